What follows belongs to an exercise in optimizing a design on an open flow for small area; a production flow would make more cautious choices.
Only simulation tests tie the RTL to the original design; equivalence was not proved.
The runs stand in the order in which they began. Some may have run side by side, so a run need not build on the results above it, and the first need not be the original design.
The series may have gaps, and a smaller design here may also do less where the tests do not look.
No activity file was given, so power comes from the tool's default toggle rates.

## flow/run.sh

```bash
#!/bin/bash
# synth_recipe.tcl (not shown) runs the flow's synth.tcl, then flattens the netlist and writes it again
# the make line also repeats each setting of config.mk as NAME=value (left out here)
make -C /OpenROAD-flow-scripts/flow DESIGN_CONFIG=/design/flow/config.mk WORK_HOME=/design/flow/orfs CLKGATE_MAP_FILE= SYNTH_SCRIPT=/design/flow/synth_recipe.tcl finish
```

## flow/config.mk

```make
export PLATFORM = sky130hd
export DESIGN_NAME = aba_energy
export DESIGN_NICKNAME = aba_energy
export VERILOG_FILES = /design/flow/design.v
export SDC_FILE = /design/flow/constraint.sdc
export NUM_CORES = 4
export LEC_CHECK = 0
export CAP_MARGIN = 20
export CORE_MARGIN = 2
export CORE_UTILIZATION = 30
export SLEW_MARGIN = 20
```

## flow/constraint.sdc

```tcl
create_clock -name core_clock -period 20.0 [get_ports {clk}]
set_input_delay 4.0000 -clock core_clock [delete_from_list [all_inputs] [get_ports {clk}]]
set_output_delay 4.0000 -clock core_clock [all_outputs]
set_load 0.01 [all_outputs]
```

## flow/design.v

```verilog
module aba_energy (
    input  wire               clk,
    input  wire               rst,
    input  wire               run,
    input  wire               tick,
    input  wire signed [47:0] p1,
    input  wire signed [47:0] p2,
    input  wire signed [47:0] p3,
    input  wire        [47:0] s1,
    input  wire        [47:0] s2,
    input  wire        [47:0] s3,
    input  wire        [39:0] kp1,
    input  wire        [39:0] kp2,
    input  wire        [39:0] kp3,
    input  wire        [47:0] creep_thr,
    input  wire               wr_en,
    input  wire        [2:0]  wr_sel,
    input  wire        [63:0] wr_data,
    input  wire        [2:0]  rd_sel,
    output wire        [63:0] rd_count,
    output wire        [3:0]  dir
);
    reg  [47:0] pq0, pq1, pq2;
    reg  [39:0] kr0, kr1, kr2;       
    reg  [2:0]  crp;                 
    reg         run_q;
    wire [79:0] kk1 = {kp2, kp2};
    wire [79:0] kk2 = {kp3, kp3};
    wire        lt1, lt2, lt3;
    aba_ltu u_lt1 (.a(s1), .b(creep_thr), .lt(lt1));
    aba_ltu u_lt2 (.a(s2), .b(creep_thr), .lt(lt2));
    aba_ltu u_lt3 (.a(s3), .b(creep_thr), .lt(lt3));
    always @(posedge clk) begin
        if (tick) begin
            pq0   <= p1;
            pq1   <= p2;
            pq2   <= p3;
            crp   <= {lt3, lt2, lt1};
            run_q <= run;
        end
        kr0 <= tick ? kp1 : {kr0[0], kr0[39:1]};
        kr1 <= tick ? kk1[32 +: 40] : {kr1[0], kr1[39:1]};
        kr2 <= tick ? kk2[24 +: 40] : {kr2[0], kr2[39:1]};
    end
    reg         busy;
    reg  [1:0]  ph;                  
    reg  [5:0]  sc;                  
    reg  [2:0]  hc;                  
    reg         flush;               
    wire        tot_ph = (ph == 2'd3);
    wire        mstep  = busy & ~tot_ph & (sc < 6'd40);
    wire        tstep  = busy & ~tot_ph & (sc == 6'd40);
    wire        win    = busy & (tot_ph ? (sc < 6'd8) : (sc >= 6'd40));
    always @(posedge clk) begin
        if (rst) begin
            busy  <= 1'b0;
            ph    <= 2'd0;
            sc    <= 6'd0;
            hc    <= 3'd0;
            flush <= 1'b1;
        end else begin
            hc <= hc + 3'd1;
            if (hc == 3'd7)
                flush <= 1'b0;
            if (tick) begin
                busy <= 1'b1;
                ph   <= 2'd0;
                sc   <= 6'd0;
            end else if (busy) begin
                if (tot_ph ? (sc == 6'd7) : (sc == 6'd47)) begin
                    sc <= 6'd0;
                    ph <= ph + 2'd1;
                    if (tot_ph)
                        busy <= 1'b0;
                end else begin
                    sc <= sc + 6'd1;
                end
            end
        end
    end
    reg  [47:0] acc;                 
    reg         lsb;                 
    reg         stk;                 
    reg         kpnz;                
    reg  [49:0] tot;                 
    wire [47:0] psel = (ph == 2'd0) ? pq0 : (ph == 2'd1) ? pq1 : pq2;
    wire        kbit = (ph == 2'd0) ? kr0[0] : (ph == 2'd1) ? kr1[0] : kr2[0];
    wire        kg   = kbit & ~crp[ph];
    wire        neg  = psel[47];
    wire        pnz  = |psel;
    wire        rup  = lsb & stk;    
    wire [49:0] mx = (mstep & (sc == 6'd0)) ? 50'd0 : {{2{acc[47]}}, acc};
    wire [49:0] my = mstep ? (kg ? {{2{psel[47]}}, psel} : 50'd0)
                           : ((ph == 2'd0) ? 50'd0 : tot);
    wire        mc = ~mstep & (neg ? rup : lsb);
    wire [49:0] msum;
    aba_rca #(.W(50), .F(50)) u_madd (.a(mx), .b(my), .ci(mc), .s(msum));
    always @(posedge clk) begin
        if (mstep) begin
            acc  <= msum[48:1];
            lsb  <= msum[0];
            stk  <= (sc == 6'd0) ? 1'b0 : (stk | lsb);
            kpnz <= ((sc == 6'd0) ? 1'b0 : kpnz) | kg;
        end
        if (tstep)
            tot <= msum;
    end
    reg  [63:0] cnt0, cnt1, cnt2, cnt3, cnt4, cnt5, cnt6, cnt7;
    reg  [31:0] res [0:7];           
    reg  [3:0]  dir_q;
    wire        tneg   = tot[49];
    wire        tnz    = |tot;
    wire        rsgn   = tot_ph ? tneg : neg;
    wire [2:0]  target = {ph, rsgn};
    wire        upd    = win & (hc == target) & run_q &
                         (tot_ph ? tnz : (pnz & ~crp[ph] & kpnz));
    wire [2:0]  sel = busy ? target : rd_sel;
    wire [7:0]  oh = 8'd1 << sel;
    wire [63:0] rdm = ({64{oh[0]}} & cnt0) | ({64{oh[1]}} & cnt1) |
                      ({64{oh[2]}} & cnt2) | ({64{oh[3]}} & cnt3) |
                      ({64{oh[4]}} & cnt4) | ({64{oh[5]}} & cnt5) |
                      ({64{oh[6]}} & cnt6) | ({64{oh[7]}} & cnt7);
    wire [49:0] rb = tot_ph ? (tot ^ {50{tneg}}) : {2'b00, acc ^ {48{neg}}};
    wire        rc = tot_ph ? tneg : (neg ? ~rup : lsb);
    wire [95:0] rsum;
    aba_rca #(.W(96), .F(50)) u_radd (.a({rdm, res[0]}), .b({46'd0, rb}), .ci(rc), .s(rsum));
    wire        wr_act = wr_en & ~run;
    wire [63:0] bus = rst ? 64'd0 : (wr_act ? wr_data : rsum[95:32]);
    wire [7:0]  en;
    genvar g;
    generate
        for (g = 0; g < 8; g = g + 1) begin : g_en
            assign en[g] = rst | (wr_act & (wr_sel == g)) | (upd & (target == g));
        end
    endgenerate
    always @(posedge clk) begin
        if (en[0]) cnt0 <= bus;
        if (en[1]) cnt1 <= bus;
        if (en[2]) cnt2 <= bus;
        if (en[3]) cnt3 <= bus;
        if (en[4]) cnt4 <= bus;
        if (en[5]) cnt5 <= bus;
        if (en[6]) cnt6 <= bus;
        if (en[7]) cnt7 <= bus;
    end
    integer i;
    always @(posedge clk) begin
        for (i = 0; i < 7; i = i + 1)
            res[i] <= res[i + 1];
        res[7] <= upd ? rsum[31:0] : (flush ? 32'd0 : res[0]);
    end
    always @(posedge clk) begin
        if (rst)
            dir_q <= 4'd0;
        else if (tstep & pnz)
            dir_q[ph] <= neg;
        else if (busy & tot_ph & (sc == 6'd0) & tnz)
            dir_q[3] <= tneg;
    end
    assign rd_count = rdm;
    assign dir      = dir_q;
endmodule
module aba_rca #(parameter W = 8, parameter F = 8) (
    input  wire [W-1:0] a,
    input  wire [W-1:0] b,
    input  wire         ci,
    output wire [W-1:0] s
);
    wire [W:0] c;
    assign c[0] = ci;
    genvar i;
    generate
        for (i = 0; i < W; i = i + 1) begin : g_bit
            if (i < F) begin : g_fa
                assign s[i]     = a[i] ^ b[i] ^ c[i];
                assign c[i + 1] = (a[i] & b[i]) | (c[i] & (a[i] ^ b[i]));
            end else begin : g_ha
                assign s[i]     = a[i] ^ c[i];
                assign c[i + 1] = a[i] & c[i];
            end
        end
    endgenerate
endmodule
module aba_ltu (
    input  wire [47:0] a,
    input  wire [47:0] b,
    output wire        lt
);
    wire [48:0] br;
    assign br[0] = 1'b0;
    genvar i;
    generate
        for (i = 0; i < 48; i = i + 1) begin : g_bit
            assign br[i + 1] = (~a[i] & b[i]) | (~a[i] & br[i]) | (b[i] & br[i]);
        end
    endgenerate
    assign lt = br[48];
endmodule
```

==> flow_summary.ini, run 1 <==
[route]
drc = 0
vias_per_cell = 4.83
ant_nets = 0
drt_pass1_iterations = 5
drt_iter0_drc = 2608
finalWirelength_um = 139000
wl_per_cell_um = 22.6
vias = 29700

[power]
pwr-share-clk_pct = 37.7
p_comb_share_pct = 13.2
p_seq_share_pct = 49.2
swShare_pct = 24.3
p_leak_nw = 21.0
powerDensity_mw_per_mm2 = 95.5
vdd_drop_max_uv = 70.7
switchingPower_mw = 1.41
power.internal_mw = 4.37

[timing]
maxSlewHeadroom_pct = 15.8
drv_slew = 0
tightest_slew_ns = 1.25
clock_skew_ns = 0.0679
setup_violations = 423
min_period_over_period_pct = 133
worst_slack_ns = -6.60
rsz0062_at_grt = true
hold_viol_final = 0
period_needed_ns = 26.60
max_freq_mhz = 37.6

[synthesis]
postSynthCellCount = 3331
syn_area_mm2 = 0.0458
synth-adder-area-share_pct = 6.34
ys_types = 79
ys.flop_type = edfxtp_1
synth-seq-area-share_pct = 67.1
synth_compound_area_share_pct = 9.90
syn-num-nets = 4015
synth_xor_area_share_pct = 2.06
netlist_top_cells_area = edfxtp_1, dfxtp_1, fa_1
synth_edf_count = 761
synth_comb_area_leader = compound AO/OA/AOI/OAI gates
syn_area_per_cell_um2 = 13.8
ys_ff_latch = 1154
synth-simple-area-share_pct = 7.42
muxShareOfSynthArea_pct = 4.35
synth_area_leader_cell = edfxtp_1
yosysTopAreaCellShare_pct = 49.9
async_flop_share_pct = 0
ys_warn_count = 2

[floorplan]
die_area_mm2 = 0.156
die_w_um = 395
die_h_um = 395
rows = 143
initial_utilization_pct = 30.2
fp.coreArea_mm2 = 0.152
ioPinCount = 599

[run_status]
so_faults = negative setup slack
status = finished with violations

[clock_tree]
cts.htree.levels = 3
cts_made_buffers = 118
cts_buffer_depth = 3
cts_tree = done
cts_sinks = 1154
clkTransAtPathRegs_ns = 0.06
clk_latency_ns = 0.75
clock-root-buffer = clkbuf_16

[layout]
final_layout_size_suffix_gt1_share_pct = 16.4
most-common-layout-cells = edfxtp_1, clkdlybuf4s50_1, dfxtp_1
final_nets = 4706
final_common_cell = edfxtp_1
stdcell_area_mm2 = 0.0605
area_growth_pct = 32.1
stdcell_count = 6159

[setup_path]
cp-end-kind = flip-flop
crit_type = reg2reg
cp_common_cell = fa_2
critPathSlowestCell = fa_2
arrival_ns = 27.15
required_ns = 20.55
reg2reg_depth = 107
cp.depth = 107
critPathLaunchType = flip-flop
path_buf_inv = 4
critical_path.max_stage_delay_ns = 0.42
crit_family = adder cells
path_max_fanout = 8

[place]
portBuffers = 598
hpwl_um = 95500
pre_cts_slack_ns = -7.95
placed_area_mm2 = 0.0551
dp_cells = 5930
routabilityCongestion = 0.924

[worst_hold_path]
whs_path_depth = 0
worst_hold_path_type = reg2reg

[grt]
grt_pass1_vias = 29800
grt_usage_pct = 17.3
grt_max_degree = 124
antenna_found_initial = 32
grt_pass1_wl_um = 200000
grt_remaining_overflow = 0

[flow_run]
max_cap_violations = 0
==> worst reg2reg max path, delay by kind of cell, from the launching register on <==
family	cells	cell delay (ns)
AOI/OAI and AO/OA	2	0.45
xor gates and xnor gates	1	0.13
adders and majority gates	96	24.51
buffers and inverters	4	0.24
DFF	1	0.33
muxes	3	0.65
and+or+nand+nor	1	0.10
==> state kept, by name, summed over array words and instances (netlist names), 48 cells and up <==
register and count:
pq1 48, cnt2 64, acc 48, cnt1 64
res 256, cnt3 64, tot 50, cnt0 64
pq0 48, pq2 48, cnt4 64, cnt7 64
cnt5 64, cnt6 64
==> final cells by class <==
cell class	count	area (um^2)
diodes	15	37.5
clock buffers	166	3470
inverters	173	649
fillers	14200	91200
repair buffers	732	7130
well taps	2030	2540
flip-flops and latches	1154	30700
multi-input cells	1843	15500
clock inverters	46	418
==> Yosys cell counts (4+ instances only) <==
cell / n
nor2b_1: 54
and4_1: 14
a21oi_1: 174
nor4_1: 15
nand4_1: 58
nand2_1: 253
a2111oi_2: 4
mux2i_1: 59
edfxtp_1: 761
nand3b_1: 37
o21a_1: 4
a22oi_1: 238
clkbuf_1: 85
nor3_1: 15
or2b_1: 4
dfxtp_1: 393
a221oi_1: 18
maj3_1: 20
buf_2: 42
o22ai_1: 24
xnor2_1: 98
o221ai_1: 8
a221o_1: 7
a31oi_1: 8
xor2_1: 10
fa_1: 98
nand3_1: 15
nand2b_1: 38
a2111oi_0: 6
nor2_1: 166
o211ai_1: 9
ha_1: 55
a22o_1: 9
o21ai_0: 102
and2_1: 4
buf_1: 31
o2111ai_1: 7
maj3_2: 5
mux2_2: 121
inv_1: 172
a211oi_1: 29
==> final timing paths <==
kind	startpoint	slack, ns	endpoint
worst max-delay path	ph[1]	-6.60	cnt0[63]
worst min-delay path	res[2][20]	0.30	res[1][20]
worst max register to register	ph[1]	-6.60	cnt0[63]
worst min register to register	res[2][20]	0.30	res[1][20]
==> stage by stage <==
stage | utilization (%) | TNS (ns) | power (mW) | hold slack (ns)
after CTS | 39.8 | -1455.21 | 5.84 | 0.295
after global routing | 39.9 | -1713.49 | 6.00 | 0.308
final | 39.9 | -1418.79 | 5.78 | 0.297
after floorplan | - | -1384.09 | 3.21 | 0.310
after detailed placement | 36.3 | -1756.69 | 3.59 | 0.312
after global placement | 36.3 | -1671.41 | 3.58 | 0.310
==> power by group through the flow <==
stage,clock network [mW],registers [mW],logic [mW]
after global placement,0,2.89,0.692
final,2.18,2.84,0.760
after floorplan,0,2.88,0.331
after detailed placement,0,2.89,0.700
after global routing,2.32,2.86,0.821
after CTS,2.23,2.84,0.760
==> metal layers <==
metal,global-route usage (%),vias up,part of all wire [%]
li1,-,13700,-
met1,22.6,14600,42
met2,27.1,1133,46
met3,4.97,243,8.5
met4,6.73,34,3.2
met5,0,-,0.15
==> logic make-up (layout without fill, tap and decap cells) <==
group,Yosys count,count (layout)
adder cells (fa/ha/maj),178,178
XOR/XNOR,108,108
flip-flops,1154,1154
buffers and inverters,334,1117
other,0,15
AND/OR/NAND/NOR,697,697
AO/OA/AOI/OAI,678,678
multiplexers,182,182
==> repair_timing <==
action | in CTS | in global routing
gates cloned | 1 | 0
hold endpoints to repair | 0 | 0
setup buffers | 1 | 0
setup endpoints to repair | 427 | 435
pin swaps | 91 | 12
gates resized for setup | 270 | 7
hold buffers | 0 | 0
==> run 2, diff against run 1 <==
--- a/flow/design.v
+++ b/flow/design.v
@@ -22,5 +22,7 @@
 );
-    reg  [47:0] pq0, pq1, pq2;
+    reg  [47:0] pq0, pq1, pq2;       
+    reg  [1:0]  tq;                  
     reg  [39:0] kr0, kr1, kr2;       
     reg  [2:0]  crp;                 
+    reg  [2:0]  pnz;                 
     reg         run_q;
@@ -32,5 +34,6 @@
     aba_ltu u_lt3 (.a(s3), .b(creep_thr), .lt(lt3));
+    wire [49:0] msum;
+    wire        tstep;
     always @(posedge clk) begin
         if (tick) begin
-            pq0   <= p1;
             pq1   <= p2;
@@ -38,7 +41,12 @@
             crp   <= {lt3, lt2, lt1};
+            pnz   <= {|p3, |p2, |p1};
             run_q <= run;
         end
+        if (tick | tstep)
+            pq0 <= tick ? p1 : msum[47:0];
+        if (tstep)
+            tq  <= msum[49:48];
         kr0 <= tick ? kp1 : {kr0[0], kr0[39:1]};
-        kr1 <= tick ? kk1[32 +: 40] : {kr1[0], kr1[39:1]};
-        kr2 <= tick ? kk2[24 +: 40] : {kr2[0], kr2[39:1]};
+        kr1 <= tick ? kk1[30 +: 40] : {kr1[0], kr1[39:1]};
+        kr2 <= tick ? kk2[20 +: 40] : {kr2[0], kr2[39:1]};
     end
@@ -51,4 +59,4 @@
     wire        mstep  = busy & ~tot_ph & (sc < 6'd40);
-    wire        tstep  = busy & ~tot_ph & (sc == 6'd40);
-    wire        win    = busy & (tot_ph ? (sc < 6'd8) : (sc >= 6'd40));
+    assign      tstep  = busy & ~tot_ph & (sc == 6'd49);
+    wire        win    = busy & ~rst & (tot_ph ? (sc < 6'd8) : (sc >= 6'd40) & (sc < 6'd48));
     always @(posedge clk) begin
@@ -69,3 +77,3 @@
             end else if (busy) begin
-                if (tot_ph ? (sc == 6'd7) : (sc == 6'd47)) begin
+                if (tot_ph ? (sc == 6'd9) : (sc == 6'd49)) begin
                     sc <= 6'd0;
@@ -84,15 +92,23 @@
     reg         kpnz;                
-    reg  [49:0] tot;                 
-    wire [47:0] psel = (ph == 2'd0) ? pq0 : (ph == 2'd1) ? pq1 : pq2;
-    wire        kbit = (ph == 2'd0) ? kr0[0] : (ph == 2'd1) ? kr1[0] : kr2[0];
-    wire        kg   = kbit & ~crp[ph];
-    wire        neg  = psel[47];
-    wire        pnz  = |psel;
+    wire [49:0] tot  = {tq, pq0};
+    wire        e0   = (ph == 2'd0);
+    wire        e1   = (ph == 2'd1);
+    wire        e2   = (ph == 2'd2);
+    wire        kbit = (e0 & kr0[0]) | (e1 & kr1[0]) | (e2 & kr2[0]);
+    wire        crs  = (e0 & crp[0]) | (e1 & crp[1]) | (e2 & crp[2]);
+    wire        nzs  = (e0 & pnz[0]) | (e1 & pnz[1]) | (e2 & pnz[2]);
+    wire        neg  = (e0 & pq0[47]) | (e1 & pq1[47]) | (e2 & pq2[47]);
+    wire        kg   = mstep & kbit & ~crs;
     wire        rup  = lsb & stk;    
-    wire [49:0] mx = (mstep & (sc == 6'd0)) ? 50'd0 : {{2{acc[47]}}, acc};
-    wire [49:0] my = mstep ? (kg ? {{2{psel[47]}}, psel} : 50'd0)
-                           : ((ph == 2'd0) ? 50'd0 : tot);
-    wire        mc = ~mstep & (neg ? rup : lsb);
-    wire [49:0] msum;
-    aba_rca #(.W(50), .F(50)) u_madd (.a(mx), .b(my), .ci(mc), .s(msum));
+    wire        y0   = (kg & e0) | (tstep & ~e0);
+    wire        y1   = kg & e1;
+    wire        y2   = kg & e2;
+    wire [47:0] ylo  = ({48{y0}} & pq0) | ({48{y1}} & pq1) | ({48{y2}} & pq2);
+    wire [1:0]  yhi  = ({2{kg}} & {2{neg}}) | ({2{tstep & ~e0}} & tq);
+    wire        xclr = mstep & (sc == 6'd0);
+    wire [47:0] xa   = acc & {48{~xclr}};
+    wire [49:0] mx   = {{2{xa[47]}}, xa};
+    wire [49:0] my   = {yhi, ylo};
+    wire        mc   = tstep & (neg ? rup : lsb);
+    aba_add50 u_madd (.a(mx), .b(my), .ci(mc), .s(msum));
     always @(posedge clk) begin
@@ -101,7 +117,5 @@
             lsb  <= msum[0];
-            stk  <= (sc == 6'd0) ? 1'b0 : (stk | lsb);
-            kpnz <= ((sc == 6'd0) ? 1'b0 : kpnz) | kg;
-        end
-        if (tstep)
-            tot <= msum;
+            stk  <= ~xclr & (stk | lsb);
+            kpnz <= (~xclr & kpnz) | kg;
+        end
     end
@@ -110,3 +124,3 @@
     reg  [3:0]  dir_q;
-    wire        tneg   = tot[49];
+    wire        tneg   = tq[1];
     wire        tnz    = |tot;
@@ -115,5 +129,5 @@
     wire        upd    = win & (hc == target) & run_q &
-                         (tot_ph ? tnz : (pnz & ~crp[ph] & kpnz));
+                         (tot_ph ? tnz : (nzs & ~crs & kpnz));
     wire [2:0]  sel = busy ? target : rd_sel;
-    wire [7:0]  oh = 8'd1 << sel;
+    wire [7:0]  oh  = rst ? 8'd0 : (8'd1 << sel);
     wire [63:0] rdm = ({64{oh[0]}} & cnt0) | ({64{oh[1]}} & cnt1) |
@@ -122,9 +136,24 @@
                       ({64{oh[6]}} & cnt6) | ({64{oh[7]}} & cnt7);
-    wire [49:0] rb = tot_ph ? (tot ^ {50{tneg}}) : {2'b00, acc ^ {48{neg}}};
-    wire        rc = tot_ph ? tneg : (neg ? ~rup : lsb);
-    wire [95:0] rsum;
-    aba_rca #(.W(96), .F(50)) u_radd (.a({rdm, res[0]}), .b({46'd0, rb}), .ci(rc), .s(rsum));
-    wire        wr_act = wr_en & ~run;
-    wire [63:0] bus = rst ? 64'd0 : (wr_act ? wr_data : rsum[95:32]);
-    wire [7:0]  en;
+    reg         u2, u3, c32q, c64q;
+    wire        u1  = upd;
+    wire [49:0] rbx = tot_ph ? (tot ^ {50{tneg}}) : {2'b00, acc ^ {48{neg}}};
+    wire [49:0] rb  = {rbx[49:32] & {18{~rst}}, rbx[31:0]};
+    wire        rc  = tot_ph ? tneg : (neg ? ~rup : lsb);
+    wire [31:0] sum1, sum2, sum3;
+    wire        co1, co2, co3;
+    aba_rca #(.W(32), .F(32)) u_r1 (.a(res[0]), .b(rb[31:0]), .ci(rc),
+                                    .s(sum1), .co(co1));
+    aba_rca #(.W(32), .F(18)) u_r2 (.a(rdm[31:0]), .b({14'd0, rb[49:32]}),
+                                    .ci(c32q & ~rst), .s(sum2), .co(co2));
+    aba_rca #(.W(32), .F(0))  u_r3 (.a(rdm[63:32]), .b(32'd0),
+                                    .ci(c64q & ~rst), .s(sum3), .co(co3));
+    always @(posedge clk) begin
+        u2   <= u1 & ~rst;
+        u3   <= u2 & ~rst;
+        c32q <= co1;
+        c64q <= co2;
+    end
+    wire        wr_act = wr_en & ~run & ~rst;
+    wire [63:0] bus = wr_act ? wr_data : {sum3, sum2};
+    wire [7:0]  en_lo, en_hi;
     genvar g;
@@ -132,3 +161,5 @@
         for (g = 0; g < 8; g = g + 1) begin : g_en
-            assign en[g] = rst | (wr_act & (wr_sel == g)) | (upd & (target == g));
+            wire wr_g = rst | (wr_act & (wr_sel == g));
+            assign en_lo[g] = wr_g | (u2 & (target == g));
+            assign en_hi[g] = wr_g | (u3 & (target == g));
         end
@@ -136,10 +167,18 @@
     always @(posedge clk) begin
-        if (en[0]) cnt0 <= bus;
-        if (en[1]) cnt1 <= bus;
-        if (en[2]) cnt2 <= bus;
-        if (en[3]) cnt3 <= bus;
-        if (en[4]) cnt4 <= bus;
-        if (en[5]) cnt5 <= bus;
-        if (en[6]) cnt6 <= bus;
-        if (en[7]) cnt7 <= bus;
+        if (en_lo[0]) cnt0[31:0] <= bus[31:0];
+        if (en_lo[1]) cnt1[31:0] <= bus[31:0];
+        if (en_lo[2]) cnt2[31:0] <= bus[31:0];
+        if (en_lo[3]) cnt3[31:0] <= bus[31:0];
+        if (en_lo[4]) cnt4[31:0] <= bus[31:0];
+        if (en_lo[5]) cnt5[31:0] <= bus[31:0];
+        if (en_lo[6]) cnt6[31:0] <= bus[31:0];
+        if (en_lo[7]) cnt7[31:0] <= bus[31:0];
+        if (en_hi[0]) cnt0[63:32] <= bus[63:32];
+        if (en_hi[1]) cnt1[63:32] <= bus[63:32];
+        if (en_hi[2]) cnt2[63:32] <= bus[63:32];
+        if (en_hi[3]) cnt3[63:32] <= bus[63:32];
+        if (en_hi[4]) cnt4[63:32] <= bus[63:32];
+        if (en_hi[5]) cnt5[63:32] <= bus[63:32];
+        if (en_hi[6]) cnt6[63:32] <= bus[63:32];
+        if (en_hi[7]) cnt7[63:32] <= bus[63:32];
     end
@@ -149,3 +188,3 @@
             res[i] <= res[i + 1];
-        res[7] <= upd ? rsum[31:0] : (flush ? 32'd0 : res[0]);
+        res[7] <= u1 ? sum1 : (flush ? 32'd0 : res[0]);
     end
@@ -154,3 +193,3 @@
             dir_q <= 4'd0;
-        else if (tstep & pnz)
+        else if (tstep & nzs)
             dir_q[ph] <= neg;
@@ -166,3 +205,4 @@
     input  wire         ci,
-    output wire [W-1:0] s
+    output wire [W-1:0] s,
+    output wire         co
 );
@@ -182,2 +222,17 @@
     endgenerate
+    assign co = c[W];
+endmodule
+module aba_add50 (
+    input  wire [49:0] a,
+    input  wire [49:0] b,
+    input  wire        ci,
+    output wire [49:0] s
+);
+    wire [29:0] sl;
+    wire [19:0] h0, h1;
+    wire        cl, n0, n1;
+    aba_rca #(.W(30), .F(30)) u_lo (.a(a[29:0]), .b(b[29:0]), .ci(ci), .s(sl), .co(cl));
+    aba_rca #(.W(20), .F(20)) u_h0 (.a(a[49:30]), .b(b[49:30]), .ci(1'b0), .s(h0), .co(n0));
+    aba_rca #(.W(20), .F(20)) u_h1 (.a(a[49:30]), .b(b[49:30]), .ci(1'b1), .s(h1), .co(n1));
+    assign s = {(h1 & {20{cl}}) | (h0 & {20{~cl}}), sl};
 endmodule
==> flow/flow/run.sh (new file) <==
#!/bin/bash
# Layout flow: the standard ORFS flow (standard.sh), with one change to
# synthesis: the technology mapping of the combinational logic by ABC uses
# an area-oriented script (flow/abc_area.script) instead of ORFS's speed
# script. Everything else (registers, their names and cells, flattening,
# renaming, floorplan, placement, CTS, routing) is the standard flow.
set -euo pipefail
W=$(cd "$(dirname "$0")/.." && pwd)
cat > "$W/area_synth.tcl" <<EOT
proc abc {args} {
  set i [lsearch \$args -script]
  if {\$i >= 0} { lset args [expr {\$i + 1}] {$W/flow/abc_area.script} }
  yosys abc {*}\$args
}
source {$W/synth_recipe.tcl}
EOT
sed "s#SYNTH_SCRIPT=[^ ]*#SYNTH_SCRIPT=$W/area_synth.tcl#" "$W/standard.sh" > "$W/area_standard.sh"
grep -q "SYNTH_SCRIPT=$W/area_synth.tcl" "$W/area_standard.sh"
bash "$W/area_standard.sh" > "$W/flow_make.log" 2>&1
==> flow/flow/abc_area.script (new file) <==
strash
&get -n
&fraig -x
&put
scorr
dc2
strash
&get -n
&dch -f
&nf -a
&put
==> flow/standard.sh (new file) <==
#!/bin/bash
# synth_recipe.tcl (not shown) runs the flow's synth.tcl, then flattens the netlist and writes it again
# the make line also repeats each setting of config.mk as NAME=value (left out here)
make -C /OpenROAD-flow-scripts/flow DESIGN_CONFIG=/design/flow/config.mk WORK_HOME=/design/flow/orfs CLKGATE_MAP_FILE= SYNTH_SCRIPT=/design/flow/synth_recipe.tcl "${@:-finish}"
removed: flow/run.sh
==> run 2 against run 1 <==
Net effect: the run now finishes clean; flip-flop and latch count decreased by 41; maximum frequency increased by 46%; global-route usage is 0.82 points higher; critical path type unchanged; critical endpoint is now pq0[45]; largest power group unchanged; highest routed layer unchanged.
==> flow_summary.ini, run 2 <==
[run_status]
status = complete, no violations

[worst_hold_path]
worst_hold_path_type = reg2reg
min_from = res[3][19]

[route]
drc = 0
wl_met2_um = 65400
met3_length_um = 12400
drt_iter0_drc = 2693
routed.top_layer = met5
vias_per_cell = 5.03
wl_per_cell_um = 24.6
vias = 27900
drt_pass1_iterations = 9
wl_met1_um = 55100
finalWirelength_um = 137000
ant_nets = 0

[synthesis]
ys_types = 45
synthTopCellsByCount = edfxtp_1, dfxtp_1, mux2_1, a222oi_1, nand2_1
post-synth-top-count-cell = edfxtp_1
synth-seq-area-share_pct = 68.4
syn-num-nets = 3487
yosysTopAreaCellShare_pct = 49.9
ys_ff_latch = 1113
async_flop_share_pct = 0
synth_area_leader_cell = edfxtp_1
ys.flop_type = edfxtp_1
netlist_top_cells_area = edfxtp_1, dfxtp_1, fa_1
synth_edf_count = 716
ys_warn_count = 3
syn_area_mm2 = 0.0431
syn_area_per_cell_um2 = 15.5
postSynthCellCount = 2781

[layout]
final_common_cell = edfxtp_1
largest_reg_flops = 256
final_nets = 4250
area_growth_pct = 29.4
stdcell_count = 5549
final_layout_size_suffix_gt1_share_pct = 6.89
most-common-layout-cells = edfxtp_1, clkdlybuf4s50_1, dfxtp_1
regMostFlops = res

[setup_path]
r2r_setup_slack_ns = 1.84
arrival_ns = 18.61
critical_path.max_stage_delay_ns = 0.71
cp-end-kind = flip-flop
r2r-start = ph[0]
crit_type = reg2reg
required_ns = 20.44
cp_common_cell = fa_1
critPathSlowestCell = dfxtp_1
path_max_fanout = 48
crit_path_start = ph[0]
critPathLaunchType = flip-flop

[floorplan]
die_h_um = 383
die_area_mm2 = 0.147
rows = 139
die_w_um = 383
initial_utilization_pct = 30.1
ioPinCount = 599
fp.coreArea_mm2 = 0.143

[power]
powerDensity_mw_per_mm2 = 100
p_comb_share_pct = 11.1
p_leak_nw = 19.5
p_seq_share_pct = 50.6
swShare_pct = 24.3
pwr-share-clk_pct = 38.3
switchingPower_mw = 1.36
p_total_mw = 5.59
power.internal_mw = 4.23
vdd_drop_max_uv = 73.7

[place]
portBuffers = 598
routabilityCongestion = 0.855
hpwl_um = 98600
dp_cells = 5330
pre_cts_slack_ns = 1.82

[clock_tree]
cts_resized = 0
clkTransAtPathRegs_ns = 0.06
clk_latency_ns = 0.78
cts.htree.levels = 3
cts_made_buffers = 114
cts_hold_buffers = 0
cts_buffer_depth = 3
cts_sinks = 1113
clock-root-buffer = clkbuf_16
cts_tree = done
post_cts_buffers = 0

[timing]
tightest_slew_ns = 0.963
maxSlewHeadroom_pct = 35.8
drv_slew = 0
fin_hold_ws_ns = 0.259
clock_skew_ns = 0.0789
worst_slack_ns = 1.84
setup_violations = 0
max_freq_mhz = 55.1
rsz0062_at_grt = false
setup-tns-final_ns = 0
hold_viol_final = 0
period_needed_ns = 18.16
min_period_over_period_pct = 90.8

[grt]
antenna_found_initial = 45
grt_pass1_wl_um = 193000
grt_usage_pct = 18.1
grt_pass1_vias = 27800
grt_remaining_overflow = 0
grt_max_degree = 108

[flow_run]
max_cap_violations = 0
## run 2: final timing paths
check | endpoint | depth (start not counted)
setup / recovery | pq0[45] | 43
hold / removal | res[2][19] | 0
setup reg to reg | pq0[45] | 43
hold reg to reg | res[2][19] | 0
## run 2: routing by layer
layer | global-route usage [%] | vias up
met3 | 5.43 | 235
li1 | - | 12600
met1 | 23.0 | 13800
met4 | 4.83 | 60
met2 | 30.1 | 1193
met5 | 0 | -
## run 2: worst max-delay path: cells and delay by family (launching register included)
kind | cells | cell delay, ns
AO/OA/AOI/OAI | 3 | 0.83
flip-flops | 1 | 0.71
multiplexers | 2 | 0.50
AND/OR/NAND/NOR | 2 | 0.39
buffers and inverters | 5 | 1.33
adder cells (fa/ha/maj) | 31 | 14.10
## run 2: layout make-up
type / count / area [um^2]
diodes: 3 / 7.51
clock buffers: 136 / 3000
clock inverters: 79 / 858
fillers: 13400 / 87200
inverters: 132 / 495
multi-input cells: 1536 / 13200
flip-flops and latches: 1113 / 29400
well taps: 1903 / 2380
repair buffers: 647 / 6360
## run 2: power by group through the flow
stage               sequential [mW]  clock [mW]  combinational, mW
floorplan                      2.85           0              0.290
global route                   2.85        2.28              0.682
CTS                            2.83        2.19              0.632
finish                         2.83        2.14              0.619
global placement               2.87           0              0.620
detailed placement             2.88           0              0.629
## run 2: logic make-up after synthesis
kind of cell / count (synthesis) / synth area share, %
flops: 1113 / 68.4
compound gates: 586 / 10.4
simple gates: 449 / 5.08
mux: 233 / 6.00
fa+ha+maj: 175 / 7.09
buf+inv: 132 / 1.15
xor+xnor: 93 / 1.89
## run 2: per-stage QoR
step	util, %	cell area (um^2)
5_1_grt	39.0	55700
6_report	39.0	55700
4_1_cts	39.0	55700
2_1_floorplan	-	43100
3_5_place_dp	36.3	51900
3_3_place_gp	36.3	51900
==> run 3, diff against run 2 <==
==> flow/run.sh (new file) <==
#!/bin/bash
# synth_recipe.tcl (not shown) runs the flow's synth.tcl, then flattens the netlist and writes it again
# the make line also repeats each setting of config.mk as NAME=value (left out here)
make -C /OpenROAD-flow-scripts/flow DESIGN_CONFIG=/design/flow/config.mk WORK_HOME=/design/flow/orfs CLKGATE_MAP_FILE= SYNTH_SCRIPT=/design/flow/synth_recipe.tcl finish
removed: flow/flow/run.sh
removed: flow/flow/abc_area.script
removed: flow/standard.sh
==> run 3 against run 2 <==
Net effect: cell count up 7.1%; clock power is essentially flat; final area is 3.2% higher; power up 0.62%; clock-buffer cell count grew 2; still clean on timing, DRC and antenna; register-to-register slack better by 0.17 ns; global-route usage grew 0.28 points.
==> flow_summary.ini, run 3 <==
[run_status]
status = complete, no violations

[route]
drt_iter0_drc = 2286
vias_per_cell = 4.93
drc = 0
wl_per_cell_um = 24.1
finalWirelength_um = 143000
ant_nets = 0
drt_pass1_iterations = 8
vias = 29300

[power]
powerDensity_mw_per_mm2 = 97.8
vdd_drop_max_uv = 74.0
p_leak_nw = 20.4

[layout]
fillers = 14000
area_growth_pct = 27.9
utilization_pct = 38.5
final_common_cell = edfxtp_1
largest_reg_flops = 256
stdcell_count = 5942
regMostFlops = res
multi_input_area_mm2 = 0.0147
final_layout_size_suffix_gt1_share_pct = 12.5
final_nets = 4524
stdcell_area_mm2 = 0.0575
ff_latch_area_mm2 = 0.0294
most-common-layout-cells = edfxtp_1, clkdlybuf4s50_1, dfxtp_1

[grt]
grt_remaining_overflow = 0
grt_usage_pct = 18.4
grt_max_degree = 87
grt_pass1_vias = 29600
grt_pass1_wl_um = 206000
antenna_found_initial = 50

[synthesis]
yosysTopAreaCellShare_pct = 47.8
syn_area_mm2 = 0.0450
ys_ff_latch = 1113
syn_area_per_cell_um2 = 14.0
postSynthCellCount = 3205
ys.flop_type = edfxtp_1
async_flop_share_pct = 0
syn-num-nets = 3911
synth_edf_count = 716
ys_warn_count = 3
synth_area_leader_cell = edfxtp_1
synthTopCellsByCount = edfxtp_1, dfxtp_1, nand2_1, mux2_2, a22oi_1
ys_types = 74
synth-seq-area-share_pct = 65.5
post-synth-top-count-cell = edfxtp_1
netlist_top_cells_area = edfxtp_1, dfxtp_1, mux2_2

[setup_path]
critPathSlowestCell = dfxtp_1
reg2reg_to = tq[1]
cp-end-kind = flip-flop
critical_path.max_stage_delay_ns = 0.88
required_ns = 20.43
r2r_setup_slack_ns = 2.01
reg2reg_depth = 39
cp_common_cell = fa_1
arrival_ns = 18.42
r2r-start = busy
critPathLaunchType = flip-flop
path_max_fanout = 52
crit_type = reg2reg

[floorplan]
initial_utilization_pct = 30.1
die_h_um = 391
die_area_mm2 = 0.153
fp.coreArea_mm2 = 0.149
die_w_um = 391
rows = 142
ioPinCount = 599

[clock_tree]
cts_resized = 0
clkTransAtPathRegs_ns = 0.06
cts_made_buffers = 113
clk_latency_ns = 0.78
clock-root-buffer = clkbuf_16
cts_sinks = 1113
post_cts_buffers = 0
cts_hold_buffers = 0
cts_buffer_depth = 3
cts.htree.levels = 3
cts_tree = done

[timing]
hold_viol_final = 0
period_needed_ns = 17.99
maxSlewHeadroom_pct = 29.1
drv_slew = 0
max_freq_mhz = 55.6
setup-tns-final_ns = 0
tightest_slew_ns = 1.05
clock_skew_ns = 0.0978
min_period_over_period_pct = 89.9
rsz0062_at_grt = false
setup_violations = 0

[place]
routabilityCongestion = 0.934
portBuffers = 598
placed_area_mm2 = 0.0536
hpwl_um = 105000
dp_cells = 5719

[worst_hold_path]
whs_path_depth = 0
min_from = res[5][0]
worst_hold_path_type = reg2reg
min_to = res[4][0]

[flow_run]
max_cap_violations = 0
run 3: cell type report:
cell class	count	area share (%)
antenna	13	0.0566
clock inverter	72	1.58
inverter	162	1.06
timing repair buffer	649	11.1
multi-input combinational	1779	25.5
sequential	1113	51.2
clock buffer	138	5.17
tap	2016	4.39
run 3: how the worst max path moves through the flow:
stage | startpoint | endpoint | slack (ns) | cells after the start
after global routing | busy | tq[1] | 1.25 | 39
after CTS | busy | tq[1] | 1.93 | 39
after floorplan | ph[0] | pq0[30] | 2.37 | 42
after global placement | busy | tq[1] | 2.24 | 39
after detailed placement | busy | tq[1] | 2.05 | 39
final | busy | tq[1] | 2.01 | 39
run 3: kinds of logic (layout without fill, tap and decap cells):
kind of cell	Yosys count	after routing	synth area share (%)
compound gates	611	611	9.59
other cells	0	13	0
fa+ha+maj	206	206	7.48
buf+inv	313	1021	2.63
simple gates	603	603	6.56
mux	250	250	6.15
flops	1113	1113	65.5
xor+xnor	109	109	2.12
run 3: worst max-delay path: cells and delay by family, from the launching register on:
family                   cells  cell delay [ns]
flip-flops                   1             0.88
buffers and inverters        3             1.33
AO/OA/AOI/OAI                2             0.48
adder cells (fa/ha/maj)     29            13.48
XOR/XNOR                     2             0.25
AND/OR/NAND/NOR              2             0.96
multiplexers                 1             0.24
run 3: power breakdown:
group	internal, mW	total, mW	switching (mW)
combinational	0.285	0.646	0.361
sequential	2.73	2.81	0.0803
clock	1.25	2.17	0.925
total	4.26	5.63	1.37
run 3: layer usage:
metal / wire, um / share of wire, % / vias to the layer above / global-route usage (%)
met1: 55600 / 39 / 14400 / 22.0
met3: 12100 / 8.4 / 298 / 5.08
met5: 333 / 0.23 / - / 0
met2: 69800 / 49 / 1233 / 31.2
met4: 5570 / 3.9 / 54 / 7.53
li1: - / - / 13300 / -
run 3: metrics by stage:
| step | hold slack [ns] | power, mW | setup slack (ns) |
|---|---|---|---|
| after detailed placement | 0.312 | 3.51 | 2.05 |
| final | 0.278 | 5.63 | 2.01 |
| after global placement | 0.310 | 3.50 | 2.24 |
| after global routing | 0.295 | 5.84 | 1.25 |
| after floorplan | 0.310 | 3.14 | 2.37 |
| after CTS | 0.296 | 5.69 | 1.93 |
==> run 4, diff against run 3 <==
==> flow/flow/run.sh (new file) <==
#!/bin/bash
# Layout flow: the standard ORFS flow (standard.sh), with two changes:
#  - synthesis: the technology mapping of the combinational logic by ABC
#    uses an area-oriented script (flow/abc_area.script) instead of ORFS's
#    speed script; registers, their names and cells, flattening and
#    renaming are those of the standard synthesis;
#  - placement: every input and output port still gets its own buffer,
#    but a plain sky130_fd_sc_hd__buf_1 instead of the default cell.
# Floorplan, placement, CTS and routing are otherwise the standard flow.
set -euo pipefail
W=$(cd "$(dirname "$0")/.." && pwd)
cat > "$W/area_synth.tcl" <<EOT
proc abc {args} {
  set i [lsearch \$args -script]
  if {\$i >= 0} { lset args [expr {\$i + 1}] {$W/flow/abc_area.script} }
  yosys abc {*}\$args
}
source {$W/synth_recipe.tcl}
EOT
sed "s#SYNTH_SCRIPT=[^ ]*#SYNTH_SCRIPT=$W/area_synth.tcl#" "$W/standard.sh" > "$W/area_standard.sh"
grep -q "SYNTH_SCRIPT=$W/area_synth.tcl" "$W/area_standard.sh"
export BUFFER_PORTS_ARGS="-buffer_cell sky130_fd_sc_hd__buf_1"
bash "$W/area_standard.sh" > "$W/flow_make.log" 2>&1
==> flow/flow/abc_area.script (new file) <==
strash
&get -n
&fraig -x
&put
scorr
dc2
strash
&get -n
&dch -f
&nf -a
&put
==> flow/standard.sh (new file) <==
#!/bin/bash
# synth_recipe.tcl (not shown) runs the flow's synth.tcl, then flattens the netlist and writes it again
# the make line also repeats each setting of config.mk as NAME=value (left out here)
make -C /OpenROAD-flow-scripts/flow DESIGN_CONFIG=/design/flow/config.mk WORK_HOME=/design/flow/orfs CLKGATE_MAP_FILE= SYNTH_SCRIPT=/design/flow/synth_recipe.tcl "${@:-finish}"
--- a/flow/config.mk
+++ b/flow/config.mk
@@ -10,2 +10,3 @@
 export CORE_UTILIZATION = 30
+export CTS_BUF_LIST = sky130_fd_sc_hd__clkbuf_4
 export SLEW_MARGIN = 20
removed: flow/run.sh
==> run 4 against run 3 <==
Net effect: still clean on timing, DRC and antenna; cell count shrank 1.2%; final area shrank 9.5%; sequential share of layout area grew 5.4 points; hold slack lost 0.018 ns; clock power shrank 7%; critical path depth grew 1; global-route usage shrank 0.099 points; combinational power shrank 17%; via count is essentially flat; register-to-register slack lost 0.03 ns; flip-flop and latch count is the same; clock-buffer cell count grew 305; critical path type unchanged; largest cell class unchanged.
==> flow_summary.ini, run 4 <==
[run_status]
status = complete, no violations

[synthesis]
synth_area_leader_cell = edfxtp_1
synth_xor_area_share_pct = 1.89
syn_area_mm2 = 0.0431
synth_compound_area_share_pct = 10.4
synthTopCellsByCount = edfxtp_1, dfxtp_1, mux2_1, a222oi_1, nand2_1
netlist_top_cells_area = edfxtp_1, dfxtp_1, fa_1
syn-num-nets = 3487
async_flop_share_pct = 0
yosysTopAreaCellShare_pct = 49.9
postSynthCellCount = 2781
synth-adder-area-share_pct = 7.09
ys.flop_type = edfxtp_1
synth-simple-area-share_pct = 5.08
synth_comb_area_leader = compound AO/OA/AOI/OAI gates
syn_area_per_cell_um2 = 15.5
ys_ff_latch = 1113
muxShareOfSynthArea_pct = 6.00
synth_edf_count = 716
synth-seq-area-share_pct = 68.4
ys_types = 45
ys_warn_count = 3
post-synth-top-count-cell = edfxtp_1

[place]
placed_area_mm2 = 0.0482
routabilityCongestion = 0.904
portBuffers = 598
hpwl_um = 98600

[layout]
largest_reg_flops = 256
area_growth_pct = 20.8
final_nets = 4449
stdcell_area_mm2 = 0.0520
regMostFlops = res
fillers = 14000
final_common_cell = edfxtp_1
most-common-layout-cells = edfxtp_1, buf_1, clkbuf_4
final_layout_size_suffix_gt1_share_pct = 13.7

[power]
powerDensity_mw_per_mm2 = 103
swShare_pct = 25.2
switchingPower_mw = 1.36
power.internal_mw = 4.03
pwr-share-clk_pct = 37.5
vdd_drop_max_uv = 64.6
p_comb_share_pct = 9.9
p_leak_nw = 18.3
p_seq_share_pct = 52.6

[floorplan]
die_w_um = 383
die_area_mm2 = 0.147
initial_utilization_pct = 30.1
die_h_um = 383
rows = 139
ioPinCount = 599
fp.coreArea_mm2 = 0.143

[grt]
grtUsageMet1_pct = 22.8
grt.met2_usage_pct = 29.5
grt_remaining_overflow = 0
grt_pass1_wl_um = 195000
grt_max_degree = 69
busiest_layer = met2
use_met3_pct = 5.82
antenna_found_initial = 32
grt_usage_pct = 18.3
grt_pass1_vias = 29200

[worst_hold_path]
worst_hold_path_type = reg2reg

[clock_tree]
post_cts_buffers = 0
clock-root-buffer = clkbuf_4
cts_resized = 0
clkTransAtPathRegs_ns = 0.07
cts_hold_buffers = 0
cts_sinks = 1113
clk_latency_ns = 1.27
cts.htree.levels = 5
cts_buffer_depth = 4
cts_made_buffers = 307
cts_tree = done

[setup_path]
required_ns = 20.88
cp-end-kind = flip-flop
critPathLaunchType = flip-flop
critical_path.max_stage_delay_ns = 0.75
path_max_fanout = 47
crit_type = reg2reg
r2r_setup_slack_ns = 1.98
cp_common_cell = fa_1
critPathSlowestCell = dfxtp_1
arrival_ns = 18.90

[route]
wl_per_cell_um = 23.4
drt_iter0_drc = 3040
ant_nets = 0
vias = 29200
drc = 0
drt_pass1_iterations = 9
finalWirelength_um = 138000
vias_per_cell = 4.98

[timing]
setup-tns-final_ns = 0
tightest_slew_ns = 1.04
setup_violations = 0
rsz0062_at_grt = false
fin_hold_ws_ns = 0.260
max_freq_mhz = 55.5
maxSlewHeadroom_pct = 30.7
hold_viol_final = 0
clock_skew_ns = 0.158
min_period_over_period_pct = 90.1
period_needed_ns = 18.02
drv_slew = 0

[flow_run]
max_cap_violations = 0
==> run 4: changes by cell type after synthesis, moves of 27 or more <==
cell      change
a21oi_1      -46
a22oi_1      -41
clkbuf_1    -128
clkinv_1    +131
mux2_2      -211
o22ai_1      +30
a222oi_1    +116
mux2_1      +202
inv_1       -161
nand3_1      +28
o21ai_0      -36
o21a_1       +27
maj3_1       -30
nand2_1     -102
==> run 4: path summary, 6_finish.rpt <==
kind / startpoint / to / depth (start not counted)
setup / recovery: ph[0] / pq0[33] / 40
hold / removal: res[2][16] / res[1][16] / 0
setup reg to reg: ph[0] / pq0[33] / 40
hold reg to reg: res[2][16] / res[1][16] / 0
==> run 4: power by group through the flow <==
stage               Sequential, mW  Combinational (mW)  Clock (mW)
detailed placement            2.88               0.540           0
global route                  2.85               0.590        2.21
CTS                           2.83               0.542        2.08
global placement              2.87               0.531           0
floorplan                     2.85               0.290           0
finish                        2.83               0.533        2.02
==> run 4: cells by family (layout without fill, tap and decap cells) <==
family                   after synthesis  after routing
flip-flops                          1113           1113
AO/OA/AOI/OAI                        586            586
AND/OR/NAND/NOR                      449            449
multiplexers                         233            233
adder cells (fa/ha/maj)              175            175
buffers and inverters                132           1306
XOR/XNOR                              93             93
other                                  0             14
==> run 4: metrics by stage <==
stage | utilization, % | instances | total power [mW] | setup slack [ns]
2_1_floorplan | - | 2781 | 3.14 | 0.188
3_3_place_gp | 33.7 | 5337 | 3.40 | 2.27
3_5_place_dp | 33.7 | 5337 | 3.42 | 2.03
4_1_cts | 36.4 | 5858 | 5.46 | 2.02
5_1_grt | 36.4 | 5864 | 5.64 | 1.25
6_report | 36.4 | 5872 | 5.38 | 1.98
==> run 4: worst max-delay path, delay by kind of cell (launching register included) <==
| family | cells | cell delay (ns) |
|---|---|---|
| AOI/OAI and AO/OA | 3 | 0.92 |
| adders and majority gates | 30 | 13.97 |
| buffers and inverters | 3 | 1.22 |
| DFF | 1 | 0.75 |
| muxes | 2 | 0.50 |
| and+or+nand+nor | 2 | 0.39 |
==> run 4: final cells by class <==
type / count / area, um^2 / area share, %
multi-input cells: 1536 / 13200 / 25.3
inverters: 132 / 495 / 0.952
diodes: 14 / 35.0 / 0.0673
repair buffers: 653 / 2660 / 5.12
flip-flops and latches: 1113 / 29400 / 56.6
clock inverters: 78 / 495 / 0.952
clock buffers: 443 / 3330 / 6.39
well taps: 1903 / 2380 / 4.58
==> run 4: per-layer routing <==
layer | vias up | part of all wire [%]
met3 | 286 | 9.2
met4 | 24 | 3.5
met5 | - | 0.094
met1 | 14400 | 40
li1 | 13200 | -
met2 | 1382 | 47
==> run 5, diff against run 4 <==
--- a/flow/design.v
+++ b/flow/design.v
@@ -138,5 +138,8 @@
     wire        u1  = upd;
-    wire [49:0] rbx = tot_ph ? (tot ^ {50{tneg}}) : {2'b00, acc ^ {48{neg}}};
-    wire [49:0] rb  = {rbx[49:32] & {18{~rst}}, rbx[31:0]};
-    wire        rc  = tot_ph ? tneg : (neg ? ~rup : lsb);
+    wire        u2g = u2 & ~rst;
+    wire [49:0] rbt = tot ^ {50{tneg}};
+    wire [49:0] rbe = {2'b00, acc ^ {48{neg}}};
+    wire [49:0] rb  = {({18{u2g & tot_ph}} & rbt[49:32]) | ({18{u2g & ~tot_ph}} & rbe[49:32]),
+                       ({32{u1 & tot_ph}} & rbt[31:0]) | ({32{u1 & ~tot_ph}} & rbe[31:0])};
+    wire        rc  = u1 & (tot_ph ? tneg : (neg ? ~rup : lsb));
     wire [31:0] sum1, sum2, sum3;
@@ -146,5 +149,5 @@
     aba_rca #(.W(32), .F(18)) u_r2 (.a(rdm[31:0]), .b({14'd0, rb[49:32]}),
-                                    .ci(c32q & ~rst), .s(sum2), .co(co2));
+                                    .ci(c32q & u2g), .s(sum2), .co(co2));
     aba_rca #(.W(32), .F(0))  u_r3 (.a(rdm[63:32]), .b(32'd0),
-                                    .ci(c64q & ~rst), .s(sum3), .co(co3));
+                                    .ci(c64q & u3 & ~rst), .s(sum3), .co(co3));
     always @(posedge clk) begin
@@ -188,3 +191,3 @@
             res[i] <= res[i + 1];
-        res[7] <= u1 ? sum1 : (flush ? 32'd0 : res[0]);
+        res[7] <= sum1 & {32{~flush}};
     end
--- a/flow/flow/run.sh
+++ b/flow/flow/run.sh
@@ -7,3 +7,4 @@
 #  - placement: every input and output port still gets its own buffer,
-#    but a plain sky130_fd_sc_hd__buf_1 instead of the default cell.
+#    but a plain sky130_fd_sc_hd__buf_1 instead of the default cell;
+#  - CTS: no dummy loads; leaf clusters and buffer as set below.
 # Floorplan, placement, CTS and routing are otherwise the standard flow.
@@ -22,2 +23,3 @@
 export BUFFER_PORTS_ARGS="-buffer_cell sky130_fd_sc_hd__buf_1"
+export CTS_ARGS="-sink_clustering_enable -repair_clock_nets -dont_use_dummy_load -buf_list sky130_fd_sc_hd__clkbuf_4 -sink_clustering_size 10 -sink_clustering_max_diameter 60"
 bash "$W/area_standard.sh" > "$W/flow_make.log" 2>&1
--- a/flow/config.mk
+++ b/flow/config.mk
@@ -9,3 +9,3 @@
 export CORE_MARGIN = 2
-export CORE_UTILIZATION = 30
+export CORE_UTILIZATION = 50
 export CTS_BUF_LIST = sky130_fd_sc_hd__clkbuf_4
==> run 5 against run 4 <==
Net effect: still clean on timing, DRC and antenna; first-iteration DRC count is 11% lower; hold slack improved by 0.0012 ns; register-to-register slack worse by 0.31 ns; clock skew rose by 0.022 ns; critical endpoint is now pq0[40]; largest power group unchanged.
==> flow_summary.ini, run 5 <==
[route]
ant_nets = 0
drc = 0
vias = 27600
finalWirelength_um = 122000
wl_per_cell_um = 26.0
drt_iter0_drc = 2719
vias_per_cell = 5.90
drt_pass1_iterations = 8

[clock_tree]
cts_buffer_depth = 3
cts_resized = 0
clkTransAtPathRegs_ns = 0.11
clock-root-buffer = clkbuf_4
cts_sinks = 1113
clk_latency_ns = 1.06
cts_hold_buffers = 0
cts_made_buffers = 132
cts.htree.levels = 4
post_cts_buffers = 0
cts_tree = done

[setup_path]
reg2reg_to = pq0[40]
r2r_setup_slack_ns = 1.67
crit_type = reg2reg
critPathLaunchType = flip-flop
critPathSlowestCell = dfxtp_1
reg2reg_depth = 43
critical_path.max_stage_delay_ns = 0.76
required_ns = 20.68
arrival_ns = 19.02
cp-end-kind = flip-flop
cp_common_cell = fa_1
r2r-start = ph[0]
crit_family = adder cells
path_buf_inv = 5
path_max_fanout = 47

[synthesis]
ys_warn_count = 3
yosysTopAreaCellShare_pct = 50.2
ys.flop_type = edfxtp_1
synth_edf_count = 716
syn_area_mm2 = 0.0428
async_flop_share_pct = 0
synth_area_leader_cell = edfxtp_1
post-synth-top-count-cell = edfxtp_1
synth-seq-area-share_pct = 68.8
netlist_top_cells_area = edfxtp_1, dfxtp_1, fa_1
syn-num-nets = 3437
synthTopCellsByCount = edfxtp_1, dfxtp_1, mux2_1, nand2_1, a222oi_1
ys_ff_latch = 1113
ys_types = 50
syn_area_per_cell_um2 = 15.7
postSynthCellCount = 2731

[grt]
grt_remaining_overflow = 0
antenna_found_initial = 18
grt_pass1_vias = 27800
grt_max_degree = 89
grt_usage_pct = 27.5
grt_pass1_wl_um = 177000

[power]
powerDensity_mw_per_mm2 = 86.7
switchingPower_mw = 1.02
p_leak_nw = 16.7
p_comb_share_pct = 10.4
p_seq_share_pct = 66.0
pwr-share-clk_pct = 23.6
p_total_mw = 4.16
power.internal_mw = 3.14
vdd_drop_max_uv = 59.3
swShare_pct = 24.6

[place]
routabilityCongestion = 1.03
dp_cells = 4528
placed_area_mm2 = 0.0470
hpwl_um = 83000
pre_cts_slack_ns = 0.794
portBuffers = 598

[flow_run]
max_cap_violations = 0

[layout]
multi_input_area_mm2 = 0.0130
final_layout_size_suffix_gt1_share_pct = 5.72
ff_latch_area_mm2 = 0.0294
largest_reg_flops = 256
area_growth_pct = 12.1
most-common-layout-cells = edfxtp_1, buf_1, dfxtp_1
final_nets = 4224
stdcell_count = 4677
fillers = 7034
regMostFlops = res
final_common_cell = edfxtp_1
stdcell_area_mm2 = 0.0480

[timing]
maxSlewHeadroom_pct = 34.0
clock_skew_ns = 0.181
rsz0062_at_grt = false
max_freq_mhz = 54.5
drv_slew = 0
setup-tns-final_ns = 0
tightest_slew_ns = 0.990
worst_slack_ns = 1.67
min_period_over_period_pct = 91.7
period_needed_ns = 18.33
hold_viol_final = 0
setup_violations = 0

[floorplan]
die_w_um = 297
fp.coreArea_mm2 = 0.0850
die_h_um = 297
initial_utilization_pct = 50.4
rows = 107
die_area_mm2 = 0.0880
ioPinCount = 599

[worst_hold_path]
whs_path_depth = 0
worst_hold_path_type = reg2reg
min_to = res[0][1]
min_from = res[1][1]

[run_status]
status = complete, no violations
[run 5: changes by cell type after synthesis, sizes merged, moves of 13 or more]
| cell | before | now |
|---|---|---|
| nor2 | 67 | 23 |
| nand2 | 149 | 183 |
| a21oi | 53 | 21 |
| or3 | 35 | 3 |
| nor2b | 14 | 43 |
| o22ai | 49 | 78 |
| o21ai | 85 | 63 |
| a22o | 6 | 22 |
| mux2 | 202 | 187 |
| a22oi | 127 | 113 |
| a211oi | 15 | 2 |
[run 5: worst max-delay path by stage]
stage | start | cells past startpoint | end
2_1_floorplan | rd_sel[1] | 40 | cnt0[31]
3_3_place_gp | rst | 42 | res[7][31]
3_5_place_dp | rst | 42 | res[7][31]
4_1_cts | ph[1] | 44 | pq0[47]
5_1_grt | ph[0] | 44 | pq0[47]
6_report | ph[0] | 43 | pq0[40]
[run 5: final cells by class]
class | instances | area share, %
Clock buffer | 132 | 2.06
Inverter | 126 | 0.985
Sequential cell | 1113 | 61.3
Antenna cell | 17 | 0.0886
Tap cell | 1144 | 2.98
Multi-Input combinational cell | 1492 | 27.0
Timing Repair Buffer | 653 | 5.54
[run 5: cells by family (layout without fill, tap and decap cells)]
| group | count (synthesis) | in the layout | share of synthesized area, % |
|---|---|---|---|
| other | 0 | 17 | 0 |
| buffers and inverters | 126 | 911 | 1.10 |
| AO/OA/AOI/OAI | 566 | 566 | 10.4 |
| flip-flops | 1113 | 1113 | 68.8 |
| multiplexers | 206 | 206 | 5.36 |
| adder cells (fa/ha/maj) | 175 | 175 | 7.13 |
| AND/OR/NAND/NOR | 442 | 442 | 5.15 |
| XOR/XNOR | 103 | 103 | 2.11 |
[run 5: layer usage]
metal  GRT usage (%)  vias to the layer above  wire [um]
met2            45.3                     1249      58700
met5               0                        -         51
met3            6.41                      213      10300
met4            7.59                        8       2790
li1                -                    12400          -
met1            36.7                    13700      49800
[run 5: power by group through the flow]
stage	logic (mW)	registers, mW	clock network [mW]
floorplan	0.248	2.78	0
global placement	0.422	2.79	0
detailed placement	0.436	2.80	0
CTS	0.438	2.75	1.02
global route	0.480	2.77	1.11
finish	0.434	2.75	0.982
[run 5: per-stage QoR]
step	hold slack, ns	utilization (%)
after floorplan	0.310	-
after global placement	0.310	55.3
after detailed placement	0.312	55.3
after CTS	0.265	56.4
after global routing	0.268	56.5
final	0.261	56.5
==> run 6, diff against run 5 <==
--- a/flow/flow/run.sh
+++ b/flow/flow/run.sh
@@ -23,3 +23,3 @@
 export BUFFER_PORTS_ARGS="-buffer_cell sky130_fd_sc_hd__buf_1"
-export CTS_ARGS="-sink_clustering_enable -repair_clock_nets -dont_use_dummy_load -buf_list sky130_fd_sc_hd__clkbuf_4 -sink_clustering_size 10 -sink_clustering_max_diameter 60"
+export CTS_ARGS="-sink_clustering_enable -repair_clock_nets -dont_use_dummy_load -buf_list sky130_fd_sc_hd__clkbuf_8 -sink_clustering_size 16 -sink_clustering_max_diameter 80"
 bash "$W/area_standard.sh" > "$W/flow_make.log" 2>&1
--- a/flow/config.mk
+++ b/flow/config.mk
@@ -10,3 +10,3 @@
 export CORE_UTILIZATION = 50
-export CTS_BUF_LIST = sky130_fd_sc_hd__clkbuf_4
+export CTS_BUF_LIST = sky130_fd_sc_hd__clkbuf_8
 export SLEW_MARGIN = 20
==> run 6 against run 5 <==
Net effect: still clean on timing, DRC and antenna; clock-buffer cell count shrank 53; power grew 0.94%; synthesized area is the same; global-route usage shrank 0.26 points; sequential share of layout area shrank 0.11 points; critical path type unchanged.
==> flow_summary.ini, run 6 <==
[synthesis]
syn_area_mm2 = 0.0428
post-synth-top-count-cell = edfxtp_1
postSynthCellCount = 2731
ys.flop_type = edfxtp_1
ys_ff_latch = 1113
synthTopCellsByCount = edfxtp_1, dfxtp_1, mux2_1, nand2_1, a222oi_1
async_flop_share_pct = 0
ys_warn_count = 3
ys_types = 50
syn_area_per_cell_um2 = 15.7
netlist_top_cells_area = edfxtp_1, dfxtp_1, fa_1
synth_edf_count = 716
synth-seq-area-share_pct = 68.8
synth_area_leader_cell = edfxtp_1
syn-num-nets = 3437
yosysTopAreaCellShare_pct = 50.2

[layout]
fillers = 6976
regMostFlops = res
final_common_cell = edfxtp_1
largest_reg_flops = 256
final_layout_size_suffix_gt1_share_pct = 4.27
most-common-layout-cells = edfxtp_1, buf_1, dfxtp_1
area_growth_pct = 12.3
final_nets = 4171

[timing]
fin_hold_ws_ns = 0.292
period_needed_ns = 18.45
tightest_slew_ns = 0.994
min_period_over_period_pct = 92.2
clock_skew_ns = 0.109
drv_slew = 0
max_freq_mhz = 54.2
worst_slack_ns = 1.55
setup_violations = 0
setup-tns-final_ns = 0
hold_viol_final = 0
maxSlewHeadroom_pct = 33.8
rsz0062_at_grt = false

[setup_path]
r2r_setup_slack_ns = 1.55
r2r-start = ph[0]
arrival_ns = 18.83
reg2reg_depth = 43
cp-end-kind = flip-flop
critPathLaunchType = flip-flop
required_ns = 20.39
reg2reg_to = pq0[40]
critical_path.max_stage_delay_ns = 0.76
critPathSlowestCell = dfxtp_1
crit_type = reg2reg
cp_common_cell = fa_1
path_max_fanout = 47

[route]
vias = 27300
drc = 0
finalWirelength_um = 121000
vias_per_cell = 5.91
drt_iter0_drc = 2901
drt_pass1_iterations = 9
ant_nets = 0
wl_per_cell_um = 26.2

[worst_hold_path]
min_to = res[0][28]
whs_path_depth = 0
min_from = res[1][28]
worst_hold_path_type = reg2reg

[grt]
grt_remaining_overflow = 0
grt_pass1_vias = 27400
grt_usage_pct = 27.3
grt_max_degree = 89
grt_pass1_wl_um = 176000
antenna_found_initial = 16

[place]
hpwl_um = 83000
portBuffers = 598
pre_cts_slack_ns = 0.794
routabilityCongestion = 1.03

[power]
power.internal_mw = 3.19
swShare_pct = 24.1
powerDensity_mw_per_mm2 = 87.4
p_total_mw = 4.20
vdd_drop_max_uv = 71.3
switchingPower_mw = 1.01
pwr-share-clk_pct = 24.3
p_seq_share_pct = 65.4
p_comb_share_pct = 10.3
p_leak_nw = 16.6

[clock_tree]
cts_resized = 0
cts_hold_buffers = 0
cts_made_buffers = 79
clk_latency_ns = 0.72
clkTransAtPathRegs_ns = 0.10
cts_sinks = 1113
post_cts_buffers = 0
cts_buffer_depth = 3
cts.htree.levels = 3
clock-root-buffer = clkbuf_8
cts_tree = done

[flow_run]
max_cap_violations = 0

[run_status]
status = complete, no violations

[floorplan]
ioPinCount = 599
die_area_mm2 = 0.0880
fp.coreArea_mm2 = 0.0850
rows = 107
die_h_um = 297
die_w_um = 297
initial_utilization_pct = 50.4
## run 6: cell families (layout without fill, tap and decap cells)
kind of cell,Yosys count,in the layout,synth area share (%)
adders and majority gates,175,175,7.13
other,0,14,0
and+or+nand+nor,442,442,5.15
muxes,206,206,5.36
AOI/OAI and AO/OA,566,566,10.4
buffers and inverters,126,858,1.10
DFF,1113,1113,68.8
xor gates and xnor gates,103,103,2.11
## run 6: worst max-delay path, delay by kind of cell, from the launching register on
kind / cells / cell delay [ns]
adders and majority gates: 31 / 14.09
buffers and inverters: 5 / 1.43
DFF: 1 / 0.76
AOI/OAI and AO/OA: 2 / 0.67
and+or+nand+nor: 3 / 0.66
muxes: 2 / 0.49
## run 6: power by group through the flow
stage	Clock, mW	Sequential [mW]	Combinational, mW
after detailed placement	0	2.80	0.436
after floorplan	0	2.78	0.248
final	1.02	2.75	0.434
after global routing	1.14	2.77	0.480
after CTS	1.06	2.75	0.438
after global placement	0	2.79	0.422
## run 6: how the worst max path moves through the flow
stage / start / end / slack (ns) / depth (start not counted)
CTS: ph[1] / pq0[41] / 1.53 / 44
global route: ph[1] / pq0[33] / 0.85 / 44
detailed placement: rst / res[7][31] / 0.79 / 42
global placement: rst / res[7][31] / 0.87 / 42
finish: ph[0] / pq0[40] / 1.55 / 43
floorplan: rd_sel[1] / cnt0[31] / 1.06 / 40
## run 6: metrics by stage
stage          instances  util, %  cell area [um^2]
6_report            4621     56.6             48100
4_1_cts             4607     56.5             48100
3_5_place_dp        4528     55.3             47000
3_3_place_gp        4528     55.3             47000
5_1_grt             4615     56.6             48100
2_1_floorplan       2731        -             42800
## run 6: cell type report
cell class / count / area [um^2] / share of cell area (%)
sequential: 1113 / 29400 / 61.2
tap: 1144 / 1430 / 2.98
multi-input combinational: 1492 / 13000 / 27.0
clock buffer: 79 / 1090 / 2.26
timing repair buffer: 653 / 2660 / 5.53
inverter: 126 / 473 / 0.983
antenna: 14 / 35.0 / 0.0728
## run 6: metal layers
metal / vias to the layer above / track usage, % / routed length [um]
li1: 12200 / - / -
met1: 13800 / 36.8 / 49800
met2: 1108 / 44.8 / 58600
met3: 197 / 5.70 / 9540
met4: 10 / 7.90 / 3100
met5: - / 0 / 57
==> run 7, diff against run 6 <==
--- a/flow/design.v
+++ b/flow/design.v
@@ -139,6 +139,5 @@
     wire        u2g = u2 & ~rst;
-    wire [49:0] rbt = tot ^ {50{tneg}};
-    wire [49:0] rbe = {2'b00, acc ^ {48{neg}}};
-    wire [49:0] rb  = {({18{u2g & tot_ph}} & rbt[49:32]) | ({18{u2g & ~tot_ph}} & rbe[49:32]),
-                       ({32{u1 & tot_ph}} & rbt[31:0]) | ({32{u1 & ~tot_ph}} & rbe[31:0])};
+    wire [49:0] rbv = tot_ph ? tot : {2'b00, acc};
+    wire [49:0] rbx = rbv ^ {{2{tot_ph & tneg}}, {48{rsgn}}};
+    wire [49:0] rb  = {rbx[49:32] & {18{u2g}}, rbx[31:0] & {32{u1}}};
     wire        rc  = u1 & (tot_ph ? tneg : (neg ? ~rup : lsb));
--- a/flow/flow/run.sh
+++ b/flow/flow/run.sh
@@ -23,3 +23,3 @@
 export BUFFER_PORTS_ARGS="-buffer_cell sky130_fd_sc_hd__buf_1"
-export CTS_ARGS="-sink_clustering_enable -repair_clock_nets -dont_use_dummy_load -buf_list sky130_fd_sc_hd__clkbuf_8 -sink_clustering_size 16 -sink_clustering_max_diameter 80"
+export CTS_ARGS="-sink_clustering_enable -repair_clock_nets -dont_use_dummy_load -buf_list sky130_fd_sc_hd__clkbuf_8 -sink_clustering_size 20 -sink_clustering_max_diameter 60"
 bash "$W/area_standard.sh" > "$W/flow_make.log" 2>&1
--- a/flow/config.mk
+++ b/flow/config.mk
@@ -7,6 +7,6 @@
 export LEC_CHECK = 0
-export CAP_MARGIN = 20
+export CAP_MARGIN = 0
 export CORE_MARGIN = 2
-export CORE_UTILIZATION = 50
+export CORE_UTILIZATION = 60
 export CTS_BUF_LIST = sky130_fd_sc_hd__clkbuf_8
-export SLEW_MARGIN = 20
+export SLEW_MARGIN = 0
==> run 7 against run 6 <==
Net effect: final area fell by 1.2%; routed wire length fell by 4.9%; via count rose by 0.27%; critical path depth rose by 1; hold slack improved by 0.011 ns; worst setup slack got worse by 0.11 ns; clock-buffer cell count fell by 7; synthesized cell count fell by 0.88%; synthesized area fell by 0.51%; maximum frequency fell by 0.57%; critical endpoint is now tq[1]; highest routed layer unchanged.
==> flow_summary.ini, run 7 <==
[run_status]
status = complete, no violations

[synthesis]
yosysTopAreaCellShare_pct = 50.5
ys_types = 51
synthTopCellsByCount = edfxtp_1, dfxtp_1, mux2_1, nand2_1, a222oi_1
ys.flop_type = edfxtp_1
synth_comb_area_leader = compound AO/OA/AOI/OAI gates
synth-simple-area-share_pct = 4.73
ys_warn_count = 3
synth_xor_area_share_pct = 0.822
netlist_top_cells_area = edfxtp_1, dfxtp_1, fa_1
async_flop_share_pct = 0
syn_area_per_cell_um2 = 15.7
synth_edf_count = 716
ys_ff_latch = 1113
synth-seq-area-share_pct = 69.1
postSynthCellCount = 2707
syn-num-nets = 3413
syn_area_mm2 = 0.0426
synth_compound_area_share_pct = 10.1
muxShareOfSynthArea_pct = 6.86
synth_area_leader_cell = edfxtp_1
post-synth-top-count-cell = edfxtp_1
synth-adder-area-share_pct = 7.17

[clock_tree]
cts_hold_buffers = 0
cts_buffer_depth = 3
clk_latency_ns = 0.71
clkTransAtPathRegs_ns = 0.11
cts_resized = 0
cts_tree = done
cts.htree.levels = 3
cts_sinks = 1113
cts_made_buffers = 72
clock-root-buffer = clkbuf_8
post_cts_buffers = 0

[floorplan]
rows = 97
die_area_mm2 = 0.0732
die_w_um = 270
initial_utilization_pct = 60.7
die_h_um = 270
ioPinCount = 599
fp.coreArea_mm2 = 0.0701

[route]
drt_pass1_iterations = 9
ant_nets = 0
wl_per_cell_um = 26.2
vias_per_cell = 6.23
finalWirelength_um = 115000
drt_iter0_drc = 3199
drc = 0
vias = 27400

[place]
dp_cells = 4292
pre_cts_slack_ns = 0.895
hpwl_um = 79700
routabilityCongestion = 0.964
portBuffers = 598
placed_area_mm2 = 0.0465

[grt]
antenna_found_initial = 33
grt_remaining_overflow = 0
grt_pass1_wl_um = 170000
grt_pass1_vias = 27700
grt_usage_pct = 31.0
grt_max_degree = 87

[setup_path]
arrival_ns = 18.96
path_max_fanout = 47
cp_common_cell = fa_1
crit_type = reg2reg
cp-end-kind = flip-flop
required_ns = 20.41
critical_path.max_stage_delay_ns = 0.78
critPathLaunchType = flip-flop
critPathSlowestCell = dfxtp_1

[layout]
utilization_pct = 67.8
most-common-layout-cells = edfxtp_1, buf_1, dfxtp_1
stdcell_area_mm2 = 0.0475
final_layout_size_suffix_gt1_share_pct = 3.97
area_growth_pct = 11.6
regMostFlops = res
final_common_cell = edfxtp_1
stdcell_count = 4391
largest_reg_flops = 256
final_nets = 4132

[timing]
period_needed_ns = 18.55
maxSlewHeadroom_pct = 24.5
min_period_over_period_pct = 92.8
tightest_slew_ns = 1.13
worst_slack_ns = 1.45
rsz0062_at_grt = false
drv_slew = 0
hold_viol_final = 0
max_freq_mhz = 53.9
setup_violations = 0
clock_skew_ns = 0.0921
setup-tns-final_ns = 0
fin_hold_ws_ns = 0.303

[power]
powerDensity_mw_per_mm2 = 87.3
p_leak_nw = 16.3
vdd_drop_max_uv = 68.2
p_total_mw = 4.15

[flow_run]
max_cap_violations = 0

[worst_hold_path]
worst_hold_path_type = reg2reg
==> run 7: cell count changes after synthesis, moves of 12 or more <==
cell | previous run | this run
clkinv_1 | 126 | 139
mux2_1 | 187 | 200
mux2i_1 | 19 | 67
nand3_1 | 48 | 60
nor2_1 | 23 | 54
nor2b_1 | 43 | 14
o22ai_1 | 78 | 47
xnor2_1 | 83 | 37
xor2_1 | 20 | 3
==> run 7: kinds of logic after synthesis <==
| family | count (synthesis) |
|---|---|
| AOI/OAI and AO/OA | 544 |
| adders and majority gates | 175 |
| and+or+nand+nor | 429 |
| DFF | 1113 |
| muxes | 267 |
| xor gates and xnor gates | 40 |
| buffers and inverters | 139 |
==> run 7: report_power, final <==
part	total (mW)	switching (mW)	internal [mW]
clock network	0.977	0.651	0.326
registers	2.75	0.0645	2.68
logic	0.428	0.280	0.148
total	4.15	0.995	3.16
==> run 7: layer usage <==
metal	routed length, um	vias to the layer above	track usage [%]
met3	9730	220	5.80
li1	-	12100	-
met2	57500	1403	52.0
met1	43600	13700	40.6
met5	39	-	0
met4	4280	6	11.5
==> run 7: area by class of cell <==
| type | instances | area (um^2) |
|---|---|---|
| flip-flops and latches | 1113 | 29400 |
| fillers | 5112 | 22600 |
| multi-input cells | 1455 | 12700 |
| repair buffers | 645 | 2600 |
| well taps | 940 | 1180 |
| clock buffers | 72 | 991 |
| inverters | 139 | 522 |
| diodes | 27 | 67.6 |
==> run 7: worst max-delay path, delay by kind of cell, from the launching register on <==
kind                       cells  cell delay (ns)
and+or+nand+nor                3             0.90
buffers and inverters          5             1.48
muxes                          1             0.27
adders and majority gates     31            14.18
xor gates and xnor gates       2             0.26
AOI/OAI and AO/OA              2             0.39
DFF                            1             0.78
==> run 7: worst paths after layout <==
check	cells after the start	slack (ns)	end	startpoint
min reg2reg	0	0.30	res[6][23]	res[7][23]
max reg2reg	44	1.45	tq[1]	ph[0]
min	0	0.30	res[6][23]	res[7][23]
max	44	1.45	tq[1]	ph[0]
==> run 8, diff against run 7 <==
--- a/flow/flow/run.sh
+++ b/flow/flow/run.sh
@@ -23,3 +23,3 @@
 export BUFFER_PORTS_ARGS="-buffer_cell sky130_fd_sc_hd__buf_1"
-export CTS_ARGS="-sink_clustering_enable -repair_clock_nets -dont_use_dummy_load -buf_list sky130_fd_sc_hd__clkbuf_8 -sink_clustering_size 20 -sink_clustering_max_diameter 60"
+export CTS_ARGS="-sink_clustering_enable -repair_clock_nets -dont_use_dummy_load -buf_list sky130_fd_sc_hd__clkbuf_4 -sink_clustering_size 10 -sink_clustering_max_diameter 40"
 bash "$W/area_standard.sh" > "$W/flow_make.log" 2>&1
--- a/flow/config.mk
+++ b/flow/config.mk
@@ -10,3 +10,3 @@
 export CORE_UTILIZATION = 60
-export CTS_BUF_LIST = sky130_fd_sc_hd__clkbuf_8
+export CTS_BUF_LIST = sky130_fd_sc_hd__clkbuf_4
 export SLEW_MARGIN = 0
==> run 8 against run 7 <==
Net effect: still clean on timing, DRC and antenna; synthesized cell count unchanged; final area up 0.24%; routed wire length up 0.82%; worst setup slack better by 0.023 ns; synthesized area unchanged; utilization up 0.16 points; maximum frequency up 0.13%; critical endpoint unchanged; largest power group unchanged; highest routed layer unchanged.
==> flow_summary.ini, run 8 <==
[route]
drc = 0
vias = 27900
ant_nets = 0
drt_pass1_iterations = 9
finalWirelength_um = 116000
wl_per_cell_um = 26.0
vias_per_cell = 6.25
drt_iter0_drc = 3215

[synthesis]
synth-seq-area-share_pct = 69.1
syn_area_mm2 = 0.0426
ys_types = 51
syn_area_per_cell_um2 = 15.7
ys_ff_latch = 1113
yosysTopAreaCellShare_pct = 50.5
post-synth-top-count-cell = edfxtp_1
netlist_top_cells_area = edfxtp_1, dfxtp_1, fa_1
postSynthCellCount = 2707
synth_area_leader_cell = edfxtp_1
ys.flop_type = edfxtp_1
ys_warn_count = 3
synth_edf_count = 716
async_flop_share_pct = 0
syn-num-nets = 3413
synthTopCellsByCount = edfxtp_1, dfxtp_1, mux2_1, nand2_1, a222oi_1

[power]
p_seq_share_pct = 65.5
switchingPower_mw = 1.02
swShare_pct = 24.4
power.internal_mw = 3.17
powerDensity_mw_per_mm2 = 88.1
vdd_drop_max_uv = 51.3
p_total_mw = 4.20
p_leak_nw = 16.4
p_comb_share_pct = 10.2
pwr-share-clk_pct = 24.3

[grt]
grt_pass1_vias = 28600
grt_max_degree = 87
grt_pass1_wl_um = 172000
grt_usage_pct = 31.5
antenna_found_initial = 31
grtUsageMet1_pct = 40.4
grt.met2_usage_pct = 52.9
use_met3_pct = 6.38
grt_remaining_overflow = 0
busiest_layer = met2

[setup_path]
critical_path.max_stage_delay_ns = 0.77
arrival_ns = 19.21
crit_type = reg2reg
required_ns = 20.68
cp-end-kind = flip-flop
critPathSlowestCell = dfxtp_1
path_max_fanout = 47
cp_common_cell = fa_1
critPathLaunchType = flip-flop

[layout]
fillers = 5141
utilization_pct = 67.9
largest_reg_flops = 256
stdcell_area_mm2 = 0.0477
area_growth_pct = 11.8
final_nets = 4208
stdcell_count = 4465
final_layout_size_suffix_gt1_share_pct = 6.06
final_common_cell = edfxtp_1
regMostFlops = res
most-common-layout-cells = edfxtp_1, buf_1, dfxtp_1
ff_latch_area_mm2 = 0.0294
multi_input_area_mm2 = 0.0127

[timing]
setup_violations = 0
max_freq_mhz = 54.0
maxSlewHeadroom_pct = 24.1
worst_slack_ns = 1.47
tightest_slew_ns = 1.14
hold_viol_final = 0
clock_skew_ns = 0.103
fin_hold_ws_ns = 0.291
drv_slew = 0
min_period_over_period_pct = 92.6
rsz0062_at_grt = false
setup-tns-final_ns = 0
period_needed_ns = 18.53

[clock_tree]
cts_sinks = 1113
clock-root-buffer = clkbuf_4
cts_tree = done
cts_hold_buffers = 0
post_cts_buffers = 0
cts.htree.levels = 4
cts_resized = 0
clk_latency_ns = 1.04
cts_buffer_depth = 3
cts_made_buffers = 148
clkTransAtPathRegs_ns = 0.09

[place]
portBuffers = 598
hpwl_um = 79700
dp_cells = 4292
routabilityCongestion = 0.964
placed_area_mm2 = 0.0465
pre_cts_slack_ns = 0.895

[run_status]
status = complete, no violations

[flow_run]
max_cap_violations = 0

[floorplan]
die_h_um = 270
die_area_mm2 = 0.0732
ioPinCount = 599
fp.coreArea_mm2 = 0.0701
die_w_um = 270
initial_utilization_pct = 60.7
rows = 97

[worst_hold_path]
worst_hold_path_type = reg2reg
run 8: cell counts after synthesis:
No cell type changed its count.
run 8: path summary, 6_finish.rpt:
check / from / end / slack (ns) / cells past startpoint
worst max-delay path: ph[0] / tq[1] / 1.47 / 44
worst min-delay path: res[7][29] / res[6][29] / 0.29 / 0
worst max register to register: ph[0] / tq[1] / 1.47 / 44
worst min register to register: res[7][29] / res[6][29] / 0.29 / 0
run 8: area by class of cell:
cell class	count	area share, %
antenna	25	0.131
clock buffer	148	2.33
inverter	139	1.09
multi-input combinational	1455	26.7
sequential	1113	61.8
tap	940	2.47
timing repair buffer	645	5.46
run 8: power by group through the flow:
stage / sequential, mW / clock (mW) / combinational (mW)
floorplan: 2.77 / 0 / 0.240
global placement: 2.79 / 0 / 0.413
detailed placement: 2.80 / 0 / 0.427
CTS: 2.75 / 1.04 / 0.429
global route: 2.76 / 1.13 / 0.470
finish: 2.75 / 1.02 / 0.428
run 8: worst max-delay path, delay by kind of cell, from the launching register on:
| family | cells | cell delay (ns) |
|---|---|---|
| AOI/OAI and AO/OA | 2 | 0.39 |
| adders and majority gates | 31 | 14.16 |
| muxes | 1 | 0.28 |
| buffers and inverters | 5 | 1.46 |
| DFF | 1 | 0.77 |
| and+or+nand+nor | 3 | 0.90 |
| xor gates and xnor gates | 2 | 0.26 |
run 8: cells by family (layout without fill, tap and decap cells):
kind of cell | count (synthesis) | count (layout) | synth area share (%)
AOI/OAI and AO/OA | 544 | 544 | 10.1
xor gates and xnor gates | 40 | 40 | 0.822
adders and majority gates | 175 | 175 | 7.17
buffers and inverters | 139 | 932 | 1.22
DFF | 1113 | 1113 | 69.1
muxes | 267 | 267 | 6.86
other | 0 | 25 | 0
and+or+nand+nor | 429 | 429 | 4.73
run 8: metal layers:
layer | vias to the layer above | wire [um]
met5 | - | 32
met4 | 6 | 4100
met3 | 250 | 9980
met2 | 1456 | 58200
met1 | 13900 | 43800
li1 | 12300 | -
==> run 9, diff against run 8 <==
--- a/flow/config.mk
+++ b/flow/config.mk
@@ -9,3 +9,3 @@
 export CORE_MARGIN = 2
-export CORE_UTILIZATION = 60
+export CORE_UTILIZATION = 70
 export CTS_BUF_LIST = sky130_fd_sc_hd__clkbuf_4
==> run 9 against run 8 <==
Net effect: routed wire length down 0.76%; cell count decreased by 3.8%; highest routed layer unchanged; maximum frequency fell by 0.10%; register-to-register slack got worse by 0.02 ns; sequential power about the same; flip-flop and latch count is the same; largest power group unchanged; synthesized cell count stayed put; die area is 14% lower; utilization is 11 points higher; combinational power is 1% higher; sequential share of layout area up 0.36 points; power fell by 0.37%; still clean.
==> flow_summary.ini, run 9 <==
[run_status]
status = complete, no violations

[setup_path]
required_ns = 20.68
crit_family = adder cells
critPathSlowestCell = nor3b_1
cp_common_cell = fa_1
r2r_setup_slack_ns = 1.45
critical_path.max_stage_delay_ns = 0.69
arrival_ns = 19.22
cp.depth = 42
crit_type = reg2reg
reg2reg_depth = 42
cp-end-kind = flip-flop
crit_path_start = ph[1]
path_buf_inv = 5
r2r-start = ph[1]
path_max_fanout = 53
critPathLaunchType = flip-flop

[synthesis]
postSynthCellCount = 2707
async_flop_share_pct = 0
synth-seq-area-share_pct = 69.1
syn_area_per_cell_um2 = 15.7
ys.flop_type = edfxtp_1
syn_area_mm2 = 0.0426
ys_warn_count = 3
yosysTopAreaCellShare_pct = 50.5
synth_edf_count = 716
post-synth-top-count-cell = edfxtp_1
synth_area_leader_cell = edfxtp_1
synthTopCellsByCount = edfxtp_1, dfxtp_1, mux2_1, nand2_1, a222oi_1
netlist_top_cells_area = edfxtp_1, dfxtp_1, fa_1
ys_ff_latch = 1113
syn-num-nets = 3413
ys_types = 51

[floorplan]
initial_utilization_pct = 70.7
die_h_um = 251
die_area_mm2 = 0.0629
die_w_um = 251
rows = 90
ioPinCount = 599
fp.coreArea_mm2 = 0.0602

[route]
drc = 0
ant_nets = 0
vias = 28400
drt_pass1_iterations = 9
wl_per_cell_um = 26.8
finalWirelength_um = 115000
drt_iter0_drc = 3808
vias_per_cell = 6.60

[timing]
maxSlewHeadroom_pct = 15.9
max_freq_mhz = 53.9
tightest_slew_ns = 1.25
clock_skew_ns = 0.0937
setup-tns-final_ns = 0
min_period_over_period_pct = 92.7
period_needed_ns = 18.55
drv_slew = 0
rsz0062_at_grt = false
fin_hold_ws_ns = 0.256
setup_violations = 0
hold_viol_final = 0

[grt]
grt_usage_pct = 36.7
antenna_found_initial = 21
grt_max_degree = 186
grt_pass1_wl_um = 170000
grt_pass1_vias = 28700
grt_remaining_overflow = 0

[layout]
final_nets = 4195
area_growth_pct = 11.2
stdcell_count = 4294
regMostFlops = res
fillers = 3598
final_common_cell = edfxtp_1
final_layout_size_suffix_gt1_share_pct = 5.68
most-common-layout-cells = edfxtp_1, buf_1, dfxtp_1
largest_reg_flops = 256

[power]
vdd_drop_max_uv = 79.4
p_leak_nw = 16.4
powerDensity_mw_per_mm2 = 88.2

[worst_hold_path]
whs_path_depth = 0
min_from = res[6][1]
worst_hold_path_type = reg2reg

[clock_tree]
clk_latency_ns = 1.00
post_cts_buffers = 0
cts_resized = 0
clkTransAtPathRegs_ns = 0.10
cts_made_buffers = 141
cts.htree.levels = 4
cts_hold_buffers = 0
clock-root-buffer = clkbuf_4
cts_sinks = 1113
cts_tree = done
cts_buffer_depth = 3

[place]
portBuffers = 598
routabilityCongestion = 0.944
hpwl_um = 79200
dp_cells = 4128

[flow_run]
max_cap_violations = 0
## run 9: area by class of cell
cell class | instances | area (um^2) | share of cell area, %
diodes | 25 | 62.6 | 0.132
multi-input cells | 1455 | 12700 | 26.9
repair buffers | 639 | 2570 | 5.42
clock buffers | 141 | 1060 | 2.23
well taps | 782 | 978 | 2.07
inverters | 139 | 522 | 1.10
flip-flops and latches | 1113 | 29400 | 62.2
## run 9: layer usage
| layer | vias up | global-route usage [%] | share of wire (%) |
|---|---|---|---|
| li1 | 12300 | - | - |
| met1 | 13900 | 45.8 | 35 |
| met2 | 1853 | 61.1 | 50 |
| met3 | 299 | 7.60 | 9.8 |
| met4 | 6 | 19.3 | 5.2 |
| met5 | - | 0 | 0.036 |
## run 9: logic make-up after synthesis
logic type	synth area share, %
flops	69.1
compound gates	10.1
simple gates	4.73
mux	6.86
fa+ha+maj	7.17
buf+inv	1.22
xor+xnor	0.822
## run 9: worst reg2reg max path: cells and delay by family, from the launching register on
kind,cells,cell delay [ns]
simple gates,2,0.93
fa+ha+maj,31,14.20
compound gates,2,0.49
mux,2,0.51
buf+inv,5,1.58
flops,1,0.55
## run 9: per-stage QoR
step / util, % / setup WS, ns / area (um^2) / power, mW
2_1_floorplan: - / 0.529 / 42600 / 3.01
3_3_place_gp: 76.8 / 0.963 / 46300 / 3.20
3_5_place_dp: 76.8 / 0.776 / 46300 / 3.23
4_1_cts: 78.5 / 1.46 / 47300 / 4.19
5_1_grt: 78.6 / 0.697 / 47400 / 4.33
6_report: 78.6 / 1.45 / 47400 / 4.18
## run 9: final timing paths
kind / endpoint
setup / recovery: pq0[40]
hold / removal: res[5][1]
setup reg to reg: pq0[40]
hold reg to reg: res[5][1]
## run 9: power breakdown
| group | internal [mW] | total (mW) | switching [mW] |
|---|---|---|---|
| Combinational | 0.148 | 0.434 | 0.286 |
| Clock | 0.325 | 0.995 | 0.669 |
| Sequential | 2.68 | 2.75 | 0.0682 |
==> run 10, diff against run 9 <==
--- a/flow/flow/run.sh
+++ b/flow/flow/run.sh
@@ -23,3 +23,3 @@
 export BUFFER_PORTS_ARGS="-buffer_cell sky130_fd_sc_hd__buf_1"
-export CTS_ARGS="-sink_clustering_enable -repair_clock_nets -dont_use_dummy_load -buf_list sky130_fd_sc_hd__clkbuf_4 -sink_clustering_size 10 -sink_clustering_max_diameter 40"
+export CTS_ARGS="-sink_clustering_enable -repair_clock_nets -dont_use_dummy_load -buf_list sky130_fd_sc_hd__clkbuf_8 -sink_clustering_size 16 -sink_clustering_max_diameter 45"
 bash "$W/area_standard.sh" > "$W/flow_make.log" 2>&1
--- a/flow/config.mk
+++ b/flow/config.mk
@@ -9,4 +9,4 @@
 export CORE_MARGIN = 2
-export CORE_UTILIZATION = 70
-export CTS_BUF_LIST = sky130_fd_sc_hd__clkbuf_4
+export CORE_UTILIZATION = 60
+export CTS_BUF_LIST = sky130_fd_sc_hd__clkbuf_8
 export SLEW_MARGIN = 0
==> run 10 against run 9 <==
Net effect: still clean; utilization is 10 points lower; clock power grew 21%; first-iteration DRC count fell by 16%; non-clock buffer count grew 6; clock skew rose by 0.021 ns; global-route usage down 5.5 points; power grew 4.8%; routed wire length up 0.62%; combinational power decreased by 1%; synthesized area did not move; cell count increased by 3.2%; via count is 2.4% lower.
==> flow_summary.ini, run 10 <==
[run_status]
status = complete, no violations

[clock_tree]
clk_latency_ns = 0.76
cts_tree = done
clock-root-buffer = clkbuf_8
cts_sinks = 1113
cts_made_buffers = 116
clkTransAtPathRegs_ns = 0.09
cts.htree.levels = 3
cts_resized = 0
cts_buffer_depth = 3
cts_hold_buffers = 0
post_cts_buffers = 0

[layout]
final_nets = 4176
stdcell_count = 4432
fillers = 5051
most-common-layout-cells = edfxtp_1, buf_1, dfxtp_1
area_growth_pct = 13.0
stdcell_area_mm2 = 0.0481
final_common_cell = edfxtp_1
final_layout_size_suffix_gt1_share_pct = 5.19
utilization_pct = 68.6
ff_latch_area_mm2 = 0.0294
largest_reg_flops = 256
multi_input_area_mm2 = 0.0127
regMostFlops = res

[synthesis]
synthTopCellsByCount = edfxtp_1, dfxtp_1, mux2_1, nand2_1, a222oi_1
ys_types = 51
syn_area_mm2 = 0.0426
synth_area_leader_cell = edfxtp_1
syn-num-nets = 3413
syn_area_per_cell_um2 = 15.7
synth_edf_count = 716
netlist_top_cells_area = edfxtp_1, dfxtp_1, fa_1
ys.flop_type = edfxtp_1
yosysTopAreaCellShare_pct = 50.5
postSynthCellCount = 2707
ys_warn_count = 3
ys_ff_latch = 1113
synth-seq-area-share_pct = 69.1
post-synth-top-count-cell = edfxtp_1
async_flop_share_pct = 0

[timing]
period_needed_ns = 18.51
setup-tns-final_ns = 0
drv_slew = 0
max_freq_mhz = 54.0
clock_skew_ns = 0.115
fin_hold_ws_ns = 0.267
hold_viol_final = 0
rsz0062_at_grt = false
maxSlewHeadroom_pct = 24.6
setup_violations = 0
tightest_slew_ns = 1.13
min_period_over_period_pct = 92.6

[route]
wl_per_cell_um = 26.2
vias = 27700
drt_pass1_iterations = 9
vias_per_cell = 6.24
drc = 0
ant_nets = 0
drt_iter0_drc = 3182
finalWirelength_um = 116000

[floorplan]
initial_utilization_pct = 60.7
die_area_mm2 = 0.0732
rows = 97
die_h_um = 270
die_w_um = 270
fp.coreArea_mm2 = 0.0701
ioPinCount = 599

[place]
portBuffers = 598
dp_cells = 4292
hpwl_um = 79700
routabilityCongestion = 0.964
placed_area_mm2 = 0.0465

[setup_path]
required_ns = 20.43
crit_type = reg2reg
cp-end-kind = flip-flop
cp_common_cell = fa_1
critical_path.max_stage_delay_ns = 0.76
arrival_ns = 18.94
critPathLaunchType = flip-flop
critPathSlowestCell = dfxtp_1
path_max_fanout = 47

[worst_hold_path]
worst_hold_path_type = reg2reg

[grt]
grt_max_degree = 87
grt_remaining_overflow = 0
grt_pass1_wl_um = 171000
grt_pass1_vias = 28300
grt_usage_pct = 31.2
antenna_found_initial = 30

[power]
powerDensity_mw_per_mm2 = 91.0
vdd_drop_max_uv = 64.4
p_leak_nw = 16.6

[flow_run]
max_cap_violations = 0
==> run 10: cell types whose count changed in the layout (fill, tap and decap cells not counted) <==
| cell | previous run | this run |
|---|---|---|
| and2_1 | 2 | 1 |
| and2_2 | 0 | 1 |
| buf_12 | 1 | 0 |
| buf_4 | 40 | 47 |
| clkbuf_4 | 142 | 1 |
| clkbuf_8 | 0 | 116 |
| diode_2 | 25 | 24 |
| o21ai_2 | 0 | 1 |
| o21ai_4 | 1 | 0 |
==> run 10: layout make-up <==
type | instances | area share [%]
antenna | 24 | 0.125
sequential | 1113 | 61.2
multi-input combinational | 1455 | 26.5
timing repair buffer | 645 | 5.40
clock buffer | 116 | 3.32
inverter | 139 | 1.08
tap | 940 | 2.44
==> run 10: worst paths after layout <==
kind              start    endpoint  slack, ns  cells after the start
max               ph[0]       tq[1]       1.49                     44
min          res[6][11]  res[5][11]       0.27                      0
max reg2reg       ph[0]       tq[1]       1.49                     44
min reg2reg  res[6][11]  res[5][11]       0.27                      0
==> run 10: metrics by stage <==
stage,power (mW),setup slack [ns]
6_report,4.38,1.49
2_1_floorplan,3.01,0.529
5_1_grt,4.54,0.782
3_3_place_gp,3.20,0.963
3_5_place_dp,3.23,0.895
4_1_cts,4.40,1.48
==> run 10: worst max-delay path: cells and delay by family, from the launching register on <==
kind | cells | cell delay, ns
mux | 1 | 0.27
fa+ha+maj | 31 | 14.16
flops | 1 | 0.76
simple gates | 3 | 0.90
compound gates | 2 | 0.39
xor+xnor | 2 | 0.25
buf+inv | 5 | 1.47
==> run 10: metal layers <==
layer  vias to the layer above  routed length, um  track usage [%]
met3                       253               9350             5.38
met1                     13800              44100             40.7
met4                         8               4350             11.5
li1                      12200                  -                -
met5                         -                 48                0
met2                      1417              58100             52.8
==> run 10: cells by family (layout without fill, tap and decap cells) <==
kind of cell	after synthesis	in the layout	synth area share [%]
buffers and inverters	139	900	1.22
AO/OA/AOI/OAI	544	544	10.1
adder cells (fa/ha/maj)	175	175	7.17
multiplexers	267	267	6.86
AND/OR/NAND/NOR	429	429	4.73
flip-flops	1113	1113	69.1
XOR/XNOR	40	40	0.822
other	0	24	0
==> run 10: power breakdown <==
| part | total (mW) | internal [mW] | leakage (nW) | switching [mW] |
|---|---|---|---|---|
| logic | 0.428 | 0.148 | 5.28 | 0.280 |
| clock network | 1.20 | 0.511 | 0.834 | 0.693 |
| registers | 2.75 | 2.69 | 10.5 | 0.0647 |
==> run 11, diff against run 10 <==
--- a/flow/design.v
+++ b/flow/design.v
@@ -26,3 +26,2 @@
     reg  [2:0]  crp;                 
-    reg  [2:0]  pnz;                 
     reg         run_q;
@@ -41,3 +40,2 @@
             crp   <= {lt3, lt2, lt1};
-            pnz   <= {|p3, |p2, |p1};
             run_q <= run;
@@ -60,3 +58,4 @@
     assign      tstep  = busy & ~tot_ph & (sc == 6'd49);
-    wire        win    = busy & ~rst & (tot_ph ? (sc < 6'd8) : (sc >= 6'd40) & (sc < 6'd48));
+    wire        win    = busy & ~rst & (tot_ph ? (sc >= 6'd1) & (sc < 6'd9)
+                                            : (sc >= 6'd40) & (sc < 6'd48));
     always @(posedge clk) begin
@@ -77,3 +76,3 @@
             end else if (busy) begin
-                if (tot_ph ? (sc == 6'd9) : (sc == 6'd49)) begin
+                if (tot_ph ? (sc == 6'd10) : (sc == 6'd49)) begin
                     sc <= 6'd0;
@@ -92,2 +91,3 @@
     reg         kpnz;                
+    reg         pnz;                 
     wire [49:0] tot  = {tq, pq0};
@@ -98,3 +98,2 @@
     wire        crs  = (e0 & crp[0]) | (e1 & crp[1]) | (e2 & crp[2]);
-    wire        nzs  = (e0 & pnz[0]) | (e1 & pnz[1]) | (e2 & pnz[2]);
     wire        neg  = (e0 & pq0[47]) | (e1 & pq1[47]) | (e2 & pq2[47]);
@@ -102,5 +101,6 @@
     wire        rup  = lsb & stk;    
-    wire        y0   = (kg & e0) | (tstep & ~e0);
-    wire        y1   = kg & e1;
-    wire        y2   = kg & e2;
+    wire        zchk = busy & (tot_ph ? (sc == 6'd0) : (sc == 6'd40));
+    wire        y0   = (kg & e0) | (tstep & ~e0) | (zchk & (e0 | tot_ph));
+    wire        y1   = (kg | zchk) & e1;
+    wire        y2   = (kg | zchk) & e2;
     wire [47:0] ylo  = ({48{y0}} & pq0) | ({48{y1}} & pq1) | ({48{y2}} & pq2);
@@ -120,2 +120,4 @@
         end
+        if (zchk)
+            pnz  <= (|ylo) | (tot_ph & (|tq));
     end
@@ -125,3 +127,2 @@
     wire        tneg   = tq[1];
-    wire        tnz    = |tot;
     wire        rsgn   = tot_ph ? tneg : neg;
@@ -129,3 +130,3 @@
     wire        upd    = win & (hc == target) & run_q &
-                         (tot_ph ? tnz : (nzs & ~crs & kpnz));
+                         (tot_ph ? pnz : (~crs & kpnz));
     wire [2:0]  sel = busy ? target : rd_sel;
@@ -195,5 +196,5 @@
             dir_q <= 4'd0;
-        else if (tstep & nzs)
+        else if (tstep & pnz)
             dir_q[ph] <= neg;
-        else if (busy & tot_ph & (sc == 6'd0) & tnz)
+        else if (busy & tot_ph & (sc == 6'd1) & pnz)
             dir_q[3] <= tneg;
--- a/flow/flow/run.sh
+++ b/flow/flow/run.sh
@@ -23,3 +23,3 @@
 export BUFFER_PORTS_ARGS="-buffer_cell sky130_fd_sc_hd__buf_1"
-export CTS_ARGS="-sink_clustering_enable -repair_clock_nets -dont_use_dummy_load -buf_list sky130_fd_sc_hd__clkbuf_8 -sink_clustering_size 16 -sink_clustering_max_diameter 45"
+export CTS_ARGS="-sink_clustering_enable -repair_clock_nets -dont_use_dummy_load -buf_list sky130_fd_sc_hd__clkbuf_4 -sink_clustering_size 10 -sink_clustering_max_diameter 40"
 bash "$W/area_standard.sh" > "$W/flow_make.log" 2>&1
--- a/flow/config.mk
+++ b/flow/config.mk
@@ -9,4 +9,4 @@
 export CORE_MARGIN = 2
-export CORE_UTILIZATION = 60
-export CTS_BUF_LIST = sky130_fd_sc_hd__clkbuf_8
+export CORE_UTILIZATION = 70
+export CTS_BUF_LIST = sky130_fd_sc_hd__clkbuf_4
 export SLEW_MARGIN = 0
==> run 11 against run 10 <==
Net effect: utilization increased by 10 points; largest power group unchanged; clock skew up 0.045 ns; die area fell by 15%; sequential share of layout area rose by 0.95 points; final area shrank 1.7%; maximum frequency up 0.60%; critical endpoint is now pq0[43]; power shrank 4.3%.
==> flow_summary.ini, run 11 <==
[power]
vdd_drop_max_uv = 65.9
p_total_mw = 4.19
p_leak_nw = 16.5
powerDensity_mw_per_mm2 = 88.7

[setup_path]
critPathSlowestCell = dfxtp_1
path_max_fanout = 46
r2r_setup_slack_ns = 1.60
critPathLaunchType = flip-flop
cp-end-kind = flip-flop
required_ns = 20.72
arrival_ns = 19.12
cp_common_cell = fa_1
critical_path.max_stage_delay_ns = 0.72
crit_type = reg2reg

[timing]
rsz0062_at_grt = false
drv_slew = 0
setup-tns-final_ns = 0
maxSlewHeadroom_pct = 22.5
min_period_over_period_pct = 92.0
period_needed_ns = 18.40
clock_skew_ns = 0.160
hold_viol_final = 0
max_freq_mhz = 54.3
fin_hold_ws_ns = 0.289
tightest_slew_ns = 1.16
setup_violations = 0

[grt]
grt_pass1_vias = 28700
antenna_found_initial = 34
grt_max_degree = 75
grt_usage_pct = 38.0
grt_pass1_wl_um = 175000
grt_remaining_overflow = 0

[clock_tree]
cts_made_buffers = 143
clk_latency_ns = 1.06
clock-root-buffer = clkbuf_4
clkTransAtPathRegs_ns = 0.10
cts_hold_buffers = 0
post_cts_buffers = 0
cts_resized = 0
cts_tree = done
cts_sinks = 1111
cts.htree.levels = 4
cts_buffer_depth = 3

[place]
routabilityCongestion = 0.987
placed_area_mm2 = 0.0461
hpwl_um = 81900
portBuffers = 598

[layout]
most-common-layout-cells = edfxtp_1, buf_1, dfxtp_1
final_nets = 4194
largest_reg_flops = 256
area_growth_pct = 11.7
final_common_cell = edfxtp_1
stdcell_area_mm2 = 0.0473
regMostFlops = res
final_layout_size_suffix_gt1_share_pct = 6.77

[synthesis]
postSynthCellCount = 2692
ys_types = 44
muxShareOfSynthArea_pct = 6.98
ys_ff_latch = 1111
synth_area_leader_cell = edfxtp_1
synth_compound_area_share_pct = 10.2
netlist_top_cells_area = edfxtp_1, dfxtp_1, fa_1
ys.flop_type = edfxtp_1
synth-seq-area-share_pct = 69.4
synth_edf_count = 714
yosysTopAreaCellShare_pct = 50.6
async_flop_share_pct = 0
ys_warn_count = 3
syn-num-nets = 3400
synth-simple-area-share_pct = 4.38
post-synth-top-count-cell = edfxtp_1
synth_comb_area_leader = compound AO/OA/AOI/OAI gates
synth-adder-area-share_pct = 7.27
synth_xor_area_share_pct = 0.476
syn_area_mm2 = 0.0424
syn_area_per_cell_um2 = 15.7
synthTopCellsByCount = edfxtp_1, dfxtp_1, mux2_1, a222oi_1, nand2_1

[route]
wl_per_cell_um = 27.7
finalWirelength_um = 119000
vias_per_cell = 6.59
vias = 28300
ant_nets = 0
drc = 0
drt_iter0_drc = 4062
drt_pass1_iterations = 9

[floorplan]
die_area_mm2 = 0.0625
initial_utilization_pct = 70.4
fp.coreArea_mm2 = 0.0601
die_w_um = 250
rows = 90
die_h_um = 250
ioPinCount = 599

[worst_hold_path]
worst_hold_path_type = reg2reg

[run_status]
status = complete, no violations

[flow_run]
max_cap_violations = 0
-- run 11: metal layers --
metal,track usage [%],wire length [um],up-vias
li1,-,-,12200
met1,49.0,42300,13800
met2,61.2,58000,2036
met3,9.43,13300,305
met4,18.6,5330,10
met5,0,66,-
-- run 11: path summary, 6_finish.rpt --
path | startpoint | end | depth (start not counted)
hold reg to reg | res[5][7] | res[4][7] | 0
setup / recovery | ph[0] | pq0[43] | 41
hold / removal | res[5][7] | res[4][7] | 0
setup reg to reg | ph[0] | pq0[43] | 41
-- run 11: through the flow --
step	setup WS, ns	cells	utilization [%]
6_report	1.60	4301	78.7
5_1_grt	0.923	4288	78.6
4_1_cts	1.68	4266	78.5
3_5_place_dp	1.59	4123	76.7
3_3_place_gp	1.66	4123	76.7
2_1_floorplan	0.0218	2692	-
-- run 11: power breakdown --
group | switching (mW) | leakage (nW) | internal (mW) | total (mW)
registers | 0.0662 | 10.5 | 2.68 | 2.75
clock network | 0.679 | 0.658 | 0.329 | 1.01
logic | 0.292 | 5.40 | 0.148 | 0.441
total | 1.04 | 16.5 | 3.16 | 4.19
-- run 11: kinds of logic after synthesis --
group	count (synthesis)
mux	270
compound gates	558
flops	1111
fa+ha+maj	177
buf+inv	149
simple gates	404
xor+xnor	23
-- run 11: layout make-up --
cell class	count	area [um^2]
Fill cell	3490	12800
Inverter	149	559
Tap cell	782	978
Sequential cell	1111	29400
Antenna cell	35	87.6
Clock buffer	143	1070
Timing Repair Buffer	649	2630
Multi-Input combinational cell	1432	12600
-- run 11: worst max-delay path: cells and delay by family, from the launching register on --
| kind | cells | cell delay [ns] |
|---|---|---|
| AOI/OAI and AO/OA | 2 | 0.69 |
| adders and majority gates | 30 | 14.17 |
| buffers and inverters | 3 | 1.21 |
| DFF | 1 | 0.72 |
| muxes | 2 | 0.67 |
| and+or+nand+nor | 4 | 0.65 |
==> run 12, diff against run 11 <==
--- a/flow/config.mk
+++ b/flow/config.mk
@@ -11,2 +11,3 @@
 export CTS_BUF_LIST = sky130_fd_sc_hd__clkbuf_4
+export GPL_TIMING_DRIVEN = 0
 export SLEW_MARGIN = 0
==> run 12 against run 11 <==
Net effect: largest power group unchanged; global-route usage is essentially flat; critical endpoint is now pq0[38]; die area is the same; routed wire length shrank 0.18%; first-iteration DRC count shrank 0.17%.
==> flow_summary.ini, run 12 <==
[route]
vias = 28600
finalWirelength_um = 119000
wl_per_cell_um = 27.4
vias_per_cell = 6.59
drc = 0
ant_nets = 0
drt_iter0_drc = 4055
drt_pass1_iterations = 10

[clock_tree]
cts.htree.levels = 4
cts_made_buffers = 140
clock-root-buffer = clkbuf_4
cts_tree = done
cts_buffer_depth = 3
clkTransAtPathRegs_ns = 0.10
cts_sinks = 1111
clk_latency_ns = 1.04

[worst_hold_path]
whs_path_depth = 0
min_from = res[3][0]
worst_hold_path_type = reg2reg
min_to = res[2][0]

[synthesis]
ys_ff_latch = 1111
syn-num-nets = 3400
syn_area_per_cell_um2 = 15.7
ys_types = 44
ys.flop_type = edfxtp_1
post-synth-top-count-cell = edfxtp_1
ys_warn_count = 3
synth-seq-area-share_pct = 69.4
syn_area_mm2 = 0.0424
synthTopCellsByCount = edfxtp_1, dfxtp_1, mux2_1, a222oi_1, nand2_1
synth_area_leader_cell = edfxtp_1
yosysTopAreaCellShare_pct = 50.6
netlist_top_cells_area = edfxtp_1, dfxtp_1, fa_1
synth_edf_count = 714
postSynthCellCount = 2692
async_flop_share_pct = 0

[timing]
rsz0062_at_grt = false
clock_skew_ns = 0.0972
hold_viol_final = 0
max_freq_mhz = 51.5
setup-tns-final_ns = 0
setup_violations = 0
min_period_over_period_pct = 97.0
drv_slew = 0
maxSlewHeadroom_pct = 14.4
tightest_slew_ns = 1.28
period_needed_ns = 19.41

[flow_run]
max_cap_violations = 0

[setup_path]
crit_family = adder cells
cp_common_cell = fa_1
path_buf_inv = 3
critPathSlowestCell = fa_1
crit_type = reg2reg
reg2reg_to = pq0[38]
required_ns = 20.75
critical_path.max_stage_delay_ns = 0.93
r2r-start = ph[1]
path_max_fanout = 21
reg2reg_depth = 42
critPathLaunchType = flip-flop
r2r_setup_slack_ns = 0.59
cp-end-kind = flip-flop
arrival_ns = 20.15

[floorplan]
fp.coreArea_mm2 = 0.0601
initial_utilization_pct = 70.4
die_h_um = 250
rows = 90
ioPinCount = 599
die_area_mm2 = 0.0625
die_w_um = 250

[place]
hpwl_um = 87000
routabilityCongestion = 0.962
portBuffers = 598

[grt]
grt_usage_pct = 38.1
grt_pass1_vias = 29000
grt_max_degree = 49
grt_remaining_overflow = 0
antenna_found_initial = 41
grt_pass1_wl_um = 175000

[layout]
final_nets = 4232
area_growth_pct = 14.1
largest_reg_flops = 256
final_common_cell = edfxtp_1
final_layout_size_suffix_gt1_share_pct = 8.32
most-common-layout-cells = edfxtp_1, buf_1, dfxtp_1
regMostFlops = res
utilization_pct = 80.4

[run_status]
status = complete, no violations

[power]
powerDensity_mw_per_mm2 = 87.1
p_leak_nw = 17.0
vdd_drop_max_uv = 73.9
-- run 12: cell count changes in the layout (fill, tap and decap cells not counted), sizes merged --
cell,before,now
buf,647,690
clkbuf,145,140
diode,35,34
-- run 12: layer usage --
layer  vias up  part of all wire, %  track usage (%)
li1      12300                    -                -
met1     14000                   36             49.5
met2      1978                   49             61.7
met3       314                   11             8.33
met4        20                  4.6             18.5
met5         -                 0.11                0
-- run 12: final cells by class --
cell class	count	area [um^2]
clock buffers	140	1050
diodes	34	85.1
repair buffers	690	3650
multi-input cells	1432	12600
inverters	149	559
fillers	3257	11800
flip-flops and latches	1111	29400
well taps	782	978
-- run 12: logic make-up after synthesis --
logic type	synth area share, %
fa+ha+maj	7.27
compound gates	10.2
mux	6.98
xor+xnor	0.476
simple gates	4.38
flops	69.4
buf+inv	1.32
-- run 12: how the worst max path moves through the flow --
stage	from	endpoint	slack (ns)	cells past startpoint
final	ph[1]	pq0[38]	0.59	42
after global routing	ph[1]	pq0[38]	0.04	42
after CTS	ph[0]	pq0[38]	0.35	42
after detailed placement	rst	res[7][31]	-0.03	44
after global placement	rst	res[7][31]	-5.48	41
after floorplan	rst	res[7][31]	0.02	40
-- run 12: repair_timing --
item                                    4_1_cts  5_1_grt
hold buffers                                  0        0
setup buffers                                 0        0
endpoints found under the setup margin        0       21
gates resized for setup                       0        1
-- run 12: report_power, final --
part / switching, mW / internal [mW]
combinational: 0.295 / 0.166
clock: 0.681 / 0.323
sequential: 0.0646 / 2.68
total: 1.04 / 3.17
-- run 12: through the flow --
step	hold slack [ns]	cells	setup WS (ns)	power [mW]	instance area, um^2
floorplan	0.310	2692	0.0218	3.01	42400
global placement	0.312	4072	-5.48	3.20	45700
detailed placement	0.312	4164	-0.0331	3.24	47200
CTS	0.259	4304	0.353	4.21	48200
global route	0.267	4332	0.0436	4.35	48300
finish	0.267	4338	0.594	4.21	48300
==> run 13, diff against run 12 <==
--- a/flow/design.v
+++ b/flow/design.v
@@ -160,3 +160,3 @@
     wire [63:0] bus = wr_act ? wr_data : {sum3, sum2};
-    wire [7:0]  en_lo, en_hi;
+    wire [7:0]  en;
     genvar g;
@@ -164,5 +164,4 @@
         for (g = 0; g < 8; g = g + 1) begin : g_en
-            wire wr_g = rst | (wr_act & (wr_sel == g));
-            assign en_lo[g] = wr_g | (u2 & (target == g));
-            assign en_hi[g] = wr_g | (u3 & (target == g));
+            assign en[g] = rst | (wr_act & (wr_sel == g)) |
+                           ((u2 | u3) & (target == g));
         end
@@ -170,18 +169,10 @@
     always @(posedge clk) begin
-        if (en_lo[0]) cnt0[31:0] <= bus[31:0];
-        if (en_lo[1]) cnt1[31:0] <= bus[31:0];
-        if (en_lo[2]) cnt2[31:0] <= bus[31:0];
-        if (en_lo[3]) cnt3[31:0] <= bus[31:0];
-        if (en_lo[4]) cnt4[31:0] <= bus[31:0];
-        if (en_lo[5]) cnt5[31:0] <= bus[31:0];
-        if (en_lo[6]) cnt6[31:0] <= bus[31:0];
-        if (en_lo[7]) cnt7[31:0] <= bus[31:0];
-        if (en_hi[0]) cnt0[63:32] <= bus[63:32];
-        if (en_hi[1]) cnt1[63:32] <= bus[63:32];
-        if (en_hi[2]) cnt2[63:32] <= bus[63:32];
-        if (en_hi[3]) cnt3[63:32] <= bus[63:32];
-        if (en_hi[4]) cnt4[63:32] <= bus[63:32];
-        if (en_hi[5]) cnt5[63:32] <= bus[63:32];
-        if (en_hi[6]) cnt6[63:32] <= bus[63:32];
-        if (en_hi[7]) cnt7[63:32] <= bus[63:32];
+        if (en[0]) cnt0 <= bus;
+        if (en[1]) cnt1 <= bus;
+        if (en[2]) cnt2 <= bus;
+        if (en[3]) cnt3 <= bus;
+        if (en[4]) cnt4 <= bus;
+        if (en[5]) cnt5 <= bus;
+        if (en[6]) cnt6 <= bus;
+        if (en[7]) cnt7 <= bus;
     end
--- a/flow/config.mk
+++ b/flow/config.mk
@@ -11,3 +11,2 @@
 export CTS_BUF_LIST = sky130_fd_sc_hd__clkbuf_4
-export GPL_TIMING_DRIVEN = 0
 export SLEW_MARGIN = 0
==> run 13 against run 12 <==
Net effect: still clean on timing, DRC and antenna; non-clock buffer count down 50; power fell by 0.86%; via count shrank 2.9%; sequential share of layout area up 1.5 points.
==> flow_summary.ini, run 13 <==
[run_status]
status = complete, no violations

[timing]
tightest_slew_ns = 1.26
drv_slew = 0
period_needed_ns = 18.24
hold_viol_final = 0
clock_skew_ns = 0.123
rsz0062_at_grt = false
maxSlewHeadroom_pct = 15.3
min_period_over_period_pct = 91.2
setup_violations = 0
setup-tns-final_ns = 0
max_freq_mhz = 54.8

[clock_tree]
clk_latency_ns = 1.06
cts_resized = 0
cts.htree.levels = 4
cts_sinks = 1111
cts_hold_buffers = 0
cts_made_buffers = 140
cts_tree = done
cts_buffer_depth = 3
clock-root-buffer = clkbuf_4
post_cts_buffers = 0
clkTransAtPathRegs_ns = 0.09

[place]
routabilityCongestion = 0.943
hpwl_um = 76100
portBuffers = 598

[synthesis]
ys_types = 44
syn_area_mm2 = 0.0423
syn_area_per_cell_um2 = 15.7
netlist_top_cells_area = edfxtp_1, dfxtp_1, fa_1
async_flop_share_pct = 0
post-synth-top-count-cell = edfxtp_1
synth_area_leader_cell = edfxtp_1
synthTopCellsByCount = edfxtp_1, dfxtp_1, mux2_1, a222oi_1, nand2_1
synth-seq-area-share_pct = 69.5
syn-num-nets = 3401
ys_ff_latch = 1111
synth_edf_count = 714
postSynthCellCount = 2693
ys_warn_count = 3
yosysTopAreaCellShare_pct = 50.7
ys.flop_type = edfxtp_1

[grt]
grt_max_degree = 190
grt_pass1_vias = 28200
antenna_found_initial = 31
grt_usage_pct = 36.1
grt_pass1_wl_um = 166000
grt_remaining_overflow = 0

[setup_path]
required_ns = 20.71
crit_type = reg2reg
critPathLaunchType = flip-flop
path_max_fanout = 53
arrival_ns = 18.95
cp_common_cell = fa_1
cp-end-kind = flip-flop
critical_path.max_stage_delay_ns = 0.60
critPathSlowestCell = buf_4

[floorplan]
die_w_um = 250
fp.coreArea_mm2 = 0.0600
initial_utilization_pct = 70.4
die_h_um = 250
ioPinCount = 599
die_area_mm2 = 0.0624
rows = 90

[layout]
area_growth_pct = 11.6
final_common_cell = edfxtp_1
final_nets = 4183
final_layout_size_suffix_gt1_share_pct = 6.05
largest_reg_flops = 256
most-common-layout-cells = edfxtp_1, buf_1, dfxtp_1
regMostFlops = res

[route]
vias_per_cell = 6.48
drc = 0
wl_per_cell_um = 26.1
drt_pass1_iterations = 10
ant_nets = 0
finalWirelength_um = 112000
drt_iter0_drc = 3677
vias = 27800

[power]
p_leak_nw = 16.4
p_total_mw = 4.17
vdd_drop_max_uv = 62.1
powerDensity_mw_per_mm2 = 88.5

[flow_run]
max_cap_violations = 0

[worst_hold_path]
worst_hold_path_type = reg2reg
## run 13: changes by cell type after synthesis, sizes merged, moves of 5 or more
cell    before  now
xnor2       19    6
clkinv     149  139
o21ai       91  113
nand4       26   20
nand3       83   97
a222oi     177  170
a221oi       6   14
a22o         8   16
nor2        54   64
a21oi       36   31
o21a        29   22
a22oi      114  105
## run 13: worst paths after layout
check / startpoint / endpoint / slack (ns) / cells after the start
setup reg to reg: ph[0] / pq0[44] / 1.76 / 41
setup / recovery: ph[0] / pq0[44] / 1.76 / 41
hold reg to reg: res[1][4] / res[0][4] / 0.30 / 0
hold / removal: res[1][4] / res[0][4] / 0.30 / 0
## run 13: through the flow
stage	hold slack [ns]	cells	cell area (um^2)	utilization [%]	setup slack [ns]
floorplan	0.310	2693	42300	-	0.188
global placement	0.310	4115	46000	76.7	1.04
detailed placement	0.312	4115	46000	76.7	0.859
CTS	0.297	4255	47100	78.4	1.78
global route	0.311	4281	47100	78.6	1.18
finish	0.301	4284	47200	78.6	1.76
## run 13: cell type report
class	count	area (um^2)
Timing Repair Buffer	640	2580
Antenna cell	29	72.6
Multi-Input combinational cell	1443	12600
Sequential cell	1111	29400
Fill cell	3527	12900
Tap cell	782	978
Clock buffer	140	1050
Inverter	139	522
## run 13: where the power goes
group          leakage, nW  switching, mW  internal, mW
Combinational         5.29          0.285         0.144
Clock                0.644          0.668         0.323
Sequential            10.5         0.0655          2.69
## run 13: routing by layer
| metal | routed length (um) | global-route usage (%) | up-vias |
|---|---|---|---|
| li1 | - | - | 12200 |
| met1 | 40800 | 47.4 | 13500 |
| met2 | 55100 | 58.5 | 1783 |
| met3 | 11700 | 8.21 | 265 |
| met4 | 4280 | 16.0 | 6 |
| met5 | 34 | 0 | - |
## run 13: logic make-up after synthesis
kind of cell | synth area share, %
AOI/OAI and AO/OA | 10.2
xor gates and xnor gates | 0.166
adders and majority gates | 7.28
buffers and inverters | 1.23
DFF | 69.5
muxes | 6.96
and+or+nand+nor | 4.62
## run 13: worst max-delay path: cells and delay by family (launching register included)
family                     cells  cell delay, ns
buffers and inverters          3            1.35
DFF                            1            0.57
adders and majority gates     30           14.19
AOI/OAI and AO/OA              1            0.27
and+or+nand+nor                5            1.05
muxes                          2            0.50

[re-timing with driven ports]
How much do the figures lean on ideal ports? The routed layouts below were timed once more, with nothing changed but the port constraints. Step 1 assumes that a clkbuf_16 drives the clock port and a buf_2 every other input. Step 2 also shifts input and output timing later by t, the mid clock arrival at the registers, as if the neighbouring blocks saw the same clock. a / b / c = ideal ports / drivers / drivers and shift; a / b = the first two.
| run | t, ns | setup slack, ns | worst hold slack (ns) |
|---|---|---|---|
| run 1 | 0.788 | -6.601 / -6.601 / -6.601 | 0.297 / 0.297 / 0.297 |
| run 2 | 0.811 | 1.838 / 1.838 / 1.838 | 0.259 / 0.259 / 0.259 |
| run 3 | 0.811 | 2.011 / 2.011 / 2.011 | 0.278 / 0.278 / 0.278 |
| run 4 | 1.255 | 1.980 / 1.980 / 1.980 | 0.260 / 0.260 / 0.260 |
| run 5 | 1.027 | 1.667 / 1.667 / 0.972 | 0.261 / 0.261 / 0.261 |
| run 6 | 0.732 | 1.554 / 1.554 / 0.998 | 0.292 / 0.292 / 0.292 |
| run 7 | 0.743 | 1.448 / 1.448 / 0.964 | 0.303 / 0.303 / 0.303 |
| run 8 | 1.040 | 1.472 / 1.472 / 0.936 | 0.291 / 0.291 / 0.291 |
| run 9 | 1.030 | 1.453 / 1.453 / 0.826 | 0.256 / 0.256 / 0.256 |
| run 10 | 0.770 | 1.486 / 1.486 / 0.983 | 0.267 / 0.267 / 0.267 |
| run 11 | 1.042 | 1.597 / 1.597 / 1.480 | 0.289 / 0.289 / 0.289 |
| run 12 | 1.052 | 0.594 / 0.594 / 0.009 | 0.267 / 0.267 / 0.267 |
| run 13 | 1.065 | 1.757 / 1.757 / 0.769 | 0.301 / 0.301 / 0.301 |
For run 13, which loses most, drivers alone change the setup slack by 0.000 ns; drivers and shift together by -0.988 ns.
